Context: an optimization exercise on an open-source flow, tuned for small area, a short achievable clock period and few clock cycles per item. The choices shown serve that exercise and are no tape-out recipe. In this exercise RTL edits were held to simulation tests only and were not proved equivalent to the original. The runs stand in the order in which they began. Some may have run side by side, so a run need not build on the results above it, and the first need not be the original design. Some runs may be left out. An edit can pass the tests and still lose a function that they never use. Power and IR drop assume default switching activity.

==> flow/design.v <==
module lake_enc (
    input  wire        clk,
    input  wire        rst,
    input  wire        in_valid,
    output wire        in_ready,
    input  wire [29:0] in_elem,
    input  wire        in_first,
    input  wire        in_bounded,
    input  wire        in_ratio3,
    input  wire [1:0]  in_qmax,
    output wire        out_valid,
    input  wire        out_ready,
    output wire [31:0] out_word,
    output wire        out_last,
    output wire        out_fit
);
    localparam [1:0] S_LOAD = 2'd0, S_ENC = 2'd1, S_OUT = 2'd2;
    reg [1:0]  state;
    reg [4:0]  idx;
    reg        lvalid;       
    reg        bounded;
    reg        ratio3;
    reg [1:0]  qmax;
    reg [29:0] xmem [0:31];    
    reg [29:0] rec  [0:31];    
    reg [32:0] res  [0:31];    
    reg [9:0]  left [0:3][0:2];
    reg [1:0]  q;
    reg [3:0]  wmax [0:2];
    reg        fit;
    wire [1:0] r = idx[4:3];
    wire [2:0] c = idx[2:0];
    wire       anchor_el = !lvalid && (idx == 5'd0);
    function [9:0] comp;
        input [29:0] e;
        input [1:0]  k;
        begin
            case (k)
                2'd0:    comp = e[29:20];
                2'd1:    comp = e[19:10];
                default: comp = e[9:0];
            endcase
        end
    endfunction
    function [3:0] width_of;
        input signed [11:0] e;
        reg [11:0] mag;
        integer i;
        begin
            mag = e[11] ? ~e : e;
            width_of = 4'd0;
            for (i = 0; i < 11; i = i + 1)
                if (mag[i]) width_of = i[3:0] + 4'd1;
            if (e != 12'sd0) width_of = width_of + 4'd1;
        end
    endfunction
    reg [9:0]         pa [0:2];
    reg [9:0]         pb [0:2];
    reg [9:0]         pu [0:2];
    reg [9:0]         pred [0:2];
    reg [9:0]         xk [0:2];
    reg signed [11:0] diff [0:2];
    reg signed [11:0] resid [0:2];
    reg signed [12:0] recv [0:2];
    reg [9:0]         reck [0:2];
    reg [3:0]         wk [0:2];
    reg [9:0]         mn, mx;
    integer k;
    always @(*) begin
        for (k = 0; k < 3; k = k + 1) begin
            xk[k] = comp(xmem[idx], k[1:0]);
            pa[k] = (c != 3'd0) ? comp(rec[idx - 5'd1], k[1:0]) : left[r][k];
            pb[k] = comp(rec[idx - 5'd8], k[1:0]);
            pu[k] = (c != 3'd0) ? comp(rec[idx - 5'd9], k[1:0]) : left[r - 2'd1][k];
            mn = (pa[k] < pb[k]) ? pa[k] : pb[k];
            mx = (pa[k] < pb[k]) ? pb[k] : pa[k];
            if (r == 2'd0)
                pred[k] = pa[k];
            else if (c == 3'd0 && !lvalid)
                pred[k] = pb[k];
            else if (pu[k] >= mx)
                pred[k] = mn;
            else if (pu[k] <= mn)
                pred[k] = mx;
            else
                pred[k] = pa[k] + pb[k] - pu[k];
            diff[k]  = $signed({2'b00, xk[k]}) - $signed({2'b00, pred[k]});
            resid[k] = diff[k] >>> q;
            recv[k]  = $signed({3'b000, pred[k]}) + ($signed({resid[k][11], resid[k]}) <<< q);
            if (recv[k] < 13'sd0)
                reck[k] = 10'd0;
            else if (recv[k] > 13'sd1023)
                reck[k] = 10'd1023;
            else
                reck[k] = recv[k][9:0];
            if (anchor_el) begin
                resid[k] = 12'sd0;
                reck[k]  = xk[k];
            end
            wk[k] = width_of(resid[k]);
        end
    end
    wire [5:0]  wsum    = {2'b00, wmax[0]} + {2'b00, wmax[1]} + {2'b00, wmax[2]};
    wire [11:0] resbits = lvalid ? {1'b0, wsum, 5'b00000} : ({1'b0, wsum, 5'b00000} - {6'b0, wsum});
    wire [11:0] used    = 12'd14 + (lvalid ? 12'd0 : 12'd30) + resbits;
    wire [11:0] slot_s  = ratio3 ? 12'd320 : 12'd480;
    wire        pass_fits = (used <= slot_s);
    wire [1:0]  qlast   = bounded ? qmax : 2'd0;
    reg [63:0] acc;
    reg [6:0]  cnt;           
    reg [5:0]  fidx;          
    reg [3:0]  wcount;        
    wire [3:0] nwords   = ratio3 ? 4'd10 : 4'd15;
    wire       appended = (fidx == 6'd34);
    wire       emit     = (state == S_OUT) && (fidx != 6'd63) && ((cnt >= 7'd32) || appended);
    reg [32:0] fval;
    reg [5:0]  flen;
    reg [32:0] ecur;
    reg [10:0] e0, e1, e2;
    always @(*) begin
        ecur = res[fidx[4:0] - 5'd2];
        e0 = ecur[32:22] & ((11'd1 << wmax[0]) - 11'd1);
        e1 = ecur[21:11] & ((11'd1 << wmax[1]) - 11'd1);
        e2 = ecur[10:0]  & ((11'd1 << wmax[2]) - 11'd1);
        if (fidx == 6'd0) begin
            if (fit)
                fval = {19'd0, q, wmax[0], wmax[1], wmax[2]};
            else
                fval = {19'd0, 2'b11, 12'd0};
            flen = 6'd14;
        end else if (fidx == 6'd1) begin
            fval = {3'd0, xmem[0]};
            flen = 6'd30;
        end else begin
            fval = ((({22'd0, e0} << wmax[1]) | {22'd0, e1}) << wmax[2]) | {22'd0, e2};
            flen = {2'b00, wmax[0]} + {2'b00, wmax[1]} + {2'b00, wmax[2]};
        end
    end
    wire [63:0] fal = ({31'd0, fval} << (7'd64 - {1'b0, flen})) >> cnt;
    assign in_ready  = (state == S_LOAD);
    assign out_valid = emit;
    assign out_word  = acc[63:32];
    assign out_last  = (wcount == nwords - 4'd1);
    assign out_fit   = fit;
    integer i, j;
    always @(posedge clk) begin
        if (rst) begin
            state  <= S_LOAD;
            idx    <= 5'd0;
            q      <= 2'd0;
            fit    <= 1'b0;
            acc    <= 64'd0;
            cnt    <= 7'd0;
            fidx   <= 6'd0;
            wcount <= 4'd0;
            for (i = 0; i < 3; i = i + 1) wmax[i] <= 4'd0;
        end else begin
            case (state)
                S_LOAD: begin
                    if (in_valid) begin
                        xmem[idx] <= in_elem;
                        if (idx == 5'd0) begin
                            lvalid  <= !in_first;
                            bounded <= in_bounded;
                            ratio3  <= in_ratio3;
                            qmax    <= in_qmax;
                        end
                        idx <= idx + 5'd1;
                        if (idx == 5'd31) begin
                            state <= S_ENC;
                            q     <= 2'd0;
                            for (i = 0; i < 3; i = i + 1) wmax[i] <= 4'd0;
                        end
                    end
                end
                S_ENC: begin
                    rec[idx] <= {reck[0], reck[1], reck[2]};
                    res[idx] <= {resid[0][10:0], resid[1][10:0], resid[2][10:0]};
                    for (i = 0; i < 3; i = i + 1)
                        if (wk[i] > wmax[i]) wmax[i] <= wk[i];
                    idx <= idx + 5'd1;
                    if (idx == 5'd31) begin
                        state <= S_OUT;
                        fidx  <= 6'd63;
                    end
                end
                S_OUT: begin
                    if (fidx == 6'd63) begin
                        if (pass_fits) begin
                            fit  <= 1'b1;
                            fidx <= 6'd0;
                        end else if (q != qlast) begin
                            q     <= q + 2'd1;
                            state <= S_ENC;
                            idx   <= 5'd0;
                            for (i = 0; i < 3; i = i + 1) wmax[i] <= 4'd0;
                        end else begin
                            fit  <= 1'b0;
                            fidx <= 6'd0;
                        end
                        acc    <= 64'd0;
                        cnt    <= 7'd0;
                        wcount <= 4'd0;
                    end else if (emit) begin
                        if (out_ready) begin
                            acc    <= {acc[31:0], 32'd0};
                            cnt    <= (cnt >= 7'd32) ? cnt - 7'd32 : 7'd0;
                            wcount <= wcount + 4'd1;
                            if (wcount == nwords - 4'd1) begin
                                for (i = 0; i < 4; i = i + 1)
                                    for (j = 0; j < 3; j = j + 1)
                                        left[i][j] <= fit ? comp(rec[i * 8 + 7], j[1:0])
                                                          : comp(xmem[i * 8 + 7], j[1:0]);
                                state <= S_LOAD;
                                idx   <= 5'd0;
                                fit   <= 1'b0;
                            end
                        end
                    end else begin
                        acc <= acc | fal;
                        cnt <= cnt + {1'b0, flen};
                        if (fidx == 6'd0)
                            fidx <= (fit && !lvalid) ? 6'd1 : (fit ? 6'd2 : 6'd34);
                        else if (fidx == 6'd1)
                            fidx <= 6'd3;           
                        else
                            fidx <= fidx + 6'd1;
                    end
                end
                default: state <= S_LOAD;
            endcase
        end
    end
endmodule
==> flow/run.sh <==
#!/bin/bash
# synth_recipe.tcl (not shown) runs the flow's synth.tcl, then flattens the netlist and writes it again
# the make line also repeats each setting of config.mk as NAME=value (left out here)
make -C /OpenROAD-flow-scripts/flow DESIGN_CONFIG=/design/flow/config.mk WORK_HOME=/design/flow/orfs CLKGATE_MAP_FILE= SYNTH_SCRIPT=/design/flow/synth_recipe.tcl finish
==> flow/config.mk <==
export PLATFORM = sky130hd
export DESIGN_NAME = lake_enc
export DESIGN_NICKNAME = lake_enc
export VERILOG_FILES = /design/flow/design.v
export SDC_FILE = /design/flow/constraint.sdc
export NUM_CORES = 4
export LEC_CHECK = 0
export CAP_MARGIN = 20
export CORE_MARGIN = 2
export CORE_UTILIZATION = 40
export SLEW_MARGIN = 20
==> flow/constraint.sdc <==
create_clock -name core_clock -period 13.0 [get_ports {clk}]
set_input_delay 2.6000 -clock core_clock [delete_from_list [all_inputs] [get_ports {clk}]]
set_output_delay 2.6000 -clock core_clock [all_outputs]
set_load 0.01 [all_outputs]
==> summary.txt, run 1 <==
Crit path max-delay cell type -> a211oi_2
Number of synthesized flops with an enable pin -> 3101
# rows -> 233
Internal -> 0.0245 W
Setup WS post-layout -> 607 ps
Clk pwr share -> 0.237
Arrival time worst endpoint -> 13230 ps
Final Setup Violations -> 0
Commonest non-fill, non-tap cell in the layout -> edfxtp_1
Top Usage Layer GRT -> met2
Switching part of the total power -> 0.370
Kind of end point of the critical path -> register
Met3 GRT Util -> 0.0573
CTS H-tree depth -> 5
Post-synthesis register bit count -> 3209
Worst Hold Class -> register to register
Overall routed net length -> 632 mm
Fmax -> 80.7 MHz
Syn_nets -> 11221
Total CTS buffers -> 335
DRT Pass-1 Iters -> 7
Max-slew violation count -> 0
Synth warn -> 13
Layout area overhead -> 13.6%
Dpl ws -> -442 ps
Instance count of the mapped netlist -> 10909
Async set or reset register ratio after synthesis -> 0
ANT nets after route -> 0
Initial core utilization -> 0.402
Final clock period utilization by the worst path -> 0.953
Vias -> 112823
Worst Setup Start Kind -> register
Commonest cells after routing, fill and taps aside -> edfxtp_1 (3101), mux4_2 (1073), nand2_1 (668), a21oi_1 (648), buf_4 (611)
Critical path required time -> 13840 ps
Mapped Avg Cell Area -> 14.9 sq um
Gr usage total -> 0.298
Critical-path maximum fanout -> 27
Vias in the first global route -> 107393
CTS tree -> built
DP Area -> 0.172 sq mm
Horiz. Die Dim -> 641 microns
Routed len/inst -> 37.3 microns
Synth Cell Area -> 0.162 sq mm
Skew-Pair Late Insertion Delay -> 980 ps
Seq/Total Area, Yosys -> 0.588
Initial antenna violation count -> 48
IO buf count -> 74
DP HPWL -> 410 mm
Switch Pwr -> 0.0144 W
Type of the worst setup path -> register to register
Hold buffer count at CTS -> 0
Core area -> 0.403 sq mm
Clock slew seen by the registers of the worst setup and hold paths -> 60 ps
Root Driver -> clkbuf_16
Vias per cell -> 6.66
Ports -> 75
Largest net degree at the start of global routing -> 120
Worst Max-Slew Pin Slew -> 1260 ps
Max Cap Viol -> 0
Initial drt markers -> 17451
Fraction of layout cells with a size suffix above 1 -> 0.247
DRC Markers -> 0
Most used DFF post-synth -> edfxtp_1
Placer Congestion -> 1.03
Hold Slack -> 465 ps
Met2 Use GR -> 0.461
Total congestion overflow -> 0
Crit path largest cell delay -> 480 ps
P_leak -> 58.8 nW
Die area -> 0.410 sq mm
Flop pwr share -> 0.358
Slew headroom -> 0.159
Yosys cell types -> 131
Fin. Hold Viols -> 0
Tmin final -> 12390 ps
Setup TNS Final -> 0 ps
Clock Skew -> 103 ps
CTS Sinks -> 3209
Max VDD drop -> 227 uV
Status -> timing/DRC/antenna clean
Met1 usage -> 0.396
Logic gate share of total power -> 0.405
CTS max path bufs -> 4
Nets -> 11558
First-pass GRT wire length -> 863 mm
Fin area -> 0.184 sq mm
Die Y -> 641 microns
Crit path top cell by count -> nand2b_1
PwrDens -> 211 mW/mm^2
## path summary, 6_finish.rpt
path / startpoint / end / slack, ps / cells past startpoint
setup / recovery: idx[0] / wmax[2][1] / 610 / 71
hold / removal: acc[13] / acc[13] / 470 / 2
setup reg to reg: idx[0] / wmax[2][1] / 610 / 71
hold reg to reg: acc[13] / acc[13] / 470 / 2
## metrics by stage
step                std cells  total power [W]   util
floorplan               10909           0.0232      -
global placement        16262           0.0289  0.427
detailed placement      16265           0.0291  0.428
CTS                     16867           0.0383  0.453
global route            16931           0.0404  0.457
finish                  16953           0.0389  0.457
## power groups by stage
stage	Sequential [W]	Clock, W	Combinational (W)
after floorplan	0.0142	0	0.00901
after CTS	0.0139	0.00932	0.0151
after global routing	0.0139	0.00971	0.0167
after detailed placement	0.0141	0	0.0150
final	0.0139	0.00922	0.0157
after global placement	0.0141	0	0.0147
## critical path: cells and delay by family, from the launching register on
kind	cells	cell delay (ps)
compound gates	32	5350
simple gates	22	2390
fa+ha+maj	6	1810
buf+inv	8	1320
mux	3	980
flops	1	380
## layer usage
metal | routed length (microns) | vias to the layer above
li1 | - | 45048
met1 | 240000 | 58468
met2 | 285000 | 7772
met3 | 64300 | 1527
met4 | 43100 | 8
met5 | 60 | -
## cells in the mapped netlist (all sizes together) (71+ instances only)
library cell | number | area, sq um
edfxtp | 3101 | 93100
mux4 | 1074 | 24200
nand2 | 670 | 2520
a21oi | 662 | 3320
nor2 | 655 | 2470
clkbuf | 494 | 1850
o21ai | 445 | 2230
mux2i | 397 | 3990
buf | 276 | 1740
mux2 | 246 | 2770
ha | 233 | 2920
a211oi | 198 | 1520
nand3 | 197 | 996
inv | 190 | 713
nor3 | 179 | 942
a22oi | 130 | 1000
a31oi | 128 | 837
dfxtp | 108 | 2160
a21o | 94 | 706
xnor2 | 81 | 728
nor2b | 75 | 474
o211ai | 75 | 578
nand4 | 71 | 472
## logic make-up (layout without fill, tap and decap cells)
kind of cell	after synthesis	in the layout	synth area share
compound gates	2423	2424	0.102
xor+xnor	129	129	0.00713
fa+ha+maj	273	273	0.0229
buf+inv	967	1566	0.0267
flops	3209	3209	0.588
mux	1717	1717	0.191
other cells	0	39	0
simple gates	2191	2191	0.0629
## state kept, by name (all words and copies together) (netlist names), 4 cells and up, named ones only
signal / cells
rec: 960
idx: 5
cnt: 7
left: 120
fidx: 6
res: 1056
wcount: 4
acc: 64
xmem: 960
wmax: 12
## cell type report
type / instances / area (sq um)
fillers: 34898 / 219000
multi-input cells: 6734 / 63800
clock inverters: 181 / 1410
flip-flops and latches: 3209 / 95300
diodes: 39 / 97.6
repair buffers: 769 / 7090
inverters: 197 / 758
clock buffers: 419 / 8860
well taps: 5405 / 6760
## what timing repair did
item | CTS | global route
cloned | 1 | 16
pin swaps | 1 | 15
setup endpoints to repair | 8 | 652
setup buffers | 1 | 30
gates resized for setup | 17 | 143
Testbench counts, summed over its fixed seeds: cycles 169,879, blocks 1,536.
==> run 2: changes to the inputs <==
==> flow/design.v (replaced) <==
module lake_enc (
    input  wire        clk,
    input  wire        rst,
    input  wire        in_valid,
    output wire        in_ready,
    input  wire [29:0] in_elem,
    input  wire        in_first,
    input  wire        in_bounded,
    input  wire        in_ratio3,
    input  wire [1:0]  in_qmax,
    output wire        out_valid,
    input  wire        out_ready,
    output wire [31:0] out_word,
    output wire        out_last,
    output wire        out_fit
);
    localparam integer P = 33;       
    localparam integer L = P + 10;   
    integer i, k, q;
    function [9:0] recf;
        input [9:0] x;
        input [1:0] dl;
        begin
            recf = (x < {8'd0, dl}) ? 10'd0 : x - {8'd0, dl};
        end
    endfunction
    function [9:0] predf;
        input [9:0] a;
        input [9:0] b;
        input [9:0] u;
        input       row0;
        input       bonly;
        reg         alb, uga, ugb, ula, ulb;
        begin
            alb = a < b;
            uga = u >= a;
            ugb = u >= b;
            ula = u <= a;
            ulb = u <= b;
            if (row0)
                predf = a;
            else if (bonly)
                predf = b;
            else if (uga && ugb)
                predf = alb ? a : b;
            else if (ula && ulb)
                predf = alb ? b : a;
            else
                predf = a + b - u;
        end
    endfunction
    function [10:0] dpredf;
        input [9:0] x;
        input [9:0] a;
        input [9:0] b;
        input [9:0] u;
        input       row0;
        input       bonly;
        reg         alb, uga, ugb, ula, ulb;
        reg  [10:0] da, db, dm;
        begin
            alb = a < b;
            uga = u >= a;
            ugb = u >= b;
            ula = u <= a;
            ulb = u <= b;
            da = {1'b0, x} - {1'b0, a};
            db = {1'b0, x} - {1'b0, b};
            dm = {1'b0, x} + {1'b0, u} - {1'b0, a} - {1'b0, b};
            if (row0)
                dpredf = da;
            else if (bonly)
                dpredf = db;
            else if (uga && ugb)
                dpredf = alb ? da : db;
            else if (ula && ulb)
                dpredf = alb ? db : da;
            else
                dpredf = dm;
        end
    endfunction
    function [3:0] bitlen10;
        input [9:0] m;
        integer n;
        begin
            bitlen10 = 4'd0;
            for (n = 0; n < 10; n = n + 1)
                if (m[n]) bitlen10 = n[3:0] + 4'd1;
        end
    endfunction
    function [1:0] dsel;
        input [1:0] qq;
        input [2:0] d1;
        input [5:0] d2;
        input integer kk;
        begin
            case (qq)
                2'd1:    dsel = {1'b0, d1[2 - kk]};
                2'd2:    dsel = d2[5 - 2 * kk -: 2];
                default: dsel = 2'd0;
            endcase
        end
    endfunction
    reg        iv;
    reg [29:0] ix;
    reg        ifirst, ibounded, iratio3;
    reg [1:0]  iqmax;
    reg        bv;
    reg [29:0] bx;
    reg        bfirst, bbounded, bratio3;
    reg [1:0]  bqmax;
    reg [29:0] sx  [0:P];
    reg [2:0]  sd1 [0:8];
    reg [5:0]  sd2 [0:8];
    reg [29:0] srec [P+1:L-1];
    reg [L-1:0] sv;
    reg [4:0]  ce;                  
    reg        wlv, wbounded, wratio3;
    reg [1:0]  wqmax;
    reg        pv_w, pfirst, panc;   
    reg [9:0]  wpr [0:8];           
    reg [9:0]  worm [0:8];          
    reg [8:0]  wnz;                 
    reg        pend;                
    reg        fitsv;
    reg [2:0]  fits;
    reg [9:0]  lw [0:11];           
    reg [8:0]  cdl [0:3];           
    reg        pv;
    reg        pfit, plv, pratio3;
    reg [1:0]  pq;
    reg [3:0]  pw0, pw1, pw2;
    reg        ract;
    reg [4:0]  rcnt;
    reg        rfit, rlv;
    reg [1:0]  rq;
    reg [3:0]  rw0, rw1, rw2;
    reg [29:0] lq [0:3];
    reg [29:0] lu;
    reg        hv;
    reg        hfit, hratio3;
    reg [1:0]  hq;
    reg [3:0]  hw0, hw1, hw2;
    reg        r0v, r0anc, r0last;
    reg [32:0] r0d;
    reg [3:0]  r0w0, r0w1, r0w2;
    reg        r1v, r1last;
    reg [29:0] r1f;
    reg [4:0]  r1len;
    reg        pk_act, pk_dend, pk_fit;
    reg [3:0]  pk_wleft;
    reg [6:0]  cnt;
    reg [63:0] acc;
    reg [3:0]  padn;
    reg        padfit;
    reg        ov, olast, ofit;
    reg [31:0] ow;
    assign out_valid = ov;
    assign out_word  = ow;
    assign out_last  = olast;
    assign out_fit   = ofit;
    wire [1:0] rr = rcnt[4:3];
    wire [2:0] rc = rcnt[2:0];
    reg  [9:0]  rx   [0:2];
    reg  [9:0]  rrec [0:2];
    reg  [10:0] re   [0:2];
    reg  [9:0]  ra, rb, ru;
    reg  signed [10:0] rd;
    wire       ranc = (rcnt == 5'd0) && !rlv;
    always @(*) begin
        for (k = 0; k < 3; k = k + 1) begin
            rx[k]   = sx[P][29 - 10 * k -: 10];
            ra = (rc != 3'd0) ? srec[P + 1][29 - 10 * k -: 10] : lq[0][29 - 10 * k -: 10];
            rb = srec[P + 8][29 - 10 * k -: 10];
            ru = (rc != 3'd0) ? srec[P + 9][29 - 10 * k -: 10] : lu[29 - 10 * k -: 10];
            rd = dpredf(rx[k], ra, rb, ru, rr == 2'd0, (rc == 3'd0) && !rlv);
            re[k] = rd >>> rq;
            rrec[k] = ranc ? rx[k] : recf(rx[k], (rq == 2'd2) ? rd[1:0] : ((rq == 2'd1) ? {1'b0, rd[0]} : 2'd0));
        end
    end
    wire [10:0] e0m = r0d[32:22] & ((11'd1 << r0w0) - 11'd1);
    wire [10:0] e1m = r0d[21:11] & ((11'd1 << r0w1) - 11'd1);
    wire [10:0] e2m = r0d[10:0]  & ((11'd1 << r0w2) - 11'd1);
    wire [13:0] ecat = ({3'd0, e0m} << (r0w1 + r0w2)) | ({3'd0, e1m} << r0w2) | {3'd0, e2m};
    wire [4:0]  esum = {1'b0, r0w0} + {1'b0, r0w1} + {1'b0, r0w2};
    wire        pk_done = pk_act && pk_dend && (cnt == 7'd32) && !(padn != 4'd0) && (!ov || out_ready);
    wire        hdr_go = (!pk_act || pk_done) && hv;
    wire        r1_go  = pk_act && !pk_dend && r1v && ({1'b0, cnt} + {3'b0, r1len} <= 8'd64);
    wire [29:0] fval   = hdr_go ? (hfit ? {16'd0, hq, hw0, hw1, hw2} : {16'd0, 2'b11, 12'd0}) : r1f;
    wire [4:0]  flen   = hdr_go ? 5'd14 : r1len;
    wire        app    = hdr_go || r1_go;
    wire [6:0]  fsh    = 7'd64 - cnt - {2'b0, flen};
    wire [63:0] fal    = app ? ({34'd0, fval} << fsh[5:0]) : 64'd0;
    wire [63:0] comb   = acc | fal;
    wire        emit_ok  = !ov || out_ready;
    wire        pad_emit = (padn != 4'd0);
    wire        acc_rdy  = pk_act && (cnt >= 7'd32);
    wire        do_emit  = emit_ok && (pad_emit || acc_rdy);
    wire        acc_emit = do_emit && !pad_emit;
    wire        r1_free  = !r1v || r1_go;
    wire        r0_mv    = r0v && r1_free;
    wire        r0_free  = !r0v || r1_free;
    wire        freeze     = pend && !fitsv;
    wire        rd_take    = ract && sv[P] && (!rfit || r0_free) && !freeze;
    wire        tail_move  = (!sv[P] || rd_take) && !freeze;
    wire        head_shift = iv && tail_move;
    assign in_ready = !bv;
    wire        in_hs  = in_valid && !bv;
    wire        a_free = !iv || head_shift;
    wire        hv_free    = !hv || hdr_go;
    wire        rd_load    = (!ract || (rd_take && rcnt == 5'd31)) && pv && hv_free;
    reg  [9:0]  wm [0:8];
    reg  [8:0]  wz;
    reg  [9:0]  wacc [0:8];
    reg  [8:0]  wnzn;
    reg  signed [10:0] wdif, we;
    always @(*) begin
        for (q = 0; q < 3; q = q + 1)
            for (k = 0; k < 3; k = k + 1) begin
                wdif = $signed({1'b0, sx[0][29 - 10 * k -: 10]}) - $signed({1'b0, wpr[3 * q + k]});
                we   = wdif >>> q;
                wm[3 * q + k] = panc ? 10'd0 : (we[10] ? ~we[9:0] : we[9:0]);
                wz[3 * q + k] = (we != 11'sd0) && !panc;
            end
        for (i = 0; i < 9; i = i + 1) begin
            wacc[i]  = (pfirst ? 10'd0 : worm[i]) | wm[i];
            wnzn[i] = (pfirst ? 1'b0 : wnz[i]) | wz[i];
        end
    end
    reg  [3:0]  gw [0:8];
    reg  [5:0]  gsum [0:2];
    reg  [3:0]  thr;
    always @(*) begin
        for (i = 0; i < 9; i = i + 1)
            gw[i] = wnzn[i] ? bitlen10(wacc[i]) + 4'd1 : 4'd0;
        for (i = 0; i < 3; i = i + 1)
            gsum[i] = {2'b00, gw[3 * i]} + {2'b00, gw[3 * i + 1]} + {2'b00, gw[3 * i + 2]};
        thr = wratio3 ? (wlv ? 4'd9 : 4'd8) : 4'd14;
    end
    wire        decide = pend && fitsv;
    reg  [3:0]  fw [0:8];
    always @(*) begin
        for (i = 0; i < 9; i = i + 1)
            fw[i] = wnz[i] ? bitlen10(worm[i]) + 4'd1 : 4'd0;
    end
    wire        qlim1 = wbounded && (wqmax != 2'd0);
    wire        qlim2 = wbounded && (wqmax == 2'd2);
    wire        dfit  = fits[0] || (qlim1 && fits[1]) || (qlim2 && fits[2]);
    wire [1:0]  dq    = fits[0] ? 2'd0 : ((qlim1 && fits[1]) ? 2'd1 : ((qlim2 && fits[2]) ? 2'd2 : 2'd0));
    reg [9:0] lnext [0:11];
    always @(*) begin
        for (i = 0; i < 4; i = i + 1)
            for (k = 0; k < 3; k = k + 1)
                lnext[3 * i + k] = recf(sx[24 - 8 * i][29 - 10 * k -: 10],
                                        dsel(dq, cdl[i][8:6], cdl[i][5:0], k));
    end
    wire [1:0] wr = ce[4:3];
    wire [2:0] wc = ce[2:0];
    wire       cur_lv  = (ce == 5'd0) ? !ifirst : wlv;
    wire       wanchor = (ce == 5'd0) && ifirst;
    reg  [9:0]  wx;
    reg  [9:0]  wa, wb, wu;
    reg  [9:0]  wp [0:8];
    reg  [1:0]  wdl;
    reg  [2:0]  nd1;
    reg  [5:0]  nd2;
    always @(*) begin
        nd1 = 3'd0;
        nd2 = 6'd0;
        for (k = 0; k < 3; k = k + 1) begin
            wx = ix[29 - 10 * k -: 10];
            for (q = 0; q < 3; q = q + 1) begin
                if (wc != 3'd0)
                    wa = recf(sx[0][29 - 10 * k -: 10], dsel(q[1:0], sd1[0], sd2[0], k));
                else if (wr == 2'd0 && decide)
                    wa = lnext[k];
                else
                    wa = lw[3 * wr + k];
                wb = recf(sx[7][29 - 10 * k -: 10], dsel(q[1:0], sd1[7], sd2[7], k));
                if (wc != 3'd0)
                    wu = recf(sx[8][29 - 10 * k -: 10], dsel(q[1:0], sd1[8], sd2[8], k));
                else
                    wu = lw[3 * (wr - 2'd1) + k];
                wp[3 * q + k] = predf(wa, wb, wu, wr == 2'd0, (wc == 3'd0) && !cur_lv);
                wdl = wx[1:0] - wp[3 * q + k][1:0];
                if (q == 1) nd1[2 - k] = wanchor ? 1'b0 : wdl[0];
                if (q == 2) nd2[5 - 2 * k -: 2] = wanchor ? 2'b00 : wdl;
            end
        end
    end
    always @(posedge clk) begin
        if (tail_move) begin
            for (i = L - 1; i > P + 1; i = i - 1)
                srec[i] <= srec[i - 1];
            srec[P + 1] <= {rrec[0], rrec[1], rrec[2]};
        end
        for (i = P; i >= 1; i = i - 1)
            if (tail_move && (i >= ce || iv)) begin
                sx[i]  <= sx[i - 1];
                if (i <= 8) begin
                    sd1[i] <= sd1[i - 1];
                    sd2[i] <= sd2[i - 1];
                end
            end
        if (tail_move && (ce == 5'd0 || iv)) begin
            sx[0]  <= ix;
            sd1[0] <= nd1;
            sd2[0] <= nd2;
        end
        if (head_shift && wc == 3'd7)
            cdl[wr] <= {nd1, nd2};
        if (head_shift && ce == 5'd0) begin
            wlv      <= !ifirst;
            wbounded <= ibounded;
            wratio3  <= iratio3;
            wqmax    <= iqmax;
        end
        for (i = 0; i < 9; i = i + 1)
            wpr[i] <= wp[i];
        pfirst <= (ce == 5'd0);
        panc   <= wanchor;
        if (pv_w) begin
            for (i = 0; i < 9; i = i + 1)
                worm[i] <= wacc[i];
            wnz <= wnzn;
        end
        if (pend && !fitsv) begin
            for (i = 0; i < 3; i = i + 1)
                fits[i] <= (gsum[i] <= {2'b00, thr});
        end
        if (decide) begin
            for (i = 0; i < 12; i = i + 1)
                lw[i] <= lnext[i];
            pfit    <= dfit;
            pq      <= dq;
            plv     <= wlv;
            pratio3 <= wratio3;
            pw0     <= fw[3 * dq];
            pw1     <= fw[3 * dq + 1];
            pw2     <= fw[3 * dq + 2];
        end
        if (a_free) begin
            if (bv) begin
                ix       <= bx;
                ifirst   <= bfirst;
                ibounded <= bbounded;
                iratio3  <= bratio3;
                iqmax    <= bqmax;
            end else if (in_hs) begin
                ix       <= in_elem;
                ifirst   <= in_first;
                ibounded <= in_bounded;
                iratio3  <= in_ratio3;
                iqmax    <= in_qmax;
            end
        end else if (in_hs) begin
            bx       <= in_elem;
            bfirst   <= in_first;
            bbounded <= in_bounded;
            bratio3  <= in_ratio3;
            bqmax    <= in_qmax;
        end
        if (rd_load) begin
            rfit <= pfit;
            rq   <= pfit ? pq : 2'd0;
            rlv  <= plv;
            rw0  <= pw0;
            rw1  <= pw1;
            rw2  <= pw2;
            hfit    <= pfit;
            hq      <= pq;
            hratio3 <= pratio3;
            hw0 <= pw0;
            hw1 <= pw1;
            hw2 <= pw2;
        end
        if (rd_take && (rc == 3'd0 || rcnt == 5'd31)) begin
            lu    <= lq[0];
            lq[0] <= lq[1];
            lq[1] <= lq[2];
            lq[2] <= lq[3];
            lq[3] <= (rcnt == 5'd31) ? {rrec[0], rrec[1], rrec[2]} : srec[P + 1];
        end
        if (rd_take && rfit) begin
            r0anc  <= (rcnt == 5'd0) && !rlv;
            r0last <= (rcnt == 5'd31);
            r0d    <= ((rcnt == 5'd0) && !rlv) ? {3'd0, sx[P]} : {re[0], re[1], re[2]};
            r0w0   <= rw0;
            r0w1   <= rw1;
            r0w2   <= rw2;
        end
        if (r0_mv) begin
            r1last <= r0last;
            r1f    <= r0anc ? r0d[29:0] : {16'd0, ecat};
            r1len  <= r0anc ? 5'd30 : esum;
        end
        if (hdr_go)
            pk_fit <= hfit;
        if (acc_emit)
            acc <= {comb[31:0], 32'd0};
        else
            acc <= comb;
        if (do_emit) begin
            ow    <= pad_emit ? 32'd0 : acc[63:32];
            olast <= pad_emit ? (padn == 4'd1) : (pk_wleft == 4'd1);
            ofit  <= pad_emit ? padfit : pk_fit;
        end
        if (rst) begin
            iv      <= 1'b0;
            bv      <= 1'b0;
            sv      <= {L{1'b0}};
            ce      <= 5'd0;
            pv_w    <= 1'b0;
            pend    <= 1'b0;
            fitsv   <= 1'b0;
            pv      <= 1'b0;
            ract    <= 1'b0;
            rcnt    <= 5'd0;
            hv      <= 1'b0;
            r0v     <= 1'b0;
            r1v     <= 1'b0;
            pk_act  <= 1'b0;
            pk_dend <= 1'b0;
            pk_wleft <= 4'd0;
            cnt     <= 7'd0;
            acc     <= 64'd0;
            padn    <= 4'd0;
            ov      <= 1'b0;
        end else begin
            iv <= a_free ? (bv || in_hs) : 1'b1;
            bv <= a_free ? 1'b0 : (bv || in_hs);
            if (tail_move) begin
                for (i = 1; i < L; i = i + 1)
                    if (i >= ce || iv)
                        sv[i] <= (i == ce) ? iv : sv[i - 1];
                if (ce == 5'd0 || iv)
                    sv[0] <= iv;
            end
            pv_w <= head_shift;
            if (head_shift) begin
                if (ce == 5'd31) begin
                    ce   <= 5'd0;
                    pend <= 1'b1;
                end else
                    ce <= ce + 5'd1;
            end
            if (pend && !fitsv)
                fitsv <= 1'b1;
            if (decide) begin
                pend  <= 1'b0;
                fitsv <= 1'b0;
                pv    <= 1'b1;
            end else if (rd_load)
                pv <= 1'b0;
            if (rd_load) begin
                ract <= 1'b1;
                rcnt <= 5'd0;
            end else if (rd_take) begin
                rcnt <= rcnt + 5'd1;
                if (rcnt == 5'd31)
                    ract <= 1'b0;
            end
            if (rd_load)
                hv <= 1'b1;
            else if (hdr_go)
                hv <= 1'b0;
            if (rd_take && rfit)
                r0v <= 1'b1;
            else if (r0_mv)
                r0v <= 1'b0;
            if (r0_mv)
                r1v <= 1'b1;
            else if (r1_go)
                r1v <= 1'b0;
            if (hdr_go) begin
                pk_act   <= 1'b1;
                pk_dend  <= !hfit;
                pk_wleft <= hratio3 ? 4'd10 : 4'd15;
            end else if (pk_done) begin
                pk_act <= 1'b0;
                padn   <= pk_wleft - 4'd1;
                padfit <= pk_fit;
            end else if (pk_act && pk_dend && cnt == 7'd0 && !pad_emit) begin
                pk_act <= 1'b0;
                padn   <= pk_wleft;
                padfit <= pk_fit;
            end
            if (r1_go && r1last)
                pk_dend <= 1'b1;
            if (acc_emit && !hdr_go)
                pk_wleft <= pk_wleft - 4'd1;
            if (pad_emit && do_emit)
                padn <= padn - 4'd1;
            if (hdr_go && pk_done) begin
                padn   <= pk_wleft - 4'd1;
                padfit <= pk_fit;
            end
            begin : cntupd
                reg [6:0] c1;
                c1 = cnt - (acc_emit ? 7'd32 : 7'd0) + (app ? {2'b0, flen} : 7'd0);
                if ((hdr_go && !hfit) || (r1_go && r1last))
                    c1 = (c1 + 7'd31) & 7'b1100000;
                cnt <= c1;
            end
            if (do_emit)
                ov <= 1'b1;
            else if (out_ready)
                ov <= 1'b0;
        end
    end
endmodule
--- a/flow/config.mk
+++ b/flow/config.mk
@@ -5,7 +5,9 @@
 export SDC_FILE = /design/flow/constraint.sdc
 export NUM_CORES = 4
 export LEC_CHECK = 0
+export ABC_CLOCK_PERIOD_IN_PS = 4000
 export CAP_MARGIN = 20
 export CORE_MARGIN = 2
 export CORE_UTILIZATION = 40
+export SETUP_SLACK_MARGIN = 5
 export SLEW_MARGIN = 20
==> run 2 against run 1 <==
Still clean on timing, DRC and antenna; cell count down 10%; hold slack got worse by 110 ps; synthesized area is 24% lower; design area down 25%; clock power fell by 24%; first-iteration DRC count fell by 47%; combinational power is 43% lower; register-to-register slack better by 4600 ps; fmax rose by 59%; critical endpoint is now wpr[3][8].
==> summary.txt, run 2 <==
Status -> timing/DRC/antenna clean
Placer Congestion -> 1.03 (-0.16%)
Final Setup Violations -> 0 (unchanged)
Clock slew seen by the registers of the worst setup and hold paths -> 60 ps (about the same)
Critical-path maximum fanout -> 52 (+93%)
CTS H-tree depth -> 4 (-1)
Top post-synthesis cells by count -> edfxtp_1 (2009), nor2_1 (818), ha_1 (812), inv_1 (800), nand2_1 (783)
Instance count of the mapped netlist -> 10749 (-1.5%)
Most used DFF post-synth -> edfxtp_1
DRC Markers -> 0 (unchanged)
Ports -> 75 (unchanged)
Setup TNS Final -> 0 ps (unchanged)
Nets -> 11922 (+3.1%)
P_leak -> 53.4 nW (-9.2%)
Worst Max-Slew Pin Slew -> 1130 ps (-135 ps)
Top post-synthesis cells by area -> edfxtp_1 (49%), ha_1 (8.3%), dfxtp_1 (3.7%)
Type of the worst setup path -> register to register
Initial core utilization -> 0.402 (-0.000506)
Fin. Hold Viols -> 0 (unchanged)
Initial drt markers -> 9192 (-47%)
Routed len/inst -> 26.3 microns (-29%)
Critical path required time -> 13690 ps (-150 ps)
Vias in the first global route -> 86192 (-20%)
Fraction of layout cells with a size suffix above 1 -> 0.0900 (-0.157)
Switching part of the total power -> 0.347 (-0.0229)
Horiz. Die Dim -> 558 microns (-13%)
Largest reg by FF count -> sx
ANT nets after route -> 0 (unchanged)
CTS tree -> built
Kind of end point of the critical path -> register
Async set or reset register ratio after synthesis -> 0 (unchanged)
Layout area overhead -> 12.1%
Max-slew violation count -> 0 (unchanged)
Vias -> 87993 (-22%)
Arrival time worst endpoint -> 8460 ps (-4770 ps)
Core area -> 0.305 sq mm (-24%)
Yosys cell types -> 111 (-15%)
IO buf count -> 74 (unchanged)
Largest register FFs -> 1020 (-3.4%)
Seq/Total Area, Yosys -> 0.529 (-0.0585)
Tmin final -> 7770 ps (-4620 ps)
Clock Skew -> 121 ps (+18.2 ps)
Worst Hold Class -> register to register
Met2 Use GR -> 0.409 (-0.0515)
Internal -> 0.0172 W (-30%)
Largest net degree at the start of global routing -> 191 (+59%)
Max Cap Viol -> 0 (unchanged)
Synth warn -> 19 (+6)
Top-count cell post-synth -> edfxtp_1
Final clock period utilization by the worst path -> 0.598 (-0.356)
CTS Sinks -> 2237 (-30%)
RSZ-0062 raised after global routing -> no
Largest area contributor in the netlist -> edfxtp_1
Met3 GRT Util -> 0.0360 (-0.0214)
Commonest non-fill, non-tap cell in the layout -> edfxtp_1
Logic gate share of total power -> 0.338 (-0.067)
Top flop regs -> sx (1020), srec (270)
Clk pwr share -> 0.266 (+0.029)
Total CTS buffers -> 241 (-28%)
Initial antenna violation count -> 26 (-46%)
Vias per cell -> 5.80 (-13%)
Worst Setup Start Kind -> register
Gr usage total -> 0.252 (-0.0465)
Final core occ -> 0.450 (-0.00642)
DP HPWL -> 303 mm (-26%)
DRT Pass-1 Iters -> 9 (+2)
Synth Cell Area -> 0.123 sq mm (-24%)
Max VDD drop -> 128 uV (-44%)
Die area -> 0.311 sq mm (-24%)
Skew-Pair Late Insertion Delay -> 960 ps (-20 ps)
Die Y -> 558 microns (-13%)
Root Driver -> clkbuf_16
Commonest cells after routing, fill and taps aside -> edfxtp_1 (2009), ha_1 (805), nor2_1 (796), inv_1 (795), nand2_1 (783)
Number of synthesized flops with an enable pin -> 2009 (-35%)
Met1 usage -> 0.328 (-0.0682)
CTS max path bufs -> 4 (unchanged)
Total congestion overflow -> 0 (unchanged)
Mapped Avg Cell Area -> 11.4 sq um (-23%)
Flop pwr share -> 0.396 (+0.038)
First-pass GRT wire length -> 580 mm (-33%)
Yosys top cell area share -> 0.492 (-0.0824)
Slew headroom -> 0.241 (+0.0820)
Syn_nets -> 11800 (+5.2%)
PwrDens -> 191 mW/mm^2 (-9.5%)
Post-synthesis register bit count -> 2237 (-30%)
Overall routed net length -> 400 mm (-37%)
Top Usage Layer GRT -> met2
Fmax -> 129 MHz (+59%)
Switch Pwr -> 0.00912 W (-37%)
# rows -> 203 (-13%)
-- run 2: stage by stage --
stage / hold WS, ps / instance area (sq um) / std cells / worst slack, ps / power [W]
final: 351 / 137000 / 15178 / 5230 / 0.0263
after global routing: 347 / 137000 / 15171 / 4970 / 0.0278
after CTS: 337 / 137000 / 15151 / 5010 / 0.0263
after detailed placement: 405 / 129000 / 14706 / 4080 / 0.0192
after global placement: 400 / 129000 / 14704 / 4050 / 0.0190
after floorplan: 400 / 123000 / 10749 / 5020 / 0.0163
-- run 2: layer usage --
metal	vias to the layer above	wire length [microns]
li1	40082	-
met1	43413	166000
met2	3657	185000
met3	837	25600
met4	4	22700
met5	-	31
-- run 2: worst max-delay path: stages (launching register included) --
cell,delay [ps]
dfxtp_1,300
buf_4,190
inv_1,340
ha_2,250
buf_4,480
buf_4,610
clkinvlp_4,520
o221ai_1,860
nand3_1,370
o21ai_0,480
inv_1,110
ha_1,250
or4_1,510
o21ai_0,200
o21ai_0,180
nor2_1,140
nor3_1,120
nor3_1,830
a22oi_1,160
o22ai_1,560
-- run 2: layout make-up --
class | instances | area [sq um]
fill | 27964 | 168000
sequential | 2237 | 64900
multi-input combinational | 7296 | 53800
clock buffer | 298 | 6490
tap | 4100 | 5130
inverter | 810 | 3060
timing repair buffer | 285 | 2500
clock inverter | 145 | 1610
antenna | 7 | 17.5
-- run 2: worst paths after layout --
check	startpoint	end	slack, ps	depth (start not counted)
hold reg to reg	sx[22][28]	sx[23][28]	350	0
setup / recovery	ce[3]	wpr[3][8]	5230	19
setup reg to reg	ce[3]	wpr[3][8]	5230	19
hold / removal	sx[22][28]	sx[23][28]	350	0
-- run 2: power groups by stage --
stage / sequential [W] / combinational, W / clock, W
2_1_floorplan: 0.0100 / 0.00632 / 0
3_3_place_gp: 0.0105 / 0.00853 / 0
3_5_place_dp: 0.0105 / 0.00871 / 0
4_1_cts: 0.0104 / 0.00878 / 0.00715
5_1_grt: 0.0105 / 0.00985 / 0.00743
6_report: 0.0104 / 0.00889 / 0.00699
-- run 2: what timing repair did --
action,CTS,global route
setup endpoints to repair,76,114
gates resized for setup,14,53
hold buffers,0,0
gates cloned,1,0
setup buffers,1,14
pin swaps,1,6
-- run 2: cells by family (layout without fill, tap and decap cells) --
family,count (synthesis),after routing,share of synthesized area
fa+ha+maj,1012,1012,0.116
other cells,0,7,0
compound gates,2657,2657,0.144
mux,327,327,0.0300
flops,2237,2237,0.529
simple gates,2782,2783,0.107
buf+inv,1217,1538,0.0376
xor+xnor,517,517,0.0369
Testbench counts for the RTL of run 2, summed over its fixed seeds: cycles 51,785, blocks 1,536.
==> run 3: changes to the inputs <==
--- a/flow/design.v
+++ b/flow/design.v
@@ -122,6 +122,10 @@
     reg [9:0]  worm [0:8];          
     reg [8:0]  wnz;                 
     reg        pend;                
+    reg        dlv, dbounded, dratio3;    
+    reg [1:0]  dqmax;
+    reg        moved;               
+    reg        m1;                  
     reg        fitsv;
     reg [2:0]  fits;
     reg [9:0]  lw [0:11];           
@@ -144,6 +148,7 @@
     reg        r0v, r0anc, r0last;
     reg [32:0] r0d;
     reg [3:0]  r0w0, r0w1, r0w2;
+    reg [1:0]  r0q;
     reg        r1v, r1last;
     reg [29:0] r1f;
     reg [4:0]  r1len;
@@ -161,36 +166,41 @@
     assign out_fit   = ofit;
     wire [1:0] rr = rcnt[4:3];
     wire [2:0] rc = rcnt[2:0];
+    reg        rcz, rrz;            
     reg  [9:0]  rx   [0:2];
     reg  [9:0]  rrec [0:2];
-    reg  [10:0] re   [0:2];
+    reg  [10:0] rdd  [0:2];
     reg  [9:0]  ra, rb, ru;
     reg  signed [10:0] rd;
-    wire       ranc = (rcnt == 5'd0) && !rlv;
+    wire       ranc = rcz && rrz && !rlv;
     always @(*) begin
         for (k = 0; k < 3; k = k + 1) begin
             rx[k]   = sx[P][29 - 10 * k -: 10];
-            ra = (rc != 3'd0) ? srec[P + 1][29 - 10 * k -: 10] : lq[0][29 - 10 * k -: 10];
+            ra = !rcz ? srec[P + 1][29 - 10 * k -: 10] : lq[0][29 - 10 * k -: 10];
             rb = srec[P + 8][29 - 10 * k -: 10];
-            ru = (rc != 3'd0) ? srec[P + 9][29 - 10 * k -: 10] : lu[29 - 10 * k -: 10];
-            rd = dpredf(rx[k], ra, rb, ru, rr == 2'd0, (rc == 3'd0) && !rlv);
-            re[k] = rd >>> rq;
+            ru = !rcz ? srec[P + 9][29 - 10 * k -: 10] : lu[29 - 10 * k -: 10];
+            rd = dpredf(rx[k], ra, rb, ru, rrz, rcz && !rlv);
+            rdd[k] = rd;
             rrec[k] = ranc ? rx[k] : recf(rx[k], (rq == 2'd2) ? rd[1:0] : ((rq == 2'd1) ? {1'b0, rd[0]} : 2'd0));
         end
     end
-    wire [10:0] e0m = r0d[32:22] & ((11'd1 << r0w0) - 11'd1);
-    wire [10:0] e1m = r0d[21:11] & ((11'd1 << r0w1) - 11'd1);
-    wire [10:0] e2m = r0d[10:0]  & ((11'd1 << r0w2) - 11'd1);
+    wire signed [10:0] r0e0 = $signed(r0d[32:22]) >>> r0q;
+    wire signed [10:0] r0e1 = $signed(r0d[21:11]) >>> r0q;
+    wire signed [10:0] r0e2 = $signed(r0d[10:0])  >>> r0q;
+    wire [10:0] e0m = r0e0 & ((11'd1 << r0w0) - 11'd1);
+    wire [10:0] e1m = r0e1 & ((11'd1 << r0w1) - 11'd1);
+    wire [10:0] e2m = r0e2 & ((11'd1 << r0w2) - 11'd1);
     wire [13:0] ecat = ({3'd0, e0m} << (r0w1 + r0w2)) | ({3'd0, e1m} << r0w2) | {3'd0, e2m};
     wire [4:0]  esum = {1'b0, r0w0} + {1'b0, r0w1} + {1'b0, r0w2};
     wire        pk_done = pk_act && pk_dend && (cnt == 7'd32) && !(padn != 4'd0) && (!ov || out_ready);
     wire        hdr_go = (!pk_act || pk_done) && hv;
     wire        r1_go  = pk_act && !pk_dend && r1v && ({1'b0, cnt} + {3'b0, r1len} <= 8'd64);
-    wire [29:0] fval   = hdr_go ? (hfit ? {16'd0, hq, hw0, hw1, hw2} : {16'd0, 2'b11, 12'd0}) : r1f;
-    wire [4:0]  flen   = hdr_go ? 5'd14 : r1len;
+    wire [13:0] hfld   = hfit ? {hq, hw0, hw1, hw2} : {2'b11, 12'd0};
+    wire [63:0] hfal   = pk_act ? {32'd0, hfld, 18'd0} : {hfld, 50'd0};
+    wire [6:0]  fsh    = 7'd64 - cnt - {2'b0, r1len};
+    wire [63:0] rfal   = r1_go ? ({34'd0, r1f} << fsh[5:0]) : 64'd0;
+    wire [63:0] fal    = hdr_go ? hfal : rfal;
     wire        app    = hdr_go || r1_go;
-    wire [6:0]  fsh    = 7'd64 - cnt - {2'b0, flen};
-    wire [63:0] fal    = app ? ({34'd0, fval} << fsh[5:0]) : 64'd0;
     wire [63:0] comb   = acc | fal;
     wire        emit_ok  = !ov || out_ready;
     wire        pad_emit = (padn != 4'd0);
@@ -200,15 +210,18 @@
     wire        r1_free  = !r1v || r1_go;
     wire        r0_mv    = r0v && r1_free;
     wire        r0_free  = !r0v || r1_free;
-    wire        freeze     = pend && !fitsv;
-    wire        rd_take    = ract && sv[P] && (!rfit || r0_free) && !freeze;
-    wire        tail_move  = (!sv[P] || rd_take) && !freeze;
+    wire        spec_win   = pend && !moved;
+    wire        fix0;
+    wire        late0      = decide && wce0;
+    wire        hold       = fix0 || late0;
+    wire        rd_take    = ract && sv[P] && (!rfit || r0_free) && !hold;
+    wire        tail_move  = (!sv[P] || rd_take) && !hold;
     wire        head_shift = iv && tail_move;
     assign in_ready = !bv;
     wire        in_hs  = in_valid && !bv;
     wire        a_free = !iv || head_shift;
     wire        hv_free    = !hv || hdr_go;
-    wire        rd_load    = (!ract || (rd_take && rcnt == 5'd31)) && pv && hv_free;
+    wire        rd_load    = (!ract || (rd_take && rcnt == 5'd31)) && (pv || decide) && hv_free;
     reg  [9:0]  wm [0:8];
     reg  [8:0]  wz;
     reg  [9:0]  wacc [0:8];
@@ -235,29 +248,57 @@
             gw[i] = wnzn[i] ? bitlen10(wacc[i]) + 4'd1 : 4'd0;
         for (i = 0; i < 3; i = i + 1)
             gsum[i] = {2'b00, gw[3 * i]} + {2'b00, gw[3 * i + 1]} + {2'b00, gw[3 * i + 2]};
-        thr = wratio3 ? (wlv ? 4'd9 : 4'd8) : 4'd14;
+        thr = dratio3 ? (dlv ? 4'd9 : 4'd8) : 4'd14;
     end
-    wire        decide = pend && fitsv;
+    wire        decide = pend && fitsv && moved;
     reg  [3:0]  fw [0:8];
     always @(*) begin
         for (i = 0; i < 9; i = i + 1)
             fw[i] = wnz[i] ? bitlen10(worm[i]) + 4'd1 : 4'd0;
     end
-    wire        qlim1 = wbounded && (wqmax != 2'd0);
-    wire        qlim2 = wbounded && (wqmax == 2'd2);
+    wire        qlim1 = dbounded && (dqmax != 2'd0);
+    wire        qlim2 = dbounded && (dqmax == 2'd2);
     wire        dfit  = fits[0] || (qlim1 && fits[1]) || (qlim2 && fits[2]);
     wire [1:0]  dq    = fits[0] ? 2'd0 : ((qlim1 && fits[1]) ? 2'd1 : ((qlim2 && fits[2]) ? 2'd2 : 2'd0));
     reg [9:0] lnext [0:11];
     always @(*) begin
         for (i = 0; i < 4; i = i + 1)
             for (k = 0; k < 3; k = k + 1)
-                lnext[3 * i + k] = recf(sx[24 - 8 * i][29 - 10 * k -: 10],
+                lnext[3 * i + k] = recf(sx[25 - 8 * i][29 - 10 * k -: 10],
                                         dsel(dq, cdl[i][8:6], cdl[i][5:0], k));
     end
+    wire        sfit = pv ? pfit : dfit;
+    wire [1:0]  sq   = pv ? pq : dq;
+    wire [3:0]  sw0  = pv ? pw0 : fw[3 * dq];
+    wire [3:0]  sw1  = pv ? pw1 : fw[3 * dq + 1];
+    wire [3:0]  sw2  = pv ? pw2 : fw[3 * dq + 2];
+    assign fix0 = decide && m1 && wlv && dfit && (dq != 2'd0);
+    reg [2:0] fd1;
+    reg [5:0] fd2;
+    reg [1:0] fdl;
+    always @(*) begin
+        for (k = 0; k < 3; k = k + 1) begin
+            fdl = sx[0][20 - 10 * k +: 2] - lnext[k][1:0];
+            fd1[2 - k] = fdl[0];
+            fd2[5 - 2 * k -: 2] = fdl;
+        end
+    end
     wire [1:0] wr = ce[4:3];
     wire [2:0] wc = ce[2:0];
-    wire       cur_lv  = (ce == 5'd0) ? !ifirst : wlv;
-    wire       wanchor = (ce == 5'd0) && ifirst;
+    reg        wcz, wce0;           
+    reg  [3:0] wrow;                
+    wire       cur_lv  = wce0 ? !ifirst : wlv;
+    wire       wanchor = wce0 && ifirst;
+    reg  [9:0] wla [0:2];           
+    reg  [9:0] wlu [0:2];
+    always @(*) begin
+        for (k = 0; k < 3; k = k + 1) begin
+            wla[k] = ({10{wrow[0]}} & lw[k]) | ({10{wrow[1]}} & lw[3 + k])
+                   | ({10{wrow[2]}} & lw[6 + k]) | ({10{wrow[3]}} & lw[9 + k]);
+            wlu[k] = ({10{wrow[1]}} & lw[k]) | ({10{wrow[2]}} & lw[3 + k])
+                   | ({10{wrow[3]}} & lw[6 + k]);
+        end
+    end
     reg  [9:0]  wx;
     reg  [9:0]  wa, wb, wu;
     reg  [9:0]  wp [0:8];
@@ -270,18 +311,18 @@
         for (k = 0; k < 3; k = k + 1) begin
             wx = ix[29 - 10 * k -: 10];
             for (q = 0; q < 3; q = q + 1) begin
-                if (wc != 3'd0)
+                if (!wcz)
                     wa = recf(sx[0][29 - 10 * k -: 10], dsel(q[1:0], sd1[0], sd2[0], k));
-                else if (wr == 2'd0 && decide)
-                    wa = lnext[k];
+                else if (wrow[0] && spec_win)
+                    wa = sx[24][29 - 10 * k -: 10];
                 else
-                    wa = lw[3 * wr + k];
+                    wa = wla[k];
                 wb = recf(sx[7][29 - 10 * k -: 10], dsel(q[1:0], sd1[7], sd2[7], k));
-                if (wc != 3'd0)
+                if (!wcz)
                     wu = recf(sx[8][29 - 10 * k -: 10], dsel(q[1:0], sd1[8], sd2[8], k));
                 else
-                    wu = lw[3 * (wr - 2'd1) + k];
-                wp[3 * q + k] = predf(wa, wb, wu, wr == 2'd0, (wc == 3'd0) && !cur_lv);
+                    wu = wlu[k];
+                wp[3 * q + k] = predf(wa, wb, wu, wrow[0], wcz && !cur_lv);
                 wdl = wx[1:0] - wp[3 * q + k][1:0];
                 if (q == 1) nd1[2 - k] = wanchor ? 1'b0 : wdl[0];
                 if (q == 2) nd2[5 - 2 * k -: 2] = wanchor ? 2'b00 : wdl;
@@ -306,6 +347,9 @@
             sx[0]  <= ix;
             sd1[0] <= nd1;
             sd2[0] <= nd2;
+        end else if (fix0) begin
+            sd1[0] <= fd1;
+            sd2[0] <= fd2;
         end
         if (head_shift && wc == 3'd7)
             cdl[wr] <= {nd1, nd2};
@@ -316,9 +360,15 @@
             wqmax    <= iqmax;
         end
         for (i = 0; i < 9; i = i + 1)
-            wpr[i] <= wp[i];
-        pfirst <= (ce == 5'd0);
-        panc   <= wanchor;
+            wpr[i] <= fix0 ? lnext[i % 3] : wp[i];
+        pfirst <= fix0 || (ce == 5'd0);
+        panc   <= !fix0 && wanchor;
+        if (head_shift && ce == 5'd31) begin
+            dlv      <= wlv;
+            dbounded <= wbounded;
+            dratio3  <= wratio3;
+            dqmax    <= wqmax;
+        end
         if (pv_w) begin
             for (i = 0; i < 9; i = i + 1)
                 worm[i] <= wacc[i];
@@ -333,8 +383,8 @@
                 lw[i] <= lnext[i];
             pfit    <= dfit;
             pq      <= dq;
-            plv     <= wlv;
-            pratio3 <= wratio3;
+            plv     <= dlv;
+            pratio3 <= dratio3;
             pw0     <= fw[3 * dq];
             pw1     <= fw[3 * dq + 1];
             pw2     <= fw[3 * dq + 2];
@@ -361,18 +411,18 @@
             bqmax    <= in_qmax;
         end
         if (rd_load) begin
-            rfit <= pfit;
-            rq   <= pfit ? pq : 2'd0;
-            rlv  <= plv;
-            rw0  <= pw0;
-            rw1  <= pw1;
-            rw2  <= pw2;
-            hfit    <= pfit;
-            hq      <= pq;
-            hratio3 <= pratio3;
-            hw0 <= pw0;
-            hw1 <= pw1;
-            hw2 <= pw2;
+            rfit <= sfit;
+            rq   <= sfit ? sq : 2'd0;
+            rlv  <= pv ? plv : dlv;
+            rw0  <= sw0;
+            rw1  <= sw1;
+            rw2  <= sw2;
+            hfit    <= sfit;
+            hq      <= sq;
+            hratio3 <= pv ? pratio3 : dratio3;
+            hw0 <= sw0;
+            hw1 <= sw1;
+            hw2 <= sw2;
         end
         if (rd_take && (rc == 3'd0 || rcnt == 5'd31)) begin
             lu    <= lq[0];
@@ -382,9 +432,10 @@
             lq[3] <= (rcnt == 5'd31) ? {rrec[0], rrec[1], rrec[2]} : srec[P + 1];
         end
         if (rd_take && rfit) begin
-            r0anc  <= (rcnt == 5'd0) && !rlv;
+            r0anc  <= ranc;
             r0last <= (rcnt == 5'd31);
-            r0d    <= ((rcnt == 5'd0) && !rlv) ? {3'd0, sx[P]} : {re[0], re[1], re[2]};
+            r0d    <= ranc ? {3'd0, sx[P]} : {rdd[0], rdd[1], rdd[2]};
+            r0q    <= rq;
             r0w0   <= rw0;
             r0w1   <= rw1;
             r0w2   <= rw2;
@@ -410,7 +461,12 @@
             bv      <= 1'b0;
             sv      <= {L{1'b0}};
             ce      <= 5'd0;
+            wcz     <= 1'b1;
+            wce0    <= 1'b1;
+            wrow    <= 4'b0001;
             pv_w    <= 1'b0;
+            m1      <= 1'b0;
+            moved   <= 1'b0;
             pend    <= 1'b0;
             fitsv   <= 1'b0;
             pv      <= 1'b0;
@@ -436,27 +492,46 @@
                 if (ce == 5'd0 || iv)
                     sv[0] <= iv;
             end
-            pv_w <= head_shift;
+            pv_w <= head_shift || fix0;
+            m1   <= spec_win && head_shift;
+            if (decide)
+                moved <= 1'b0;
+            else if (pend && tail_move)
+                moved <= 1'b1;
             if (head_shift) begin
                 if (ce == 5'd31) begin
                     ce   <= 5'd0;
                     pend <= 1'b1;
-                end else
-                    ce <= ce + 5'd1;
+                    wcz  <= 1'b1;
+                    wce0 <= 1'b1;
+                    wrow <= 4'b0001;
+                end else begin
+                    ce   <= ce + 5'd1;
+                    wcz  <= (wc == 3'd7);
+                    wce0 <= 1'b0;
+                    if (wc == 3'd7)
+                        wrow <= {wrow[2:0], 1'b0};
+                end
             end
             if (pend && !fitsv)
                 fitsv <= 1'b1;
             if (decide) begin
                 pend  <= 1'b0;
                 fitsv <= 1'b0;
-                pv    <= 1'b1;
-            end else if (rd_load)
+            end
+            if (decide && !rd_load)
+                pv <= 1'b1;
+            else if (rd_load)
                 pv <= 1'b0;
             if (rd_load) begin
                 ract <= 1'b1;
                 rcnt <= 5'd0;
+                rcz  <= 1'b1;
+                rrz  <= 1'b1;
             end else if (rd_take) begin
                 rcnt <= rcnt + 5'd1;
+                rcz  <= (rc == 3'd7);
+                rrz  <= rrz && (rc != 3'd7);
                 if (rcnt == 5'd31)
                     ract <= 1'b0;
             end
@@ -497,10 +572,15 @@
             end
             begin : cntupd
                 reg [6:0] c1;
-                c1 = cnt - (acc_emit ? 7'd32 : 7'd0) + (app ? {2'b0, flen} : 7'd0);
-                if ((hdr_go && !hfit) || (r1_go && r1last))
+                c1 = cnt + (r1_go ? {2'b0, r1len} : 7'd0);
+                if (r1_go && r1last)
                     c1 = (c1 + 7'd31) & 7'b1100000;
-                cnt <= c1;
+                if (hdr_go)
+                    cnt <= hfit ? 7'd14 : 7'd32;
+                else if (acc_emit)
+                    cnt <= c1 - 7'd32;
+                else
+                    cnt <= c1;
             end
             if (do_emit)
                 ov <= 1'b1;
--- a/flow/config.mk
+++ b/flow/config.mk
@@ -5,7 +5,6 @@
 export SDC_FILE = /design/flow/constraint.sdc
 export NUM_CORES = 4
 export LEC_CHECK = 0
-export ABC_CLOCK_PERIOD_IN_PS = 4000
 export CAP_MARGIN = 20
 export CORE_MARGIN = 2
 export CORE_UTILIZATION = 40
==> run 3 against run 2 <==
Clock power increased by 1%; die area decreased by 0.21%; power increased by 8.9%; via count decreased by 3.0%; still clean; critical endpoint is now lq[3][2]; largest power group unchanged.
==> summary.txt, run 3 <==
Die Y -> 557 microns (-0.10%)
CTS H-tree depth -> 4 (unchanged)
Yosys cell types -> 110 (-0.90%)
Largest reg by FF count -> sx
Crit path top cell by count -> o21ai_0
P_leak -> 52.8 nW (-1.1%)
ANT nets after route -> 0 (unchanged)
Ports -> 75 (unchanged)
Instance count of the mapped netlist -> 10528 (-2.1%)
Cells on Worst Hold Path -> 0 (unchanged)
Register area -> 0.0653 sq mm (+0.68%)
CTS Sinks -> 2254 (+0.76%)
PwrDens -> 209 mW/mm^2 (+9.4%)
Slew headroom -> 0.260 (+0.0190)
DRT Pass-1 Iters -> 8 (-1)
DRC Markers -> 0 (unchanged)
CTS max path bufs -> 4 (unchanged)
Crit path largest cell delay -> 580 ps (-280 ps)
Worst Hold Class -> register to register
Clock slew seen by the registers of the worst setup and hold paths -> 70 ps (about the same)
Worst flop-to-flop path startpoint -> rcz
Skew-Pair Late Insertion Delay -> 950 ps (about the same)
Initial antenna violation count -> 15 (-42%)
Kind of end point of the critical path -> register
Post-CTS Setup Bufs -> 0 (-1)
Status -> timing/DRC/antenna clean
Fin. Hold Viols -> 0 (unchanged)
Hold buffer count at CTS -> 0 (unchanged)
Post-synthesis register bit count -> 2254 (+0.76%)
Multi-input gate area -> 0.0529 sq mm (-1.6%)
Adder-Cell Fraction of Synth Area -> 0.115 (-0.000823)
Fmax -> 138 MHz (+6.9%)
Arrival time worst endpoint -> 7970 ps (-490 ps)
Cell family contributing the most delay on the critical path -> compound AO/OA/AOI/OAI gates
IO buf count -> 74 (unchanged)
# rows -> 203 (unchanged)
Seq/Total Area, Yosys -> 0.534 (+0.00462)
Overall routed net length -> 379 mm (-5.3%)
Largest family of logic cells by synthesized area -> compound AO/OA/AOI/OAI gates
Max-slew violation count -> 0 (unchanged)
Final clock period utilization by the worst path -> 0.559 (-0.0385)
RSZ-0062 raised after global routing -> no
Commonest non-fill, non-tap cell in the layout -> edfxtp_1
Mapped Avg Cell Area -> 11.6 sq um (+1.9%)
Final Setup Violations -> 0 (unchanged)
Clock Skew -> 66.7 ps (-54.6 ps)
Worst Setup Start Kind -> register
Post-synthesis xor/xnor area fraction -> 0.0349 (-0.00199)
Die area -> 0.310 sq mm (-0.21%)
Top flop regs -> sx (1020), srec (270)
Commonest cells after routing, fill and taps aside -> edfxtp_1 (2018), inv_1 (815), ha_1 (798), nor2_1 (756), nand2_1 (645)
Total CTS buffers -> 242 (+0.41%)
Layout area overhead -> 11.9%
First-pass GRT wire length -> 557 mm (-3.9%)
Gr usage total -> 0.240 (-0.0120)
Crit path max-delay cell type -> mux2i_1
Placer Congestion -> 0.960 (-6.5%)
Top post-synthesis cells by count -> edfxtp_1 (2018), inv_1 (817), ha_1 (800), nor2_1 (773), nand2_1 (645)
Cts repair resizes -> 0 (-14)
Initial core utilization -> 0.401 (-0.000502)
Worst Max-Slew Pin Slew -> 1100 ps (-25.0 ps)
Tmin final -> 7270 ps (-501 ps)
Type of the worst setup path -> register to register
Vias -> 85347 (-3.0%)
Core area -> 0.305 sq mm (about the same)
R2R cell count -> 26 (+7)
Vias per cell -> 5.70 (-1.7%)
Simple-Gate Fraction of Synth Area -> 0.108 (+0.00109)
CTS tree -> built
Critical path required time -> 13700 ps (about the same)
Total congestion overflow -> 0 (unchanged)
Compound-Gate Fraction of Synth Area -> 0.139 (-0.00520)
Top post-synthesis cells by area -> edfxtp_1 (50%), ha_1 (8.2%), dfxtp_1 (3.9%)
Vias in the first global route -> 84870 (-1.5%)
WP buf/inv -> 3 (-3)
Nets -> 11693 (-1.9%)
Stages on worst setup path -> 26 (+7)
Largest area contributor in the netlist -> edfxtp_1
Horiz. Die Dim -> 557 microns (-0.10%)
DP HPWL -> 283 mm (-6.8%)
Synth warn -> 21 (+2)
Critical-path maximum fanout -> 36 (-31%)
Post-synthesis mux area share -> 0.0331 (+0.00304)
Largest net degree at the start of global routing -> 162 (-15%)
Fillers -> 27890 (-0.26%)
Initial drt markers -> 8123 (-12%)
CP startpoint -> rcz
Most used DFF post-synth -> edfxtp_1
Yosys top cell area share -> 0.495 (+0.00324)
Min-Delay Startpoint -> sx[6][24]
Async set or reset register ratio after synthesis -> 0 (unchanged)
Number of synthesized flops with an enable pin -> 2018 (+0.45%)
Largest register FFs -> 1020 (unchanged)
Final core occ -> 0.449 (-0.00162)
Fraction of layout cells with a size suffix above 1 -> 0.0856 (-0.00435)
Setup TNS Final -> 0 ps (unchanged)
Max VDD drop -> 150 uV (+18%)
Routed len/inst -> 25.3 microns (-3.9%)
Top-count cell post-synth -> edfxtp_1
Synth Cell Area -> 0.122 sq mm (-0.21%)
Max Cap Viol -> 0 (unchanged)
Syn_nets -> 11568 (-2.0%)
Root Driver -> clkbuf_16
-- run 3: cell types whose count changed after synthesis, moves of 42 or more --
cell / change
a21oi_1: -145
or3_1: +45
nand2_1: -138
nor2_1: -45
o21a_1: +64
nand3_1: +58
xor2_1: -42
-- run 3: final timing paths --
kind	endpoint	slack, ps
max reg2reg	lq[3][2]	5730
max	lq[3][2]	5730
min reg2reg	sx[7][24]	370
min	sx[7][24]	370
-- run 3: metrics by stage --
stage / std cells / power [W] / setup slack, ps / cell area (sq um) / hold slack, ps
floorplan: 10528 / 0.0180 / 5300 / 122000 / 400
global placement: 14505 / 0.0214 / 5550 / 129000 / 400
detailed placement: 14509 / 0.0215 / 5770 / 129000 / 405
CTS: 14963 / 0.0288 / 5760 / 137000 / 367
global route: 14965 / 0.0304 / 5110 / 137000 / 384
finish: 14969 / 0.0286 / 5730 / 137000 / 373
-- run 3: cell families after synthesis --
kind of cell / Yosys count
adder cells (fa/ha/maj): 1001
multiplexers: 346
AND/OR/NAND/NOR: 2730
buffers and inverters: 1195
flip-flops: 2254
AO/OA/AOI/OAI: 2517
XOR/XNOR: 485
-- run 3: cell type report --
| type | instances | share of cell area |
|---|---|---|
| diodes | 6 | 0.000110 |
| clock buffers | 300 | 0.0482 |
| clock inverters | 154 | 0.0120 |
| inverters | 827 | 0.0228 |
| multi-input cells | 7079 | 0.387 |
| flip-flops and latches | 2254 | 0.477 |
| well taps | 4100 | 0.0375 |
| repair buffers | 249 | 0.0153 |
-- run 3: report_power, final --
| group | switching [W] | leakage (nW) | internal, W |
|---|---|---|---|
| registers | 0.00102 | 22.5 | 0.00980 |
| logic | 0.00638 | 26.4 | 0.00436 |
| clock network | 0.00300 | 3.97 | 0.00409 |
| total | 0.0104 | 52.8 | 0.0182 |
-- run 3: per-layer routing --
| metal | wire [microns] | GRT usage |
|---|---|---|
| met1 | 159000 | 0.309 |
| met3 | 20200 | 0.0271 |
| met5 | 0 | 0 |
| met4 | 19900 | 0.114 |
| met2 | 180000 | 0.403 |
Testbench counts for the RTL of run 3, summed over its fixed seeds: cycles 50,479, blocks 1,536.
==> run 4: changes to the inputs <==
--- a/flow/design.v
+++ b/flow/design.v
@@ -167,21 +167,36 @@
     wire [1:0] rr = rcnt[4:3];
     wire [2:0] rc = rcnt[2:0];
     reg        rcz, rrz;            
+    reg        rnza;                
     reg  [9:0]  rx   [0:2];
     reg  [9:0]  rrec [0:2];
     reg  [10:0] rdd  [0:2];
     reg  [9:0]  ra, rb, ru;
     reg  signed [10:0] rd;
+    reg  [1:0]  rdl;
+    reg  [9:0]  rc1, rc2, rc3;
     wire       ranc = rcz && rrz && !rlv;
     always @(*) begin
         for (k = 0; k < 3; k = k + 1) begin
             rx[k]   = sx[P][29 - 10 * k -: 10];
-            ra = !rcz ? srec[P + 1][29 - 10 * k -: 10] : lq[0][29 - 10 * k -: 10];
+            ra = rnza ? srec[P + 1][29 - 10 * k -: 10] : lq[0][29 - 10 * k -: 10];
             rb = srec[P + 8][29 - 10 * k -: 10];
             ru = !rcz ? srec[P + 9][29 - 10 * k -: 10] : lu[29 - 10 * k -: 10];
             rd = dpredf(rx[k], ra, rb, ru, rrz, rcz && !rlv);
             rdd[k] = rd;
-            rrec[k] = ranc ? rx[k] : recf(rx[k], (rq == 2'd2) ? rd[1:0] : ((rq == 2'd1) ? {1'b0, rd[0]} : 2'd0));
+            rdl = (rq == 2'd2) ? rd[1:0] : ((rq == 2'd1) ? {1'b0, rd[0]} : 2'd0);
+            rc1 = recf(rx[k], 2'd1);
+            rc2 = recf(rx[k], 2'd2);
+            rc3 = recf(rx[k], 2'd3);
+            if (ranc)
+                rrec[k] = rx[k];
+            else
+                case (rdl)
+                    2'd0:    rrec[k] = rx[k];
+                    2'd1:    rrec[k] = rc1;
+                    2'd2:    rrec[k] = rc2;
+                    default: rrec[k] = rc3;
+                endcase
         end
     end
     wire signed [10:0] r0e0 = $signed(r0d[32:22]) >>> r0q;
@@ -196,12 +211,10 @@
     wire        hdr_go = (!pk_act || pk_done) && hv;
     wire        r1_go  = pk_act && !pk_dend && r1v && ({1'b0, cnt} + {3'b0, r1len} <= 8'd64);
     wire [13:0] hfld   = hfit ? {hq, hw0, hw1, hw2} : {2'b11, 12'd0};
-    wire [63:0] hfal   = pk_act ? {32'd0, hfld, 18'd0} : {hfld, 50'd0};
     wire [6:0]  fsh    = 7'd64 - cnt - {2'b0, r1len};
     wire [63:0] rfal   = r1_go ? ({34'd0, r1f} << fsh[5:0]) : 64'd0;
-    wire [63:0] fal    = hdr_go ? hfal : rfal;
     wire        app    = hdr_go || r1_go;
-    wire [63:0] comb   = acc | fal;
+    wire [63:0] comb   = acc | rfal;
     wire        emit_ok  = !ov || out_ready;
     wire        pad_emit = (padn != 4'd0);
     wire        acc_rdy  = pk_act && (cnt >= 7'd32);
@@ -286,6 +299,7 @@
     wire [1:0] wr = ce[4:3];
     wire [2:0] wc = ce[2:0];
     reg        wcz, wce0;           
+    reg        wcnu;                
     reg  [3:0] wrow;                
     wire       cur_lv  = wce0 ? !ifirst : wlv;
     wire       wanchor = wce0 && ifirst;
@@ -313,12 +327,10 @@
             for (q = 0; q < 3; q = q + 1) begin
                 if (!wcz)
                     wa = recf(sx[0][29 - 10 * k -: 10], dsel(q[1:0], sd1[0], sd2[0], k));
-                else if (wrow[0] && spec_win)
-                    wa = sx[24][29 - 10 * k -: 10];
                 else
                     wa = wla[k];
                 wb = recf(sx[7][29 - 10 * k -: 10], dsel(q[1:0], sd1[7], sd2[7], k));
-                if (!wcz)
+                if (wcnu)
                     wu = recf(sx[8][29 - 10 * k -: 10], dsel(q[1:0], sd1[8], sd2[8], k));
                 else
                     wu = wlu[k];
@@ -378,6 +390,9 @@
             for (i = 0; i < 3; i = i + 1)
                 fits[i] <= (gsum[i] <= {2'b00, thr});
         end
+        if (head_shift && ce == 5'd31)
+            for (k = 0; k < 3; k = k + 1)
+                lw[k] <= sx[23][29 - 10 * k -: 10];
         if (decide) begin
             for (i = 0; i < 12; i = i + 1)
                 lw[i] <= lnext[i];
@@ -447,7 +462,9 @@
         end
         if (hdr_go)
             pk_fit <= hfit;
-        if (acc_emit)
+        if (hdr_go)
+            acc <= {hfld, 50'd0};
+        else if (acc_emit)
             acc <= {comb[31:0], 32'd0};
         else
             acc <= comb;
@@ -462,6 +479,7 @@
             sv      <= {L{1'b0}};
             ce      <= 5'd0;
             wcz     <= 1'b1;
+            wcnu    <= 1'b0;
             wce0    <= 1'b1;
             wrow    <= 4'b0001;
             pv_w    <= 1'b0;
@@ -503,11 +521,13 @@
                     ce   <= 5'd0;
                     pend <= 1'b1;
                     wcz  <= 1'b1;
+                    wcnu <= 1'b0;
                     wce0 <= 1'b1;
                     wrow <= 4'b0001;
                 end else begin
                     ce   <= ce + 5'd1;
                     wcz  <= (wc == 3'd7);
+                    wcnu <= (wc != 3'd7);
                     wce0 <= 1'b0;
                     if (wc == 3'd7)
                         wrow <= {wrow[2:0], 1'b0};
@@ -527,10 +547,12 @@
                 ract <= 1'b1;
                 rcnt <= 5'd0;
                 rcz  <= 1'b1;
+                rnza <= 1'b0;
                 rrz  <= 1'b1;
             end else if (rd_take) begin
                 rcnt <= rcnt + 5'd1;
                 rcz  <= (rc == 3'd7);
+                rnza <= (rc != 3'd7);
                 rrz  <= rrz && (rc != 3'd7);
                 if (rcnt == 5'd31)
                     ract <= 1'b0;
==> run 4 against run 3 <==
Worst setup slack lost 300 ps; still clean on timing, DRC and antenna; register-to-register slack worse by 300 ps; utilization is essentially flat; combinational power rose by about 10%; design area is 0.17% higher; synthesized area increased by 0.40%; power rose by 4.4%; cell count up 0.67%; via count increased by 1.3%; largest cell class unchanged; synthesized cell count is 1.3% higher; non-clock buffer count shrank 6.
==> summary.txt, run 4 <==
Status -> timing/DRC/antenna clean
Fraction of layout cells with a size suffix above 1 -> 0.0829 (-0.00271)
CTS H-tree depth -> 4 (unchanged)
Synth warn -> 21 (unchanged)
Die area -> 0.311 sq mm (+0.39%)
Crit path max-delay cell type -> o22ai_1
Worst Hold Class -> register to register
Number of synthesized flops with an enable pin -> 2019 (+0.050%)
Largest net degree at the start of global routing -> 124 (-23%)
Dpl ws -> 5700 ps (-68.7 ps)
Clock Skew -> 130 ps (+62.9 ps)
Async set or reset register ratio after synthesis -> 0 (unchanged)
Ports -> 75 (unchanged)
CTS max path bufs -> 4 (unchanged)
Switch Pwr -> 0.0110 W (+5.9%)
Register area -> 0.0654 sq mm (about the same)
Initial core utilization -> 0.402 (+0.000922)
Max Cap Viol -> 0 (unchanged)
Commonest cells after routing, fill and taps aside -> edfxtp_1 (2019), inv_1 (895), ha_1 (807), nor2_1 (743), nand2_1 (682)
DRC Markers -> 0 (unchanged)
RSZ-0062 raised after global routing -> no
WP buf/inv -> 3 (unchanged)
IO buf count -> 74 (unchanged)
Top post-synthesis cells by count -> edfxtp_1 (2019), inv_1 (898), ha_1 (809), nor2_1 (757), nand2_1 (685)
Skew-Pair Late Insertion Delay -> 990 ps (+40 ps)
CTS tree -> built
Total congestion overflow -> 0 (unchanged)
Fillers -> 27909 (+0.068%)
Kind of end point of the critical path -> register
Initial drt markers -> 8856 (+9.0%)
Instance count of the mapped netlist -> 10662 (+1.3%)
Yosys top cell area share -> 0.494 (-0.00171)
Post-synthesis register bit count -> 2256 (+0.089%)
Placer Congestion -> 1.00 (+4.4%)
Root Driver -> clkbuf_16
Slew headroom -> 0.194 (-0.0656)
Top-count cell post-synth -> edfxtp_1
Synth Cell Area -> 0.123 sq mm (+0.40%)
Logic gate share of total power -> 0.394 (+0.019)
DP Cell Count -> 14618 (+0.75%)
Vias per cell -> 5.74 (+0.67%)
Cts repair resizes -> 0 (unchanged)
Mapped Avg Cell Area -> 11.5 sq um (-0.86%)
Clk pwr share -> 0.234 (-0.013)
Final clock period utilization by the worst path -> 0.582 (+0.0227)
Flop pwr share -> 0.371 (-0.007)
Fin. Hold Viols -> 0 (unchanged)
Arrival time worst endpoint -> 8190 ps (+220 ps)
Vias in the first global route -> 84660 (-0.25%)
ANT nets after route -> 0 (unchanged)
Worst Max-Slew Pin Slew -> 1200 ps (+94.2 ps)
Crit path largest cell delay -> 890 ps (+310 ps)
PwrDens -> 218 mW/mm^2 (+4.2%)
DP HPWL -> 283 mm (+0.13%)
Gr usage total -> 0.239 (-0.000766)
Non-filler instance count after layout -> 15069 (+0.67%)
Post-CTS Setup Bufs -> 0 (unchanged)
Max-slew violation count -> 0 (unchanged)
Internal -> 0.0189 W (+3.5%)
CTS Sinks -> 2256 (+0.089%)
Worst Setup Start Kind -> register
Nets -> 11806 (+0.97%)
Largest reg by FF count -> sx
Type of the worst setup path -> register to register
Seq/Total Area, Yosys -> 0.532 (-0.00170)
DRT Pass-1 Iters -> 6 (-2)
Clock slew seen by the registers of the worst setup and hold paths -> 60 ps (about the same)
Cell family contributing the most delay on the critical path -> compound AO/OA/AOI/OAI gates
Setup WS post-layout -> 5430 ps (-295 ps)
Layout area overhead -> 11.6%
Die Y -> 558 microns (+0.20%)
CP Cell Sequence -> inv_1, ha_1, inv_1, fa_1, or3_4, o41ai_4, inv_1, a21boi_0, ha_1, nor2b_1, o21a_1, o21ai_0, a21o_1, a31oi_1, o22ai_1, nand2b_1, mux2i_1, nor2b_1, o21ai_0, a22o_1, ha_1, xnor2_1, xnor2_1, nor2_1
Critical-path maximum fanout -> 14 (-61%)
P_leak -> 53.5 nW (+1.3%)
Max VDD drop -> 142 uV (-5.7%)
Top post-synthesis cells by area -> edfxtp_1 (49%), ha_1 (8.2%), dfxtp_1 (3.9%)
Critical path required time -> 13630 ps (-70 ps)
Horiz. Die Dim -> 558 microns (+0.20%)
First-pass GRT wire length -> 557 mm (about the same)
Overall routed net length -> 380 mm (+0.28%)
Tmin final -> 7570 ps (+295 ps)
Hold buffer count at CTS -> 0 (unchanged)
Largest register FFs -> 1020 (unchanged)
Switching part of the total power -> 0.369 (+0.00542)
Largest area contributor in the netlist -> edfxtp_1
Setup TNS Final -> 0 ps (unchanged)
Hold Slack -> 320 ps (-53.1 ps)
Yosys cell types -> 117 (+6.4%)
Vias -> 86497 (+1.3%)
Routed len/inst -> 25.2 microns (-0.39%)
# rows -> 203 (unchanged)
Core area -> 0.306 sq mm (+0.17%)
Fmax -> 132 MHz (-3.9%)
Most used DFF post-synth -> edfxtp_1
Total CTS buffers -> 238 (-1.7%)
Multi-input gate area -> 0.0530 sq mm (+0.25%)
Top flop regs -> sx (1020), srec (270)
Initial antenna violation count -> 22 (+7)
Syn_nets -> 11708 (+1.2%)
Final Setup Violations -> 0 (unchanged)
Commonest non-fill, non-tap cell in the layout -> edfxtp_1
-- run 4: changes by cell type in the layout (fill, tap and decap cells not counted), sizes merged, moves of 63 or more --
cell,delta
o21ai,+63
o21a,-89
nand3,-76
a21oi,+133
inv,+76
a22oi,-70
a22o,+92
-- run 4: kinds of logic (layout without fill, tap and decap cells) --
family,Yosys count,in the layout,share of synthesized area
AO/OA/AOI/OAI,2670,2670,0.143
AND/OR/NAND/NOR,2564,2564,0.0992
flip-flops,2256,2256,0.532
buffers and inverters,1295,1598,0.0401
adder cells (fa/ha/maj),1007,1007,0.115
XOR/XNOR,516,516,0.0371
multiplexers,354,354,0.0333
other,0,4,0
-- run 4: final timing paths --
kind,from,endpoint,slack (ps),cells after the start
worst max-delay path,sx[0][0],cdl[0][1],5430,24
worst min-delay path,sx[13][0],sx[14][0],320,0
worst max register to register,sx[0][0],cdl[0][1],5430,24
worst min register to register,sx[13][0],sx[14][0],320,0
-- run 4: per-layer routing --
layer,GRT usage,part of all wire
met1,0.307,0.41
met2,0.392,0.47
met3,0.0324,0.067
met4,0.127,0.059
met5,0,0.00014
-- run 4: final cells by class --
type / count / area share
Sequential cell: 2256 / 0.477
Tap cell: 4100 / 0.0374
Clock buffer: 300 / 0.0463
Antenna cell: 4 / 0.0000730
Clock inverter: 145 / 0.0124
Inverter: 910 / 0.0251
Multi-Input combinational cell: 7111 / 0.387
Timing Repair Buffer: 243 / 0.0148
-- run 4: power groups by stage --
stage                     clock network (W)  registers [W]  logic [W]
after floorplan                           0         0.0106    0.00853
after global placement                    0         0.0112     0.0114
after detailed placement                  0         0.0112     0.0116
after CTS                           0.00717         0.0111     0.0117
after global routing                0.00744         0.0113     0.0130
final                               0.00700         0.0111     0.0118
-- run 4: stage by stage --
| step | power (W) | area [sq um] | utilization |
|---|---|---|---|
| floorplan | 0.0192 | 123000 | - |
| global placement | 0.0225 | 129000 | 0.422 |
| detailed placement | 0.0228 | 129000 | 0.422 |
| CTS | 0.0299 | 137000 | 0.448 |
| global route | 0.0317 | 137000 | 0.449 |
| finish | 0.0299 | 137000 | 0.449 |
Testbench counts for the RTL of run 4, summed over its fixed seeds: cycles 50,479, blocks 1,536.
==> run 5: changes to the inputs <==
--- a/flow/design.v
+++ b/flow/design.v
@@ -20,8 +20,17 @@
     function [9:0] recf;
         input [9:0] x;
         input [1:0] dl;
+        reg   [2:0] lo;
+        reg   [7:0] hm1;
         begin
-            recf = (x < {8'd0, dl}) ? 10'd0 : x - {8'd0, dl};
+            lo  = {1'b0, x[1:0]} - {1'b0, dl};
+            hm1 = x[9:2] - 8'd1;
+            if (!lo[2])
+                recf = {x[9:2], lo[1:0]};
+            else if (x[9:2] == 8'd0)
+                recf = 10'd0;
+            else
+                recf = {hm1, lo[1:0]};
         end
     endfunction
     function [9:0] predf;
@@ -79,6 +88,18 @@
                 dpredf = dm;
         end
     endfunction
+    function [10:0] subcs;
+        input [9:0] x;
+        input [9:0] p;
+        reg   [5:0] lo;
+        reg   [5:0] h0, h1;
+        begin
+            lo = {1'b0, x[4:0]} + {1'b0, ~p[4:0]} + 6'd1;
+            h0 = {1'b0, x[9:5]} + {1'b1, ~p[9:5]};
+            h1 = {1'b0, x[9:5]} + {1'b1, ~p[9:5]} + 6'd1;
+            subcs = {lo[5] ? h1 : h0, lo[4:0]};
+        end
+    endfunction
     function [3:0] bitlen10;
         input [9:0] m;
         integer n;
@@ -243,7 +264,7 @@
     always @(*) begin
         for (q = 0; q < 3; q = q + 1)
             for (k = 0; k < 3; k = k + 1) begin
-                wdif = $signed({1'b0, sx[0][29 - 10 * k -: 10]}) - $signed({1'b0, wpr[3 * q + k]});
+                wdif = subcs(sx[0][29 - 10 * k -: 10], wpr[3 * q + k]);
                 we   = wdif >>> q;
                 wm[3 * q + k] = panc ? 10'd0 : (we[10] ? ~we[9:0] : we[9:0]);
                 wz[3 * q + k] = (we != 11'sd0) && !panc;
@@ -260,7 +281,9 @@
         for (i = 0; i < 9; i = i + 1)
             gw[i] = wnzn[i] ? bitlen10(wacc[i]) + 4'd1 : 4'd0;
         for (i = 0; i < 3; i = i + 1)
-            gsum[i] = {2'b00, gw[3 * i]} + {2'b00, gw[3 * i + 1]} + {2'b00, gw[3 * i + 2]};
+            gsum[i] = {2'b00, gw[3 * i] ^ gw[3 * i + 1] ^ gw[3 * i + 2]}
+                    + {1'b0, (gw[3 * i] & gw[3 * i + 1]) | (gw[3 * i] & gw[3 * i + 2])
+                             | (gw[3 * i + 1] & gw[3 * i + 2]), 1'b0};
         thr = dratio3 ? (dlv ? 4'd9 : 4'd8) : 4'd14;
     end
     wire        decide = pend && fitsv && moved;
--- a/flow/config.mk
+++ b/flow/config.mk
@@ -7,6 +7,6 @@
 export LEC_CHECK = 0
 export CAP_MARGIN = 20
 export CORE_MARGIN = 2
-export CORE_UTILIZATION = 40
+export CORE_UTILIZATION = 55
 export SETUP_SLACK_MARGIN = 5
 export SLEW_MARGIN = 20
==> run 5 against run 4 <==
Still clean on timing, DRC and antenna; global-route usage up 8.5 points; via count up 2.4%; die area down 26%; worst setup slack better by 770 ps; clock power down 3.0%; synthesized cell count up 1.1%; non-clock buffer count up 6; critical path depth down 1; hold slack better by 62 ps; fmax up 11%; count of clock-buffer cells in the layout down 9; flip-flop and latch count unchanged; critical path type unchanged; critical endpoint is now cdl[2][3]; largest cell class unchanged; largest power group unchanged; highest routed layer unchanged.
==> summary.txt, run 5 <==
Commonest non-fill, non-tap cell in the layout -> edfxtp_1
CTS tree -> built
Placer Congestion -> 0.997 (-0.50%)
Logic gate share of total power -> 0.397 (+0.003)
Initial drt markers -> 9471 (+6.9%)
CTS max path bufs -> 3 (-1)
DP HPWL -> 282 mm (-0.55%)
Cts repair resizes -> 0 (unchanged)
Clock slew seen by the registers of the worst setup and hold paths -> 70 ps (about the same)
Switching part of the total power -> 0.368 (-0.000545)
Seq/Total Area, Yosys -> 0.527 (-0.00564)
Top-count cell post-synth -> edfxtp_1
Top post-synthesis cells by count -> edfxtp_1 (2019), inv_1 (844), ha_1 (829), a21oi_1 (758), nand2_1 (719)
Worst Max-Slew Pin Slew -> 1270 ps (+74.3 ps)
# rows -> 174 (-14%)
PwrDens -> 212 mW/mm^2 (-2.5%)
Async set or reset register ratio after synthesis -> 0 (unchanged)
Largest area contributor in the netlist -> edfxtp_1
Gr usage total -> 0.324 (+0.0853)
CP Cell Sequence -> inv_1, ha_1, or4b_2, nor2_1, nor2_1, mux2i_1, o21a_1, inv_1, ha_1, a21o_1, a21oi_1, nor2b_1, o21ai_0, and3_1, nor2_1, a21oi_1, a2bb2oi_1, o22ai_1, o21ai_1, ha_1, xnor2_1, xnor2_1, nor2_1
Critical-path maximum fanout -> 25 (+11)
Horiz. Die Dim -> 479 microns (-14%)
Worst Setup Start Kind -> register
Worst Hold Class -> register to register
Vias in the first global route -> 86239 (+1.9%)
Crit path largest cell delay -> 760 ps (-130 ps)
Ports -> 75 (unchanged)
Vias per cell -> 6.31 (+9.9%)
Syn_nets -> 11854 (+1.2%)
Tmin final -> 6790 ps (-775 ps)
Mapped Avg Cell Area -> 11.5 sq um (about the same)
Largest reg by FF count -> sx
Cell family contributing the most delay on the critical path -> simple AND/OR/NAND/NOR gates
Commonest cells after routing, fill and taps aside -> edfxtp_1 (2019), inv_1 (843), ha_1 (827), a21oi_1 (747), nand2_1 (717)
WP buf/inv -> 2 (-1)
Arrival time worst endpoint -> 7360 ps (-830 ps)
Largest register FFs -> 1020 (unchanged)
Post-CTS Setup Bufs -> 0 (unchanged)
Max-slew violation count -> 0 (unchanged)
Switch Pwr -> 0.0107 W (-2.9%)
Root Driver -> clkbuf_16
Power consumption -> 0.0291 W (-2.7%)
Nets -> 11912 (+0.90%)
RSZ-0062 raised after global routing -> no
Total congestion overflow -> 0 (unchanged)
Final Setup Violations -> 0 (unchanged)
Post-synthesis register bit count -> 2256 (unchanged)
Kind of end point of the critical path -> register
Synth Cell Area -> 0.124 sq mm (+1.1%)
Overall routed net length -> 378 mm (-0.57%)
IO buf count -> 74 (unchanged)
Top post-synthesis cells by area -> edfxtp_1 (49%), ha_1 (8.4%), dfxtp_1 (3.8%)
Skew-Pair Late Insertion Delay -> 910 ps (-80 ps)
Type of the worst setup path -> register to register
Initial core utilization -> 0.552 (+0.151)
Number of synthesized flops with an enable pin -> 2019 (unchanged)
DRC Markers -> 0 (unchanged)
Yosys top cell area share -> 0.488 (-0.00523)
Status -> timing/DRC/antenna clean
Fin. Hold Viols -> 0 (unchanged)
Vias -> 88551 (+2.4%)
Synth warn -> 21 (unchanged)
Die area -> 0.230 sq mm (-26%)
Yosys cell types -> 103 (-12%)
Crit path max-delay cell type -> and3_1
Instance count of the mapped netlist -> 10779 (+1.1%)
Largest net degree at the start of global routing -> 134 (+8.1%)
Crit path top cell by count -> nor2_1
Fraction of layout cells with a size suffix above 1 -> 0.0803 (-0.00258)
Slew headroom -> 0.129 (-0.0653)
Fmax -> 147 MHz (+11%)
Clock Skew -> 73.7 ps (-55.9 ps)
Internal -> 0.0184 W (-2.7%)
Die Y -> 479 microns (-14%)
Routed len/inst -> 26.9 microns (+6.7%)
Layout area overhead -> 10.2%
Flop pwr share -> 0.369 (-0.002)
Critical path required time -> 13570 ps (-60 ps)
CTS Sinks -> 2256 (unchanged)
Initial antenna violation count -> 12 (-45%)
Fillers -> 17884 (-36%)
Total CTS buffers -> 232 (-2.5%)
DRT Pass-1 Iters -> 7 (+1)
Core area -> 0.225 sq mm (-26%)
Top flop regs -> sx (1020), srec (270)
CTS H-tree depth -> 4 (unchanged)
First-pass GRT wire length -> 557 mm (about the same)
Most used DFF post-synth -> edfxtp_1
Max Cap Viol -> 0 (unchanged)
Max VDD drop -> 189 uV (+33%)
P_leak -> 54.3 nW (+1.6%)
Hold buffer count at CTS -> 0 (unchanged)
Setup TNS Final -> 0 ps (unchanged)
Final clock period utilization by the worst path -> 0.522 (-0.0596)
Clk pwr share -> 0.234 (about the same)
ANT nets after route -> 0 (unchanged)
[run 5: changes by cell type after synthesis, sizes merged, moves of 45 or more]
cell	previous run	this run
a21oi	663	760
xnor2	341	249
nor2	759	682
clkbuf	308	377
inv	902	846
a211oi	181	132
a21o	178	223
o21bai	94	49
xor2	172	127
[run 5: power groups by stage]
stage               Sequential, W  Combinational (W)  Clock, W
global placement           0.0108             0.0111         0
CTS                        0.0107             0.0114   0.00691
global route               0.0108             0.0128   0.00719
floorplan                  0.0104            0.00838         0
finish                     0.0107             0.0116   0.00679
detailed placement         0.0108             0.0113         0
[run 5: stage by stage]
step	utilization	hold WS, ps	area [sq um]	setup slack, ps	cells
after floorplan	-	400	124000	5110	10779
after global placement	0.574	400	129000	6350	13594
after detailed placement	0.574	405	129000	6280	13594
after CTS	0.609	370	137000	6250	14034
after global routing	0.609	388	137000	5770	14036
final	0.609	382	137000	6210	14039
[run 5: area by class of cell]
type / count / area, sq um / area share
repair buffers: 249 / 2100 / 0.0154
diodes: 4 / 10.0 / 0.0000732
multi-input cells: 7244 / 54400 / 0.398
flip-flops and latches: 2256 / 65400 / 0.478
clock buffers: 291 / 6290 / 0.0460
inverters: 854 / 3220 / 0.0236
clock inverters: 149 / 1610 / 0.0117
well taps: 2992 / 3740 / 0.0274
[run 5: final timing paths]
| kind | start | endpoint | slack [ps] | cells past startpoint |
|---|---|---|---|---|
| setup / recovery | sx[0][12] | cdl[2][3] | 6210 | 23 |
| hold / removal | sx[13][27] | sx[14][27] | 380 | 0 |
| setup reg to reg | sx[0][12] | cdl[2][3] | 6210 | 23 |
| hold reg to reg | sx[13][27] | sx[14][27] | 380 | 0 |
[run 5: metal layers]
| layer | track usage | vias to the layer above | wire [microns] |
|---|---|---|---|
| met5 | 0 | - | 21 |
| met4 | 0.192 | 4 | 26300 |
| met3 | 0.0397 | 924 | 24200 |
| met2 | 0.524 | 3835 | 175000 |
| met1 | 0.422 | 43526 | 152000 |
| li1 | - | 40262 | - |
[run 5: cell families after synthesis]
| logic type | count (synthesis) | share of synthesized area |
|---|---|---|
| fa+ha+maj | 1036 | 0.117 |
| buf+inv | 1279 | 0.0387 |
| compound gates | 2897 | 0.152 |
| simple gates | 2525 | 0.0974 |
| mux | 384 | 0.0366 |
| flops | 2256 | 0.527 |
| xor+xnor | 402 | 0.0312 |
Testbench counts for the RTL of run 5, summed over its fixed seeds: cycles 50,479, blocks 1,536.
==> run 6: changes to the inputs <==
--- a/flow/design.v
+++ b/flow/design.v
@@ -126,10 +126,6 @@
     reg [29:0] ix;
     reg        ifirst, ibounded, iratio3;
     reg [1:0]  iqmax;
-    reg        bv;
-    reg [29:0] bx;
-    reg        bfirst, bbounded, bratio3;
-    reg [1:0]  bqmax;
     reg [29:0] sx  [0:P];
     reg [2:0]  sd1 [0:8];
     reg [5:0]  sd2 [0:8];
@@ -251,9 +247,8 @@
     wire        rd_take    = ract && sv[P] && (!rfit || r0_free) && !hold;
     wire        tail_move  = (!sv[P] || rd_take) && !hold;
     wire        head_shift = iv && tail_move;
-    assign in_ready = !bv;
-    wire        in_hs  = in_valid && !bv;
-    wire        a_free = !iv || head_shift;
+    assign in_ready = !iv || head_shift;
+    wire        in_hs  = in_valid && in_ready;
     wire        hv_free    = !hv || hdr_go;
     wire        rd_load    = (!ract || (rd_take && rcnt == 5'd31)) && (pv || decide) && hv_free;
     reg  [9:0]  wm [0:8];
@@ -427,26 +422,12 @@
             pw1     <= fw[3 * dq + 1];
             pw2     <= fw[3 * dq + 2];
         end
-        if (a_free) begin
-            if (bv) begin
-                ix       <= bx;
-                ifirst   <= bfirst;
-                ibounded <= bbounded;
-                iratio3  <= bratio3;
-                iqmax    <= bqmax;
-            end else if (in_hs) begin
-                ix       <= in_elem;
-                ifirst   <= in_first;
-                ibounded <= in_bounded;
-                iratio3  <= in_ratio3;
-                iqmax    <= in_qmax;
-            end
-        end else if (in_hs) begin
-            bx       <= in_elem;
-            bfirst   <= in_first;
-            bbounded <= in_bounded;
-            bratio3  <= in_ratio3;
-            bqmax    <= in_qmax;
+        if (in_hs) begin
+            ix       <= in_elem;
+            ifirst   <= in_first;
+            ibounded <= in_bounded;
+            iratio3  <= in_ratio3;
+            iqmax    <= in_qmax;
         end
         if (rd_load) begin
             rfit <= sfit;
@@ -498,7 +479,6 @@
         end
         if (rst) begin
             iv      <= 1'b0;
-            bv      <= 1'b0;
             sv      <= {L{1'b0}};
             ce      <= 5'd0;
             wcz     <= 1'b1;
@@ -524,8 +504,7 @@
             padn    <= 4'd0;
             ov      <= 1'b0;
         end else begin
-            iv <= a_free ? (bv || in_hs) : 1'b1;
-            bv <= a_free ? 1'b0 : (bv || in_hs);
+            iv <= in_hs || (iv && !head_shift);
             if (tail_move) begin
                 for (i = 1; i < L; i = i + 1)
                     if (i >= ce || iv)
--- a/flow/config.mk
+++ b/flow/config.mk
@@ -7,6 +7,6 @@
 export LEC_CHECK = 0
 export CAP_MARGIN = 20
 export CORE_MARGIN = 2
-export CORE_UTILIZATION = 55
+export CORE_UTILIZATION = 60
 export SETUP_SLACK_MARGIN = 5
 export SLEW_MARGIN = 20
==> run 6 against run 5 <==
Still clean on timing, DRC and antenna; via count barely moved; utilization grew 5.0 points; synthesized cell count shrank 1.0%; worst setup slack got worse by 730 ps; synthesized area shrank 1.1%; critical path depth down 13; sequential power about the same; cell count fell by 3.1%; largest power group unchanged.
==> summary.txt, run 6 <==
Fmax -> 133 MHz (-9.7%)
Synth Cell Area -> 0.123 sq mm (-1.1%)
Status -> timing/DRC/antenna clean
Skew-Pair Late Insertion Delay -> 960 ps (+50 ps)
Commonest cells after routing, fill and taps aside -> edfxtp_1 (1984), inv_1 (861), ha_1 (824), a21oi_1 (718), nand2_1 (703)
Crit path top cell by count -> o21ai_0
Instance count of the mapped netlist -> 10669 (-1.0%)
Worst flop-to-flop path startpoint -> sx[0][15]
Total CTS buffers -> 218 (-6.0%)
Setup TNS Final -> 0 ps (unchanged)
Min-Delay Startpoint -> sx[28][5]
Gr usage total -> 0.356 (+0.0320)
Reg-to-reg setup timing slack -> 6410 ps (+200 ps)
Worst Hold Class -> register to register
Cells on Worst Hold Path -> 0 (unchanged)
Total congestion overflow -> 0 (unchanged)
P_leak -> 53.8 nW (-1.1%)
Initial drt markers -> 9958 (+5.1%)
Initial core utilization -> 0.602 (+0.0495)
Clock slew seen by the registers of the worst setup and hold paths -> 70 ps (about the same)
Largest reg by FF count -> sx
Worst Max-Slew Pin Slew -> 1210 ps (-65.3 ps)
Top-count cell post-synth -> edfxtp_1
Max Cap Viol -> 0 (unchanged)
Crit path max-delay cell type -> ha_2
Vias per cell -> 6.50 (+3.1%)
IO buf count -> 74 (unchanged)
Fraction of layout cells with a size suffix above 1 -> 0.0795 (-0.000799)
Yosys cell types -> 135 (+31%)
Commonest non-fill, non-tap cell in the layout -> edfxtp_1
Die area -> 0.208 sq mm (-9.2%)
Largest net degree at the start of global routing -> 140 (+4.5%)
Max VDD drop -> 246 uV (+30%)
First-pass GRT wire length -> 555 mm (-0.47%)
DP HPWL -> 275 mm (-2.2%)
Synth warn -> 21 (unchanged)
Largest area contributor in the netlist -> edfxtp_1
R2R cell count -> 22 (-4.3%)
Final core occ -> 0.659 (+0.0501)
Crit path largest cell delay -> 980 ps (+220 ps)
Hold Slack -> 372 ps (-10.4 ps)
Root Driver -> clkbuf_16
PwrDens -> 214 mW/mm^2 (+0.63%)
DRT Pass-1 Iters -> 8 (+1)
# rows -> 166 (-4.6%)
CTS max path bufs -> 3 (unchanged)
Fin. Hold Viols -> 0 (unchanged)
Routed len/inst -> 27.7 microns (+3.0%)
Fillers -> 15117 (-15%)
Core area -> 0.204 sq mm (-9.2%)
Critical path required time -> 10400 ps (-3170 ps)
Initial antenna violation count -> 9 (-3)
Final Setup Violations -> 0 (unchanged)
WP buf/inv -> 2 (unchanged)
Worst flop-to-flop path endpoint -> fits[1]
Slew headroom -> 0.188 (+0.0593)
Critical-path maximum fanout -> 35 (+40%)
Largest register FFs -> 1020 (unchanged)
Overall routed net length -> 377 mm (-0.14%)
Placer Congestion -> 1.03 (+3.7%)
Type of the worst setup path -> register to primary output
Die Y -> 456 microns (-4.7%)
CP Cell Sequence -> inv_1, ha_2, nor2_1, o21ai_0, nor3_1, a211oi_2, o21ai_0, o21bai_4, nand2_1, clkdlybuf4s50_1
Top flop regs -> sx (1020), srec (270)
Mapped Avg Cell Area -> 11.5 sq um (about the same)
Tmin final -> 7520 ps (+731 ps)
Number of synthesized flops with an enable pin -> 1984 (-1.7%)
Top post-synthesis cells by area -> edfxtp_1 (49%), ha_1 (8.4%), dfxtp_1 (3.8%)
Final clock period utilization by the worst path -> 0.579 (+0.0563)
Worst Hold End -> sx[29][5]
Ports -> 75 (unchanged)
CTS Sinks -> 2220 (-1.6%)
Clock Skew -> 126 ps (+52.0 ps)
Async set or reset register ratio after synthesis -> 0 (unchanged)
Arrival time worst endpoint -> 4920 ps (-2440 ps)
Cts repair resizes -> 0 (unchanged)
CTS H-tree depth -> 4 (unchanged)
DRC Markers -> 0 (unchanged)
Nets -> 11797 (-0.97%)
Horiz. Die Dim -> 456 microns (-4.7%)
Most used DFF post-synth -> edfxtp_1
Max-slew violation count -> 0 (unchanged)
Vias in the first global route -> 86507 (+0.31%)
Kind of end point of the critical path -> primary output
Top post-synthesis cells by count -> edfxtp_1 (1984), inv_1 (864), ha_1 (827), a21oi_1 (729), nand2_1 (705)
Hold buffer count at CTS -> 0 (unchanged)
CP startpoint -> cnt[0]
Yosys top cell area share -> 0.485 (-0.00320)
Seq/Total Area, Yosys -> 0.524 (-0.00295)
Worst Setup Start Kind -> register
Cell family contributing the most delay on the critical path -> compound AO/OA/AOI/OAI gates
Vias -> 88465 (-0.097%)
Layout area overhead -> 9.47%
CTS tree -> built
Post-CTS Setup Bufs -> 0 (unchanged)
RSZ-0062 raised after global routing -> no
Post-synthesis register bit count -> 2220 (-1.6%)
ANT nets after route -> 0 (unchanged)
Syn_nets -> 11742 (-0.94%)
[run 6: cell types whose count changed after synthesis, sizes merged, moves of 31 or more]
cell    before   now
clkbuf     377   334
mux2       136   103
edfxtp    2019  1984
o21ai      616   647
o22ai      113   144
[run 6: cells by family after synthesis]
family          Yosys count  share of synthesized area
mux                     368                     0.0352
flops                  2220                      0.524
buf+inv                1274                     0.0400
fa+ha+maj              1034                      0.118
compound gates         2872                      0.154
xor+xnor                393                     0.0308
simple gates           2508                     0.0984
[run 6: metal layers]
layer | wire length [microns] | track usage | share of wire | vias to the layer above
met5 | 96 | 0 | 0.00025 | -
met4 | 28500 | 0.231 | 0.075 | 16
met3 | 27400 | 0.0547 | 0.073 | 1110
met2 | 179000 | 0.589 | 0.47 | 4381
met1 | 142000 | 0.437 | 0.38 | 43218
li1 | - | - | - | 39740
[run 6: power breakdown]
part	leakage (nW)	switching, W	internal, W
logic	28.1	0.00684	0.00465
clock network	3.59	0.00291	0.00367
registers	22.1	0.00103	0.00964
[run 6: per-stage QoR]
| step | setup WS, ps | cell area (sq um) | std cells | total power, W |
|---|---|---|---|---|
| 2_1_floorplan | 6110 | 123000 | 10669 | 0.0185 |
| 3_3_place_gp | 6410 | 127000 | 13191 | 0.0216 |
| 3_5_place_dp | 6340 | 127000 | 13191 | 0.0219 |
| 4_1_cts | 5330 | 134000 | 13602 | 0.0286 |
| 5_1_grt | 5130 | 134000 | 13603 | 0.0304 |
| 6_report | 5480 | 134000 | 13608 | 0.0287 |
[run 6: worst max path at each step]
stage	cells past startpoint	end	slack, ps
after global routing	10	in_ready	5130
final	10	in_ready	5480
after global placement	10	in_ready	6410
after floorplan	11	lq[0][0]	6110
after detailed placement	10	in_ready	6340
after CTS	10	in_ready	5330
[run 6: layout make-up]
cell class,instances,area [sq um],area share
antenna,5,12.5,0.0000931
clock buffer,267,5760,0.0429
clock inverter,144,1720,0.0128
inverter,872,3290,0.0245
multi-input combinational,7175,54000,0.401
sequential,2220,64300,0.479
tap,2688,3360,0.0250
timing repair buffer,237,1990,0.0148
[run 6: worst register-to-register path, cell delays in order, from the launching register on]
cell	delay, ps
edfxtp_1	610
ha_1	340
fa_1	410
a21o_1	170
a21oi_1	260
xnor2_1	170
nand2_1	120
nor4_4	350
xnor2_1	330
ha_1	340
a22o_1	250
or2_2	300
o221ai_1	210
inv_1	70
ha_1	290
and2_1	150
fa_1	500
ha_1	250
fa_1	460
ha_1	310
a21oi_1	70
a311oi_1	200
nor3_1	100
Testbench counts for the RTL of run 6, summed over its fixed seeds: cycles 50,479, blocks 1,536.
==> run 7: changes to the inputs <==
--- a/flow/design.v
+++ b/flow/design.v
@@ -126,6 +126,10 @@
     reg [29:0] ix;
     reg        ifirst, ibounded, iratio3;
     reg [1:0]  iqmax;
+    reg        bv;
+    reg [29:0] bx;
+    reg        bfirst, bbounded, bratio3;
+    reg [1:0]  bqmax;
     reg [29:0] sx  [0:P];
     reg [2:0]  sd1 [0:8];
     reg [5:0]  sd2 [0:8];
@@ -237,6 +241,10 @@
     wire        acc_rdy  = pk_act && (cnt >= 7'd32);
     wire        do_emit  = emit_ok && (pad_emit || acc_rdy);
     wire        acc_emit = do_emit && !pad_emit;
+    wire        hdr_e0 = !pk_act && hv;
+    wire        hdr_e1 = hdr_e0 || (hv && pk_act && pk_dend && (cnt == 7'd32) && !pad_emit);
+    wire [63:0] acc_e0 = hdr_e0 ? {hfld, 50'd0} : comb;
+    wire [63:0] acc_e1 = hdr_e1 ? {hfld, 50'd0} : ((acc_rdy && !pad_emit) ? {comb[31:0], 32'd0} : comb);
     wire        r1_free  = !r1v || r1_go;
     wire        r0_mv    = r0v && r1_free;
     wire        r0_free  = !r0v || r1_free;
@@ -247,8 +255,9 @@
     wire        rd_take    = ract && sv[P] && (!rfit || r0_free) && !hold;
     wire        tail_move  = (!sv[P] || rd_take) && !hold;
     wire        head_shift = iv && tail_move;
-    assign in_ready = !iv || head_shift;
-    wire        in_hs  = in_valid && in_ready;
+    assign in_ready = !bv;
+    wire        in_hs  = in_valid && !bv;
+    wire        a_free = !iv || head_shift;
     wire        hv_free    = !hv || hdr_go;
     wire        rd_load    = (!ract || (rd_take && rcnt == 5'd31)) && (pv || decide) && hv_free;
     reg  [9:0]  wm [0:8];
@@ -272,14 +281,17 @@
     reg  [3:0]  gw [0:8];
     reg  [5:0]  gsum [0:2];
     reg  [3:0]  thr;
+    reg  [3:0]  gthr [0:2];
     always @(*) begin
         for (i = 0; i < 9; i = i + 1)
-            gw[i] = wnzn[i] ? bitlen10(wacc[i]) + 4'd1 : 4'd0;
-        for (i = 0; i < 3; i = i + 1)
+            gw[i] = bitlen10(wacc[i]);
+        thr = dratio3 ? (dlv ? 4'd9 : 4'd8) : 4'd14;
+        for (i = 0; i < 3; i = i + 1) begin
             gsum[i] = {2'b00, gw[3 * i] ^ gw[3 * i + 1] ^ gw[3 * i + 2]}
                     + {1'b0, (gw[3 * i] & gw[3 * i + 1]) | (gw[3 * i] & gw[3 * i + 2])
                              | (gw[3 * i + 1] & gw[3 * i + 2]), 1'b0};
-        thr = dratio3 ? (dlv ? 4'd9 : 4'd8) : 4'd14;
+            gthr[i] = thr - {3'd0, wnzn[3 * i]} - {3'd0, wnzn[3 * i + 1]} - {3'd0, wnzn[3 * i + 2]};
+        end
     end
     wire        decide = pend && fitsv && moved;
     reg  [3:0]  fw [0:8];
@@ -406,7 +418,7 @@
         end
         if (pend && !fitsv) begin
             for (i = 0; i < 3; i = i + 1)
-                fits[i] <= (gsum[i] <= {2'b00, thr});
+                fits[i] <= (gsum[i] <= {2'b00, gthr[i]});
         end
         if (head_shift && ce == 5'd31)
             for (k = 0; k < 3; k = k + 1)
@@ -422,12 +434,26 @@
             pw1     <= fw[3 * dq + 1];
             pw2     <= fw[3 * dq + 2];
         end
-        if (in_hs) begin
-            ix       <= in_elem;
-            ifirst   <= in_first;
-            ibounded <= in_bounded;
-            iratio3  <= in_ratio3;
-            iqmax    <= in_qmax;
+        if (a_free) begin
+            if (bv) begin
+                ix       <= bx;
+                ifirst   <= bfirst;
+                ibounded <= bbounded;
+                iratio3  <= bratio3;
+                iqmax    <= bqmax;
+            end else if (in_hs) begin
+                ix       <= in_elem;
+                ifirst   <= in_first;
+                ibounded <= in_bounded;
+                iratio3  <= in_ratio3;
+                iqmax    <= in_qmax;
+            end
+        end else if (in_hs) begin
+            bx       <= in_elem;
+            bfirst   <= in_first;
+            bbounded <= in_bounded;
+            bratio3  <= in_ratio3;
+            bqmax    <= in_qmax;
         end
         if (rd_load) begin
             rfit <= sfit;
@@ -466,12 +492,7 @@
         end
         if (hdr_go)
             pk_fit <= hfit;
-        if (hdr_go)
-            acc <= {hfld, 50'd0};
-        else if (acc_emit)
-            acc <= {comb[31:0], 32'd0};
-        else
-            acc <= comb;
+        acc <= emit_ok ? acc_e1 : acc_e0;
         if (do_emit) begin
             ow    <= pad_emit ? 32'd0 : acc[63:32];
             olast <= pad_emit ? (padn == 4'd1) : (pk_wleft == 4'd1);
@@ -479,6 +500,7 @@
         end
         if (rst) begin
             iv      <= 1'b0;
+            bv      <= 1'b0;
             sv      <= {L{1'b0}};
             ce      <= 5'd0;
             wcz     <= 1'b1;
@@ -504,7 +526,8 @@
             padn    <= 4'd0;
             ov      <= 1'b0;
         end else begin
-            iv <= in_hs || (iv && !head_shift);
+            iv <= a_free ? (bv || in_hs) : 1'b1;
+            bv <= a_free ? 1'b0 : (bv || in_hs);
             if (tail_move) begin
                 for (i = 1; i < L; i = i + 1)
                     if (i >= ce || iv)
==> run 7 against run 6 <==
Sequential power about the same; highest routed layer unchanged; fmax increased by 8.8%; critical path depth increased by 14; combinational power decreased by 6%; register-to-register slack got worse by 320 ps; largest cell class unchanged; die area increased by 1.6%; first-iteration DRC count increased by 12%; synthesized cell count increased by 2.3%; cell count increased by 1.9%; largest power group unchanged.
==> summary.txt, run 7 <==
Final clock period utilization by the worst path -> 0.532 (-0.0468)
Slew headroom -> 0.200 (+0.0122)
Vias in the first global route -> 87933 (+1.6%)
P_leak -> 54.6 nW (+1.5%)
Worst Setup Start Kind -> register
Critical path required time -> 13690 ps (+3290 ps)
Yosys top cell area share -> 0.486 (+0.000701)
Compound-Gate Fraction of Synth Area -> 0.152 (-0.00187)
Switch Pwr -> 0.0102 W (-5.0%)
Clock Skew -> 103 ps (-22.8 ps)
Critical-path maximum fanout -> 12 (-66%)
Gr usage total -> 0.358 (+0.00224)
Top flop regs -> sx (1020), srec (270)
Kind of end point of the critical path -> register
Simple-Gate Fraction of Synth Area -> 0.0978 (-0.000594)
Largest reg by FF count -> sx
Cts repair resizes -> 0 (unchanged)
Vias per cell -> 6.53 (+0.42%)
Worst Max-Slew Pin Slew -> 1190 ps (-18.2 ps)
Instance count of the mapped netlist -> 10916 (+2.3%)
Die area -> 0.212 sq mm (+1.6%)
First-pass GRT wire length -> 564 mm (+1.7%)
Vias -> 90548 (+2.4%)
Type of the worst setup path -> register to register
Ports -> 75 (unchanged)
Max-slew violation count -> 0 (unchanged)
Flop pwr share -> 0.375 (+0.004)
Top post-synthesis cells by area -> edfxtp_1 (49%), ha_1 (8.3%), dfxtp_1 (3.8%)
RSZ-0062 raised after global routing -> no
CTS max path bufs -> 3 (unchanged)
IO buf count -> 74 (unchanged)
Logic gate share of total power -> 0.384 (-0.016)
Max Cap Viol -> 0 (unchanged)
Synth warn -> 22 (+4.8%)
Post-synthesis xor/xnor area fraction -> 0.0292 (-0.00151)
Setup TNS Final -> 0 ps (unchanged)
WL met3 -> 30.3 mm (+11%)
Clk pwr share -> 0.240 (+0.011)
Total congestion overflow -> 0 (unchanged)
Initial drt markers -> 11158 (+12%)
Syn_nets -> 12000 (+2.2%)
Fraction of layout cells with a size suffix above 1 -> 0.0784 (-0.00117)
Post-synthesis mux area share -> 0.0372 (+0.00197)
CTS Sinks -> 2256 (+1.6%)
Status -> timing/DRC/antenna clean
Layout area overhead -> 9.64%
Root Driver -> clkbuf_16
Commonest cells after routing, fill and taps aside -> edfxtp_1 (2019), inv_1 (965), ha_1 (826), a21oi_1 (739), nand2_1 (688)
Top-count cell post-synth -> edfxtp_1
Seq/Total Area, Yosys -> 0.524 (about the same)
Synth Cell Area -> 0.125 sq mm (+1.6%)
Number of synthesized flops with an enable pin -> 2019 (+1.8%)
Post-CTS Setup Bufs -> 0 (unchanged)
Largest net degree at the start of global routing -> 166 (+19%)
Max VDD drop -> 258 uV (+4.7%)
Routed met2 length -> 176 mm (-1.4%)
Routed len/inst -> 27.7 microns (-0.13%)
DR top layer -> met5
Top post-synthesis cells by count -> edfxtp_1 (2019), inv_1 (968), ha_1 (829), a21oi_1 (748), nand2_1 (689)
Hold Slack -> 374 ps (+1.82 ps)
Internal -> 0.0178 W (-1.0%)
DP HPWL -> 285 mm (+3.4%)
Power consumption -> 0.0280 W (-2.5%)
Largest area contributor in the netlist -> edfxtp_1
Tmin final -> 6910 ps (-608 ps)
# rows -> 167 (+0.60%)
Hold buffer count at CTS -> 0 (unchanged)
Yosys cell types -> 106 (-21%)
Switching part of the total power -> 0.365 (-0.00959)
Mapped Avg Cell Area -> 11.4 sq um (-0.68%)
Largest register FFs -> 1020 (unchanged)
Placer Congestion -> 1.03 (-0.52%)
Final Setup Violations -> 0 (unchanged)
Initial core utilization -> 0.603 (+0.00116)
Total CTS buffers -> 225 (+3.2%)
Nets -> 12043 (+2.1%)
Horiz. Die Dim -> 460 microns (+0.80%)
ANT nets after route -> 0 (unchanged)
Initial antenna violation count -> 21 (+12)
Adder-Cell Fraction of Synth Area -> 0.118 (-0.000234)
Fin. Hold Viols -> 0 (unchanged)
Fillers -> 15351 (+1.5%)
DRC Markers -> 0 (unchanged)
Fmax -> 145 MHz (+8.8%)
Clock slew seen by the registers of the worst setup and hold paths -> 70 ps (about the same)
DRT Pass-1 Iters -> 9 (+1)
Most used DFF post-synth -> edfxtp_1
Post-synthesis register bit count -> 2256 (+1.6%)
Commonest non-fill, non-tap cell in the layout -> edfxtp_1
Async set or reset register ratio after synthesis -> 0 (unchanged)
CTS H-tree depth -> 4 (unchanged)
Arrival time worst endpoint -> 7600 ps (+2680 ps)
Overall routed net length -> 384 mm (+1.8%)
Largest family of logic cells by synthesized area -> compound AO/OA/AOI/OAI gates
Die Y -> 460 microns (+0.80%)
CTS tree -> built
Skew-Pair Late Insertion Delay -> 920 ps (-40 ps)
Core area -> 0.207 sq mm (+1.4%)
PwrDens -> 205 mW/mm^2 (-4.2%)
Routed met1 length -> 148 mm (+3.9%)
Worst Hold Class -> register to register
==> run 7: final timing paths <==
kind	start	endpoint	slack [ps]	depth (start not counted)
max	sx[0][22]	fits[1]	6090	24
min reg2reg	srec[37][21]	srec[38][21]	370	0
min	srec[37][21]	srec[38][21]	370	0
max reg2reg	sx[0][22]	fits[1]	6090	24
==> run 7: power by group through the flow <==
stage | combinational (W) | sequential, W | clock, W
after floorplan | 0.00766 | 0.0102 | 0
after global placement | 0.0103 | 0.0106 | 0
after detailed placement | 0.0105 | 0.0106 | 0
after CTS | 0.0106 | 0.0105 | 0.00682
after global routing | 0.0119 | 0.0106 | 0.00707
final | 0.0108 | 0.0105 | 0.00674
==> run 7: cell families after synthesis <==
kind of cell / Yosys count
compound gates: 2901
simple gates: 2536
flops: 2256
buf+inv: 1393
fa+ha+maj: 1045
mux: 393
xor+xnor: 392
==> run 7: final cells by class <==
cell class	instances	area (sq um)	share of cell area
inverter	975	3670	0.0268
multi-input combinational	7267	54600	0.399
clock buffer	272	5900	0.0431
clock inverter	150	1850	0.0135
sequential	2256	65400	0.478
timing repair buffer	234	1980	0.0145
antenna	12	30.0	0.000220
tap	2704	3380	0.0247
==> run 7: per-layer routing <==
layer,global-route usage,vias to the layer above
li1,-,40566
met1,0.457,44084
met2,0.573,4764
met3,0.0558,1116
met4,0.231,18
met5,0,-
==> run 7: stage by stage <==
| stage | worst slack (ps) | cells | instance area (sq um) | util |
|---|---|---|---|---|
| after floorplan | 6100 | 10916 | 125000 | - |
| after global placement | 6350 | 13435 | 129000 | 0.624 |
| after detailed placement | 6220 | 13435 | 129000 | 0.624 |
| after CTS | 6160 | 13857 | 137000 | 0.661 |
| after global routing | 5620 | 13860 | 137000 | 0.661 |
| final | 6090 | 13870 | 137000 | 0.661 |
==> run 7: worst max-delay path, stage by stage (launching register included) <==
cell and delay (ps):
edfxtp_1 620, ha_1 440, a21oi_1 220, o21bai_1 100, a21oi_1 650, and4b_1 390, xnor2_2 390, ha_1 230
nand3b_1 70, nor4_1 280, nand4_1 260, a22o_1 300, ha_1 270, inv_1 50, fa_1 470, fa_1 390
inv_1 80, fa_1 410, ha_1 290, nor2b_1 130, o21ai_0 150, nand2b_1 80, a21oi_1 140, a41oi_1 60
nor3_1 220
Testbench counts for the RTL of run 7, summed over its fixed seeds: cycles 50,479, blocks 1,536.

[static timing again, ports no longer ideal]
Ports are ideal in the flow. The routed layouts listed here were re-timed in OpenROAD. Step 1 (the two cells are an assumption about what drives the block):
set clk [get_ports {clk}]
set_driving_cell -lib_cell sky130_fd_sc_hd__clkbuf_16 $clk
set_driving_cell -lib_cell sky130_fd_sc_hd__buf_2 [delete_from_list [all_inputs] $clk]
Step 2 also shifts input and output timing later by t, the mid clock arrival at the registers, as if the neighbouring blocks saw the same clock. Slacks: ideal ports / drivers / drivers and shift; pairs: ideal ports / drivers.
| run | t (ns) | slack for setup (ns) | worst hold slack (ns) |
|---|---|---|---|
| run 1 | 1.046 | 0.607 / 0.607 / 0.607 | 0.465 / 0.465 / 0.465 |
| run 2 | 0.999 | 5.229 / 5.229 / 4.445 | 0.351 / 0.351 / 0.351 |
| run 3 | 1.015 | 5.729 / 5.729 / 5.729 | 0.373 / 0.373 / 0.373 |
| run 4 | 1.036 | 5.434 / 5.434 / 5.434 | 0.320 / 0.320 / 0.320 |
| run 5 | 0.974 | 6.209 / 6.209 / 6.209 | 0.382 / 0.382 / 0.382 |
| run 6 | 0.996 | 5.478 / 5.381 / 6.377 | 0.372 / 0.372 / 0.372 |
| run 7 | 0.975 | 6.086 / 6.086 / 6.086 | 0.374 / 0.374 / 0.374 |
After both steps setup and hold are still met in every run listed. For run 2, which loses most, drivers alone change the setup slack by 0.000 ns; drivers and shift together by -0.784 ns.
